This is an optimization exercise on Yosys and OpenROAD, whose aim is small area, a short achievable clock period and few clock cycles, not a production implementation. The RTL was checked by simulation tests, not by an equivalence proof against the original design. Order is by start time. A run may have started before the one above it ended, and the first run may already hold edits. Some runs may be left out. An edit can pass the tests and still lose a function that they never use. Power is estimated from default activity; no workload was simulated.

File: flow/run.sh
#!/bin/bash
# synth_recipe.tcl (not shown) runs the flow's synth.tcl, then flattens the netlist and writes it again
# the make line also repeats each setting of config.mk as NAME=value (left out here)
make -C /OpenROAD-flow-scripts/flow DESIGN_CONFIG=/design/flow/config.mk WORK_HOME=/design/flow/orfs CLKGATE_MAP_FILE= SYNTH_SCRIPT=/design/flow/synth_recipe.tcl finish
File: flow/config.mk
export PLATFORM = sky130hd
export DESIGN_NAME = exact_sum
export DESIGN_NICKNAME = exact_sum
export VERILOG_FILES = /design/flow/design.v
export SDC_FILE = /design/flow/constraint.sdc
export NUM_CORES = 4
export LEC_CHECK = 0
export CAP_MARGIN = 20
export CORE_MARGIN = 2
export CORE_UTILIZATION = 25
export PLACE_DENSITY = 0.35
export SLEW_MARGIN = 20
File: flow/constraint.sdc
create_clock -name core_clock -period 28.0 [get_ports {clk}]
set_input_delay 5.6000 -clock core_clock [delete_from_list [all_inputs] [get_ports {clk}]]
set_output_delay 5.6000 -clock core_clock [all_outputs]
set_load 0.01 [all_outputs]
File: flow/design.v
module exact_sum_convert (
    input  wire [31:0]  data,
    input  wire [1:0]   dtype,      
    input  wire         en,         
    output wire [295:0] addend,
    output wire         neg,
    output wire         nan,
    output wire         pinf,
    output wire         ninf,
    output wire         negz
);
    reg        sign;
    reg        e_zero;
    reg        e_max;
    reg        f_zero;
    reg [23:0] m;
    reg [7:0]  pos;
    always @* begin
        if (dtype[1]) begin
            sign   = data[31];
            e_zero = ~|data[30:23];
            e_max  = &data[30:23];
            f_zero = ~|data[22:0];
            m      = {~e_zero, data[22:0]};
            pos    = e_zero ? 8'd0 : data[30:23] - 8'd1;
        end else if (dtype[0]) begin
            sign   = data[15];
            e_zero = ~|data[14:7];
            e_max  = &data[14:7];
            f_zero = ~|data[6:0];
            m      = {~e_zero, data[6:0], 16'b0};
            pos    = e_zero ? 8'd0 : data[14:7] - 8'd1;
        end else begin
            sign   = data[15];
            e_zero = ~|data[14:10];
            e_max  = &data[14:10];
            f_zero = ~|data[9:0];
            m      = {~e_zero, data[9:0], 13'b0};
            pos    = (e_zero ? 8'd1 : {3'b0, data[14:10]}) + 8'd111;
        end
    end
    wire [23:0] mg = (en && !e_max) ? m : 24'd0;
    assign neg = en & sign;
    wire [54:0] fsh = {31'd0, mg} << pos[4:0];
    wire [2:0]  kc  = pos[7:5];
    genvar c, i;
    generate
        for (c = 0; c < 10; c = c + 1) begin : g_chunk
            for (i = 0; i < 32; i = i + 1) begin : g_bit
                if (32 * c + i < 296) begin : g_b
                    wire lo;
                    wire hi;
                    if (c < 8) begin : g_lo
                        assign lo = (kc == c) & fsh[i];
                    end else begin : g_nlo
                        assign lo = 1'b0;
                    end
                    if (c >= 1 && c <= 8 && i < 23) begin : g_hi
                        assign hi = (kc == c - 1) & fsh[32 + i];
                    end else begin : g_nhi
                        assign hi = 1'b0;
                    end
                    assign addend[32 * c + i] = neg ^ (lo | hi);
                end
            end
        end
    endgenerate
    assign nan  = en & e_max & ~f_zero;
    assign pinf = en & e_max & f_zero & ~sign;
    assign ninf = en & e_max & f_zero & sign;
    assign negz = e_zero & f_zero & sign;
endmodule
module exact_sum_scan (
    input  wire [295:0] w,
    input  wire [36:0]  c,          
    output wire [63:0]  win_w,
    output wire [15:0]  win_d,
    output wire         sign,
    output wire         below_nz,
    output wire [3:0]   k,
    output wire         zero
);
    wire [36:0] z, f, e, dd, g, p;
    genvar j;
    generate
        for (j = 0; j < 37; j = j + 1) begin : g_seg
            wire [7:0] ws = w[8 * j + 7 : 8 * j];
            wire       cj = (j == 0) ? 1'b0 : c[j];
            assign z[j]  = ws == 8'h00;
            assign f[j]  = ws == 8'hFF;
            assign e[j]  = ws == 8'hFE;
            assign dd[j] = ws == 8'hFD;
            assign g[j]  = f[j] & cj;
            assign p[j]  = f[j] | (e[j] & cj);
        end
    endgenerate
    reg [36:0] gg [0:6];
    reg [36:0] pp [0:6];
    integer l, m;
    always @* begin
        gg[0] = g;
        pp[0] = p;
        for (l = 0; l < 6; l = l + 1) begin
            for (m = 0; m < 37; m = m + 1) begin
                if (m >= (1 << l)) begin
                    gg[l + 1][m] = gg[l][m] | (pp[l][m] & gg[l][m - (1 << l)]);
                    pp[l + 1][m] = pp[l][m] & pp[l][m - (1 << l)];
                end else begin
                    gg[l + 1][m] = gg[l][m];
                    pp[l + 1][m] = pp[l][m];
                end
            end
        end
    end
    wire [36:0] cin = {gg[6][35:0], 1'b0};
    wire [36:0] d_lo, d_hi, rz, ro;
    generate
        for (j = 0; j < 37; j = j + 1) begin : g_res
            wire cj = (j == 0) ? 1'b0 : c[j];
            assign d_lo[j] = cj ^ cin[j];
            assign d_hi[j] = cj & cin[j];
            assign rz[j] = (~cj & ~cin[j] & z[j]) | (d_lo[j] & f[j]) | (d_hi[j] & e[j]);
            assign ro[j] = (~cj & ~cin[j] & f[j]) | (d_lo[j] & e[j]) | (d_hi[j] & dd[j]);
        end
    endgenerate
    wire [7:0] top = w[295:288] + {6'b0, d_hi[36], d_lo[36]};
    assign sign = top[7];
    wire [9:0] cz, co, sig, sel, nzb;
    wire [31:0] cw [0:10];
    wire [7:0]  cd [0:10];
    generate
        for (j = 0; j < 9; j = j + 1) begin : g_chk
            assign cz[j] = &rz[4 * j + 3 : 4 * j];
            assign co[j] = &ro[4 * j + 3 : 4 * j];
            assign cw[j + 1] = w[32 * j + 31 : 32 * j];
            assign cd[j + 1] = {d_hi[4 * j + 3], d_lo[4 * j + 3], d_hi[4 * j + 2], d_lo[4 * j + 2],
                                d_hi[4 * j + 1], d_lo[4 * j + 1], d_hi[4 * j],     d_lo[4 * j]};
        end
    endgenerate
    assign cz[9]  = rz[36];
    assign co[9]  = ro[36];
    assign cw[10] = {{24{sign}}, w[295:288]};
    assign cd[10] = {6'b0, d_hi[36], d_lo[36]};
    assign cw[0]  = 32'd0;
    assign cd[0]  = 8'd0;
    assign sig = sign ? ~co : ~cz;
    generate
        for (j = 0; j < 10; j = j + 1) begin : g_sel
            if (j == 9) begin : g_top
                assign sel[j] = sig[j];
            end else if (j == 0) begin : g_bot
                assign sel[j] = ~|sig[9:1];
            end else begin : g_mid
                assign sel[j] = sig[j] & ~|sig[9:j + 1];
            end
            if (j < 2) begin : g_nz0
                assign nzb[j] = 1'b0;
            end else begin : g_nz
                assign nzb[j] = ~&cz[j - 2 : 0];
            end
        end
    endgenerate
    reg [63:0] ww;
    reg [15:0] wd;
    reg [3:0]  kk;
    reg        bnz;
    integer q;
    always @* begin
        ww = 64'd0;
        wd = 16'd0;
        kk = 4'd0;
        bnz = 1'b0;
        for (q = 0; q < 10; q = q + 1) begin
            ww  = ww | ({64{sel[q]}} & {cw[q + 1], cw[q]});
            wd  = wd | ({16{sel[q]}} & {cd[q + 1], cd[q]});
            kk  = kk | ({4{sel[q]}} & q[3:0]);
            bnz = bnz | (sel[q] & nzb[q]);
        end
    end
    assign win_w    = ww;
    assign win_d    = wd;
    assign k        = kk;
    assign below_nz = bnz;
    assign zero     = &cz;
endmodule
module exact_sum_round (
    input  wire [63:0] win_w,
    input  wire [15:0] win_d,
    input  wire        sign,
    input  wire        below_nz,
    input  wire [3:0]  k,
    input  wire        zero,
    input  wire        nan,
    input  wire        pinf,
    input  wire        ninf,
    input  wire        negz,
    input  wire [1:0]  dtype,      
    output reg  [31:0] result
);
    reg [4:0]  mb;         
    reg [8:0]  min_sh;     
    reg [8:0]  exp_bias;   
    reg [8:0]  exp_all1;   
    always @* begin
        case (dtype)
            2'd0:    begin mb = 5'd10; min_sh = 9'd125; exp_bias = 9'd25;  exp_all1 = 9'd31;  end
            2'd1:    begin mb = 5'd7;  min_sh = 9'd16;  exp_bias = 9'd134; exp_all1 = 9'd255; end
            default: begin mb = 5'd23; min_sh = 9'd0;   exp_bias = 9'd150; exp_all1 = 9'd255; end
        endcase
    end
    wire [63:0] y;
    genvar j;
    generate
        for (j = 0; j < 8; j = j + 1) begin : g_y
            assign y[8 * j + 7 : 8 * j] = win_w[8 * j + 7 : 8 * j] + {6'b0, win_d[2 * j + 1 : 2 * j]};
        end
    endgenerate
    wire [64:0] x = sign ? ({1'b0, ~y} + {64'd0, ~below_nz}) : {1'b0, y};
    reg [6:0] pl;
    integer i;
    always @* begin
        pl = 7'd0;
        for (i = 0; i < 65; i = i + 1)
            if (x[i]) pl = i[6:0];
    end
    wire [10:0] p  = {4'b0, pl} + {2'b0, k, 5'b0} - 11'd32;
    wire [10:0] pm = p - {6'b0, mb};
    wire        use_p = (p >= {6'b0, mb} + {2'b0, min_sh});
    wire [10:0] sh = use_p ? pm : {2'b0, min_sh};
    wire [10:0] ls = sh + 11'd32 - {2'b0, k, 5'b0};    
    wire [6:0]  lsc = (ls > 11'd66) ? 7'd66 : ls[6:0];
    wire [65:0] xe          = {1'b0, x};
    wire [65:0] kept        = xe >> lsc;
    wire [6:0]  lsc_m1      = lsc - 7'd1;
    wire [65:0] sticky_mask = (66'd1 << lsc_m1) - 66'd1;
    wire        guard       = xe[lsc_m1];
    wire        sticky      = below_nz || ((xe & sticky_mask) != 66'd0);
    wire [25:0] q     = {1'b0, kept[24:0]};
    wire [25:0] q_rnd = q + {25'b0, guard & (sticky | q[0])};
    wire        carry  = q_rnd[mb + 5'd1];
    wire [25:0] mant   = carry ? (q_rnd >> 1) : q_rnd;
    wire [10:0] sh_r   = sh + {10'b0, carry};
    wire        normal = mant[mb];
    wire [10:0] exp_b  = sh_r + {2'b0, exp_bias} - 11'd149;
    wire [10:0] exp    = normal ? exp_b : 11'd0;
    wire        ovf    = exp >= {2'b0, exp_all1};
    always @* begin
        if (nan || (pinf && ninf)) begin
            case (dtype)
                2'd0:    result = 32'h0000_7E00;
                2'd1:    result = 32'h0000_7FC0;
                default: result = 32'h7FC0_0000;
            endcase
        end else if (pinf || ninf || ovf) begin
            case (dtype)
                2'd0:    result = {16'b0, ninf || (!pinf && sign), 5'h1F, 10'b0};
                2'd1:    result = {16'b0, ninf || (!pinf && sign), 8'hFF, 7'b0};
                default: result = {ninf || (!pinf && sign), 8'hFF, 23'b0};
            endcase
        end else if (zero) begin
            case (dtype)
                2'd0, 2'd1: result = {16'b0, negz, 15'b0};
                default:    result = {negz, 31'b0};
            endcase
        end else begin
            case (dtype)
                2'd0:    result = {16'b0, sign, exp[4:0], mant[9:0]};
                2'd1:    result = {16'b0, sign, exp[7:0], mant[6:0]};
                default: result = {sign, exp[7:0], mant[22:0]};
            endcase
        end
    end
endmodule
module exact_sum (
    input  wire        clk,
    input  wire        rst,
    input  wire        in_valid,
    output wire        in_ready,
    input  wire [31:0] in_data,
    input  wire [1:0]  in_dtype,
    input  wire        in_last,
    output wire        out_valid,
    input  wire        out_ready,
    output wire [31:0] out_data
);
    reg        in_ready_q;
    reg        ir_valid;
    reg [31:0] ir_data;
    reg [1:0]  ir_dtype;
    reg        ir_last;
    reg [295:0] acc;
    reg [36:1]  carry;
    reg         acc_nan, acc_pinf, acc_ninf, acc_negz;
    reg [1:0]   acc_dtype;
    reg         acc_done;      
    reg         acc_clr;       
    reg         s1_valid;
    reg [63:0]  s1_w;
    reg [15:0]  s1_d;
    reg         s1_sign, s1_bnz, s1_zero;
    reg [3:0]   s1_k;
    reg         s1_nan, s1_pinf, s1_ninf, s1_negz;
    reg [1:0]   s1_dtype;
    reg         out_valid_q;
    reg [31:0]  result_q;
    assign in_ready  = in_ready_q;
    assign out_valid = out_valid_q;
    assign out_data  = result_q;
    wire acc_ok  = ~(acc_done & s1_valid & out_valid_q);
    wire consume = ir_valid & acc_ok;
    wire go      = acc_done & acc_ok;         
    wire base0   = go | acc_clr;              
    wire [295:0] cv_add;
    wire         cv_neg, cv_nan, cv_pinf, cv_ninf, cv_negz;
    exact_sum_convert u_convert (
        .data  (ir_data),
        .dtype (ir_dtype),
        .en    (consume),
        .addend(cv_add),
        .neg   (cv_neg),
        .nan   (cv_nan),
        .pinf  (cv_pinf),
        .ninf  (cv_ninf),
        .negz  (cv_negz)
    );
    wire [295:0] acc_b   = base0 ? 296'd0 : acc;
    wire [36:0]  carry_b = base0 ? 37'd0 : {carry, cv_neg};
    wire [295:0] acc_n;
    wire [37:1]  carry_n;
    genvar j;
    generate
        for (j = 0; j < 37; j = j + 1) begin : g_seg
            assign {carry_n[j + 1], acc_n[8 * j + 7 : 8 * j]} =
                {1'b0, acc_b[8 * j + 7 : 8 * j]} + {1'b0, cv_add[8 * j + 7 : 8 * j]} +
                {8'd0, (j == 0) ? cv_neg : carry_b[j]};
        end
    endgenerate
    wire [63:0] sc_w;
    wire [15:0] sc_d;
    wire        sc_sign, sc_bnz, sc_zero;
    wire [3:0]  sc_k;
    exact_sum_scan u_scan (
        .w       (acc),
        .c       ({carry, 1'b0}),
        .win_w   (sc_w),
        .win_d   (sc_d),
        .sign    (sc_sign),
        .below_nz(sc_bnz),
        .k       (sc_k),
        .zero    (sc_zero)
    );
    wire [31:0] round_result;
    exact_sum_round u_round (
        .win_w   (s1_w),
        .win_d   (s1_d),
        .sign    (s1_sign),
        .below_nz(s1_bnz),
        .k       (s1_k),
        .zero    (s1_zero),
        .nan     (s1_nan),
        .pinf    (s1_pinf),
        .ninf    (s1_ninf),
        .negz    (s1_negz),
        .dtype   (s1_dtype),
        .result  (round_result)
    );
    wire s1_move   = s1_valid & (~out_valid_q | out_ready);
    wire s1_next   = go | (s1_valid & ~s1_move);
    wire out_next  = s1_move | (out_valid_q & ~out_ready);
    wire done_next = (consume & ir_last) | (acc_done & ~acc_ok);
    wire irv_next  = in_ready_q ? in_valid : ir_valid;
    always @(posedge clk) begin
        if (in_ready_q) begin
            ir_data  <= in_data;
            ir_dtype <= in_dtype;
            ir_last  <= in_last;
        end
        acc   <= acc_n;
        carry <= carry_n[36:1];
        if (base0) begin
            acc_nan  <= cv_nan;
            acc_pinf <= cv_pinf;
            acc_ninf <= cv_ninf;
            acc_negz <= ~consume | cv_negz;
        end else if (consume) begin
            acc_nan  <= acc_nan  | cv_nan;
            acc_pinf <= acc_pinf | cv_pinf;
            acc_ninf <= acc_ninf | cv_ninf;
            acc_negz <= acc_negz & cv_negz;
        end
        if (consume)
            acc_dtype <= ir_dtype;
        if (go) begin
            s1_w     <= sc_w;
            s1_d     <= sc_d;
            s1_sign  <= sc_sign;
            s1_bnz   <= sc_bnz;
            s1_zero  <= sc_zero;
            s1_k     <= sc_k;
            s1_nan   <= acc_nan;
            s1_pinf  <= acc_pinf;
            s1_ninf  <= acc_ninf;
            s1_negz  <= acc_negz;
            s1_dtype <= acc_dtype;
        end
        if (s1_move)
            result_q <= round_result;
        if (rst) begin
            in_ready_q  <= 1'b1;
            ir_valid    <= 1'b0;
            acc_done    <= 1'b0;
            acc_clr     <= 1'b1;
            s1_valid    <= 1'b0;
            out_valid_q <= 1'b0;
        end else begin
            in_ready_q  <= ~irv_next | ~(done_next & s1_next & out_next);
            ir_valid    <= irv_next;
            acc_done    <= done_next;
            acc_clr     <= 1'b0;
            s1_valid    <= s1_next;
            out_valid_q <= out_next;
        end
    end
endmodule
==> flow_summary_export.csv, run 1 <==
group,metric,value,unit
worst_hold_path,holdPathStages,0,
clocking,clock_sinks,504,
floorplan,initial_core_util,25.1,%
grt,gr-total-overflow,0,
timing,finalSetupViolCount,0,
clocking,clk_pin_slew,0.06,ns
critical_path,cpPeakStageDelay,0.88,ns
grt,antenna_found_initial,15,
logic_synthesis,synth.most_common_cell,"nand2_1",
critical_path,r2r_end,"result_q[12]$_DFFE_PP_",
critical_path,cp_data_arrival_time,24.11,ns
worst_hold_path,hold_end,"s1_dtype[1]$_DFFE_PP_",
routing,ant_nets,0,
critical_path,reg2reg_depth,91,
logic_synthesis,synth_cell_types,126,
grt,grt_pass1_wl,466,mm
worst_hold_path,hold_class,"flip-flop to flip-flop",
place,place_congestion,0.971,
clocking,numCtsBuffers,70,
critical_path,timing.rr.start,"s1_d[0]$_DFFE_PP_",
routing,wire_per_inst,29.9,um
logic_synthesis,seq_area_frac_synth,19.7,%
clocking,cts_max_level,3,
worst_hold_path,min_from,"acc_dtype[1]$_DFFE_PP_",
critical_path,critPathSlowestCell,"ha_1",
run_status,status,"no timing/DRC/antenna violations",
timing,fin_crit_sh,84.7,%
place,hpwl,261,mm
timing,slew_violations,0,
timing,grt_setup_unrepaired,"false",
timing,fin_ws,4.28,ns
place,io_buffers,72,
layout,nFillCells,25900,
critical_path,critPathKind,"flip-flop to flip-flop",
flow_run,maxCapViolCount,0,
power,peakVddDrop,0.0419,mV
logic_synthesis,yosys_warnings,6,
routing,viasPerCell,5.54,
logic_synthesis,synth.cells.most_frequent,"990 x nand2_1, 736 x nor2_1, 603 x a21oi_1",
routing,via_count,61700,
timing,finalClockSkew,0.0351,ns
critical_path,crit_fanout,24,
timing,setup_tns,0,ns
timing,final_hold_viol_count,0,
logic_synthesis,synth.area.top_cells,"dfxtp_1 11%, ha_1 8.7%, xnor2_1 8.5%, edfxtp_1 8.4%, nand2_1 6.2%",
floorplan,rows,179,
clocking,ctsLongestPathBuffers,3,
routing,first_iter_violations,6109,
floorplan,die-area,243000,um^2
place,pre_cts_slack,4.52,ns
floorplan,num_io_pins,73,
grt,grt_max_degree,95,
layout,final_nets,8447,
routing,totalWireLength,333,mm
critical_path,cp-end-kind,"flip-flop",
clocking,postCtsResizedCells,0,
logic_synthesis,async_flop_share,0,%
logic_synthesis,ys_ff_latch,504,
timing,fin_crit,23.72,ns
logic_synthesis,netlist_area,59700,um^2
floorplan,fp.dieH,493,um
clocking,cts_hold_buf,0,
timing,maxSlewHeadroom,16.2,%
grt,grt_pass1_vias,59400,
power,p_leak,25.8,nW
logic_synthesis,yosysTopAreaCellShare,11.3,%
critical_path,start_kind,"flip-flop",
layout,layout-drive-gt1-share,7.91,%
clocking,cts_setup_buffers,0,
clocking,clock_latency,0.70,ns
logic_synthesis,synth_area_leader_cell,"dfxtp_1",
critical_path,path_common_cell,"a21oi_1",
floorplan,core_area,238000,um^2
power,p_per_area,50.7,nW/um^2
critical_path,r2r_slack,4.28,ns
logic_synthesis,synth_edf_count,166,
floorplan,die_w,493,um
routing,first_pass_iters,9,
clocking,cts_tree,"built",
routing,drc,0,
logic_synthesis,synth_flop_cell,"dfxtp_1",
grt,grtUsageTotal,26.5,%
logic_synthesis,syn_area_per_cell,7.46,um^2
timing,fmax,0.0422,GHz
logic_synthesis,synthCells,7998,
timing,tightest_slew,1.25,ns
clocking,root_buffer,"clkbuf_16",
critical_path,worstPathRequired,28.39,ns
layout,area_growth,12.6,%
## cell usage in the layout, fill, tap and decap left out, types with 58 or more instances in the layout
cell	n
xor2_1	124
a221oi_1	94
a22oi_1	102
dfxtp_1	336
o21ai_0	308
and2_1	321
nand2_1	987
nand2b_1	94
nor3_1	177
a21oi_1	599
clkbuf_16	72
edfxtp_1	166
nand4_1	114
mux2i_1	123
buf_4	238
inv_1	408
mux2_2	62
nor2_1	724
fa_1	83
o21bai_1	109
a31oi_1	58
clkdlybuf4s50_1	72
o22ai_1	130
xnor2_1	559
ha_1	413
nor4_1	68
nand3_1	268
a21o_1	105
## logic make-up after synthesis
group | count (synthesis) | synth area share, %
buf+inv | 890 | 5.89
fa+ha+maj | 513 | 11.7
xor+xnor | 707 | 10.4
flops | 504 | 19.7
other cells | 2 | 0.0126
simple gates | 3099 | 25.0
compound gates | 2086 | 23.7
mux | 197 | 3.58
## per-stage QoR
stage / hold WS [ns] / total power (W) / instance area [um^2] / utilization, % / std cells
after floorplan: 0.400 / 0.00177 / 59700 / - / 7998
after global placement: 0.409 / 0.00240 / 64600 / 27.2 / 11000
after detailed placement: 0.431 / 0.00239 / 64700 / 27.2 / 11000
after CTS: 0.439 / 0.00340 / 67100 / 28.3 / 11100
after global routing: 0.447 / 0.00355 / 67200 / 28.3 / 11100
final: 0.437 / 0.00341 / 67200 / 28.3 / 11100
## metal layers
layer  share of wire [%]  wire (um)  vias up  GRT usage, %
met5               0.041        136        -             0
met3                 5.4      18100      692          3.35
met1                  42     139000    30100          33.4
met2                  46     153000     2358          43.2
li1                    -          -    28500             -
met4                 7.0      23200       20          15.9
## layout make-up
cell class                 instances  area (um^2)  share of cell area [%]
timing repair buffer             315         2590                    3.86
tap                             3167         3960                    5.90
antenna                            4         10.0                  0.0149
multi-input combinational       6604        44900                    66.8
sequential                       504        11800                    17.5
clock inverter                    33          450                   0.671
clock buffer                      93         1960                    2.92
inverter                         417         1570                    2.34
## power breakdown
part           internal (W)  leakage (nW)  switching, W  total (W)
Clock              0.000586          1.18      0.000403   0.000989
Sequential         0.000867          4.39      0.000194    0.00106
Combinational      0.000427          20.2      0.000930    0.00136
Total               0.00188          25.8       0.00153    0.00341
## how the worst max path moves through the flow
stage                            start                     end  slack [ns]  cells after the start
finish               s1_d[0]$_DFFE_PP_  result_q[12]$_DFFE_PP_        4.28                     91
global route        s1_w[24]$_DFFE_PP_  result_q[12]$_DFFE_PP_        2.73                     81
CTS                  s1_d[0]$_DFFE_PP_  result_q[12]$_DFFE_PP_        4.43                     91
detailed placement   s1_w[0]$_DFFE_PP_  result_q[12]$_DFFE_PP_        4.52                     91
global placement     s1_w[0]$_DFFE_PP_  result_q[12]$_DFFE_PP_        4.59                     91
floorplan            s1_sign$_DFFE_PP_   result_q[9]$_DFFE_PP_        8.41                    107
## worst max-delay path, delay by kind of cell, from the launching register on
family,cells,cell delay (ns)
AND/OR/NAND/NOR,26,8.36
AO/OA/AOI/OAI,43,7.78
adder cells (fa/ha/maj),9,3.68
buffers and inverters,9,1.76
XOR/XNOR,2,0.94
multiplexers,2,0.41
flip-flops,1,0.38
## sequential cells by signal (all words and copies together), names as in the netlist, 2 cells and up
name       cells
acc          296
acc_dtype      2
carry         36
ir_data       32
ir_dtype       2
result_q      32
s1_d          16
s1_dtype       2
s1_k           4
s1_w          64
Testbench counts, summed over its fixed seeds: cycles 36,855.
==> inputs of run 2 (changes only) <==
--- a/flow/design.v
+++ b/flow/design.v
@@ -24,3 +24,3 @@
             m      = {~e_zero, data[22:0]};
-            pos    = e_zero ? 8'd0 : data[30:23] - 8'd1;
+            pos    = {data[30:24], data[23] | e_zero};
         end else if (dtype[0]) begin
@@ -31,3 +31,3 @@
             m      = {~e_zero, data[6:0], 16'b0};
-            pos    = e_zero ? 8'd0 : data[14:7] - 8'd1;
+            pos    = {data[14:8], data[7] | e_zero};
         end else begin
@@ -38,3 +38,3 @@
             m      = {~e_zero, data[9:0], 13'b0};
-            pos    = (e_zero ? 8'd1 : {3'b0, data[14:10]}) + 8'd111;
+            pos    = {3'b0, data[14:11], data[10] | e_zero} + 8'd112;
         end
@@ -43,3 +43,4 @@
     assign neg = en & sign;
-    wire [54:0] fsh = {31'd0, mg} << pos[4:0];
+    wire [63:0] fsh = {40'd0, mg} << pos[4:0];
+    wire [63:0] g   = fsh ^ {64{neg}};
     wire [2:0]  kc  = pos[7:5];
@@ -48,17 +49,7 @@
         for (c = 0; c < 10; c = c + 1) begin : g_chunk
+            wire is_lo = (c < 8) && (kc == c);
+            wire is_hi = (c >= 1) && (c <= 8) && (kc == c - 1);
             for (i = 0; i < 32; i = i + 1) begin : g_bit
                 if (32 * c + i < 296) begin : g_b
-                    wire lo;
-                    wire hi;
-                    if (c < 8) begin : g_lo
-                        assign lo = (kc == c) & fsh[i];
-                    end else begin : g_nlo
-                        assign lo = 1'b0;
-                    end
-                    if (c >= 1 && c <= 8 && i < 23) begin : g_hi
-                        assign hi = (kc == c - 1) & fsh[32 + i];
-                    end else begin : g_nhi
-                        assign hi = 1'b0;
-                    end
-                    assign addend[32 * c + i] = neg ^ (lo | hi);
+                    assign addend[32 * c + i] = is_lo ? g[i] : is_hi ? g[32 + i] : neg;
                 end
@@ -127,3 +118,3 @@
     assign sign = top[7];
-    wire [9:0] cz, co, sig, sel, nzb;
+    wire [9:0] cz, co, sel, nzb;
     wire [31:0] cw [0:10];
@@ -145,3 +136,4 @@
     assign cd[0]  = 8'd0;
-    assign sig = sign ? ~co : ~cz;
+    wire [9:0] sig0 = ~cz, sig1 = ~co;
+    wire [9:0] sel0, sel1;
     generate
@@ -149,7 +141,10 @@
             if (j == 9) begin : g_top
-                assign sel[j] = sig[j];
+                assign sel0[j] = sig0[j];
+                assign sel1[j] = sig1[j];
             end else if (j == 0) begin : g_bot
-                assign sel[j] = ~|sig[9:1];
+                assign sel0[j] = ~|sig0[9:1];
+                assign sel1[j] = ~|sig1[9:1];
             end else begin : g_mid
-                assign sel[j] = sig[j] & ~|sig[9:j + 1];
+                assign sel0[j] = sig0[j] & ~|sig0[9:j + 1];
+                assign sel1[j] = sig1[j] & ~|sig1[9:j + 1];
             end
@@ -162,2 +157,3 @@
     endgenerate
+    assign sel = sign ? sel1 : sel0;
     reg [63:0] ww;
@@ -185,3 +181,3 @@
 endmodule
-module exact_sum_round (
+module exact_sum_align (
     input  wire [63:0] win_w,
@@ -191,2 +187,92 @@
     input  wire [3:0]  k,
+    input  wire [1:0]  dtype,      
+    output wire [24:0] kept,
+    output wire        guard,
+    output wire        sticky,
+    output wire [7:0]  exp0,       
+    output wire        ovf0,       
+    output wire        ovf1        
+);
+    wire [63:0] y;
+    genvar j;
+    generate
+        for (j = 0; j < 8; j = j + 1) begin : g_y
+            assign y[8 * j + 7 : 8 * j] = win_w[8 * j + 7 : 8 * j] + {6'b0, win_d[2 * j + 1 : 2 * j]};
+        end
+    endgenerate
+    wire [5:0] p1, p0, tz6;
+    wire       tz_any;
+    exact_sum_lzd u_p1 (.x(y),  .lead(1'b1), .pos(p1), .any());
+    exact_sum_lzd u_p0 (.x(~y), .lead(1'b1), .pos(p0), .any());
+    exact_sum_lzd u_tz (.x(y),  .lead(1'b0), .pos(tz6), .any(tz_any));
+    wire [5:0] pl = sign ? p0 : p1;
+    reg [4:0] mb;
+    reg [8:0] min_sh;
+    reg [8:0] exp_bias;
+    reg [8:0] exp_all1;
+    always @* begin
+        case (dtype)
+            2'd0:    begin mb = 5'd10; min_sh = 9'd126; exp_bias = 9'd25;  exp_all1 = 9'd31;  end
+            2'd1:    begin mb = 5'd7;  min_sh = 9'd17;  exp_bias = 9'd134; exp_all1 = 9'd255; end
+            default: begin mb = 5'd23; min_sh = 9'd1;   exp_bias = 9'd150; exp_all1 = 9'd255; end
+        endcase
+    end
+    wire [9:0] lmin_s = {1'b0, min_sh} + 10'd32 - {1'b0, k, 5'b0};    
+    wire [6:0] lmin   = lmin_s[9] ? 7'd0 : (lmin_s > 10'd65) ? 7'd65 : lmin_s[6:0];
+    wire [7:0] lmb    = {1'b0, lmin} + {3'b0, mb};
+    wire       use_p  = {2'b0, pl} >= lmb;
+    wire [6:0] lp1    = {1'b0, pl} - {2'b0, mb} - 7'd1;                 
+    wire [6:0] lmin1  = lmin - 7'd1;
+    wire [6:0] ls1    = use_p ? lp1 : lmin1;
+    wire [159:0] ye = {{96{sign}}, y};
+    wire [159:0] sr = ye >> ls1;
+    assign guard  = sr[0] ^ sign;
+    assign kept   = sr[25:1] ^ {25{sign}};
+    assign sticky = below_nz | (tz_any & ({1'b0, tz6} < ls1));
+    wire [10:0] eb   = {2'b0, k, 5'b0} + {2'b0, exp_bias} - 11'd182;
+    wire [7:0]  e0   = {1'b0, ls1} + 8'd1 + eb[7:0];
+    wire [10:0] th   = {2'b0, exp_all1} - 11'd1 - eb;
+    wire        thn  = th[10];
+    assign exp0 = e0;
+    assign ovf0 = thn | ({4'b0, ls1} >= th);
+    assign ovf1 = thn | ({4'b0, ls1} + 11'd1 >= th);
+endmodule
+module exact_sum_lzd (
+    input  wire [63:0] x,
+    input  wire        lead,
+    output wire [5:0]  pos,
+    output wire        any
+);
+    reg [63:0]  v;
+    reg [383:0] p;
+    reg [63:0]  nv;
+    reg [383:0] np;
+    reg         pick_hi;
+    integer l, n;
+    always @* begin
+        v = x;
+        p = 384'd0;
+        for (l = 0; l < 6; l = l + 1) begin
+            nv = 64'd0;
+            np = 384'd0;
+            for (n = 0; n < (32 >> l); n = n + 1) begin
+                nv[n] = v[2 * n + 1] | v[2 * n];
+                pick_hi = lead ? v[2 * n + 1] : ~v[2 * n];
+                np[6 * n +: 6] = pick_hi ? (p[6 * (2 * n + 1) +: 6] | (6'd1 << l)) : p[6 * (2 * n) +: 6];
+            end
+            v = nv;
+            p = np;
+        end
+    end
+    assign pos = p[5:0];
+    assign any = v[0];
+endmodule
+module exact_sum_round (
+    input  wire [24:0] kept,
+    input  wire        guard,
+    input  wire        sticky,
+    input  wire [7:0]  exp0,
+    input  wire        ovf0,
+    input  wire        ovf1,
+    input  wire        sign,
     input  wire        zero,
@@ -199,49 +285,17 @@
 );
-    reg [4:0]  mb;         
-    reg [8:0]  min_sh;     
-    reg [8:0]  exp_bias;   
-    reg [8:0]  exp_all1;   
+    wire cin = sign & ~sticky;
+    wire c1  = guard & cin;
+    wire c2  = (guard ^ cin) & (sticky | kept[0]);
+    wire [25:0] q_rnd = {1'b0, kept} + {25'd0, c1 | c2};
+    reg carry, normal;
     always @* begin
         case (dtype)
-            2'd0:    begin mb = 5'd10; min_sh = 9'd125; exp_bias = 9'd25;  exp_all1 = 9'd31;  end
-            2'd1:    begin mb = 5'd7;  min_sh = 9'd16;  exp_bias = 9'd134; exp_all1 = 9'd255; end
-            default: begin mb = 5'd23; min_sh = 9'd0;   exp_bias = 9'd150; exp_all1 = 9'd255; end
+            2'd0:    begin carry = q_rnd[11]; normal = q_rnd[11] | q_rnd[10]; end
+            2'd1:    begin carry = q_rnd[8];  normal = q_rnd[8]  | q_rnd[7];  end
+            default: begin carry = q_rnd[24]; normal = q_rnd[24] | q_rnd[23]; end
         endcase
     end
-    wire [63:0] y;
-    genvar j;
-    generate
-        for (j = 0; j < 8; j = j + 1) begin : g_y
-            assign y[8 * j + 7 : 8 * j] = win_w[8 * j + 7 : 8 * j] + {6'b0, win_d[2 * j + 1 : 2 * j]};
-        end
-    endgenerate
-    wire [64:0] x = sign ? ({1'b0, ~y} + {64'd0, ~below_nz}) : {1'b0, y};
-    reg [6:0] pl;
-    integer i;
-    always @* begin
-        pl = 7'd0;
-        for (i = 0; i < 65; i = i + 1)
-            if (x[i]) pl = i[6:0];
-    end
-    wire [10:0] p  = {4'b0, pl} + {2'b0, k, 5'b0} - 11'd32;
-    wire [10:0] pm = p - {6'b0, mb};
-    wire        use_p = (p >= {6'b0, mb} + {2'b0, min_sh});
-    wire [10:0] sh = use_p ? pm : {2'b0, min_sh};
-    wire [10:0] ls = sh + 11'd32 - {2'b0, k, 5'b0};    
-    wire [6:0]  lsc = (ls > 11'd66) ? 7'd66 : ls[6:0];
-    wire [65:0] xe          = {1'b0, x};
-    wire [65:0] kept        = xe >> lsc;
-    wire [6:0]  lsc_m1      = lsc - 7'd1;
-    wire [65:0] sticky_mask = (66'd1 << lsc_m1) - 66'd1;
-    wire        guard       = xe[lsc_m1];
-    wire        sticky      = below_nz || ((xe & sticky_mask) != 66'd0);
-    wire [25:0] q     = {1'b0, kept[24:0]};
-    wire [25:0] q_rnd = q + {25'b0, guard & (sticky | q[0])};
-    wire        carry  = q_rnd[mb + 5'd1];
-    wire [25:0] mant   = carry ? (q_rnd >> 1) : q_rnd;
-    wire [10:0] sh_r   = sh + {10'b0, carry};
-    wire        normal = mant[mb];
-    wire [10:0] exp_b  = sh_r + {2'b0, exp_bias} - 11'd149;
-    wire [10:0] exp    = normal ? exp_b : 11'd0;
-    wire        ovf    = exp >= {2'b0, exp_all1};
+    wire [22:0] frac = carry ? 23'd0 : q_rnd[22:0];
+    wire [7:0]  exp  = normal ? (exp0 + {7'd0, carry}) : 8'd0;
+    wire        ovf  = normal & (carry ? ovf1 : ovf0);
     always @* begin
@@ -266,5 +320,5 @@
             case (dtype)
-                2'd0:    result = {16'b0, sign, exp[4:0], mant[9:0]};
-                2'd1:    result = {16'b0, sign, exp[7:0], mant[6:0]};
-                default: result = {sign, exp[7:0], mant[22:0]};
+                2'd0:    result = {16'b0, sign, exp[4:0], frac[9:0]};
+                2'd1:    result = {16'b0, sign, exp[7:0], frac[6:0]};
+                default: result = {sign, exp[7:0], frac[22:0]};
             endcase
@@ -295,3 +349,2 @@
     reg         acc_done;      
-    reg         acc_clr;       
     reg         s1_valid;
@@ -303,2 +356,9 @@
     reg [1:0]   s1_dtype;
+    reg         s2_valid;
+    reg [24:0]  s2_kept;
+    reg         s2_guard, s2_sticky, s2_sign, s2_zero;
+    reg [7:0]   s2_exp0;
+    reg         s2_ovf0, s2_ovf1;
+    reg         s2_nan, s2_pinf, s2_ninf, s2_negz;
+    reg [1:0]   s2_dtype;
     reg         out_valid_q;
@@ -308,6 +368,3 @@
     assign out_data  = result_q;
-    wire acc_ok  = ~(acc_done & s1_valid & out_valid_q);
-    wire consume = ir_valid & acc_ok;
-    wire go      = acc_done & acc_ok;         
-    wire base0   = go | acc_clr;              
+    reg  acc_ok, consume, go, base0;
     wire [295:0] cv_add;
@@ -351,4 +408,7 @@
     );
-    wire [31:0] round_result;
-    exact_sum_round u_round (
+    wire [24:0] al_kept;
+    wire        al_guard, al_sticky;
+    wire [7:0]  al_exp0;
+    wire        al_ovf0, al_ovf1;
+    exact_sum_align u_align (
         .win_w   (s1_w),
@@ -358,15 +418,35 @@
         .k       (s1_k),
-        .zero    (s1_zero),
-        .nan     (s1_nan),
-        .pinf    (s1_pinf),
-        .ninf    (s1_ninf),
-        .negz    (s1_negz),
         .dtype   (s1_dtype),
+        .kept    (al_kept),
+        .guard   (al_guard),
+        .sticky  (al_sticky),
+        .exp0    (al_exp0),
+        .ovf0    (al_ovf0),
+        .ovf1    (al_ovf1)
+    );
+    wire [31:0] round_result;
+    exact_sum_round u_round (
+        .kept    (s2_kept),
+        .guard   (s2_guard),
+        .sticky  (s2_sticky),
+        .exp0    (s2_exp0),
+        .ovf0    (s2_ovf0),
+        .ovf1    (s2_ovf1),
+        .sign    (s2_sign),
+        .zero    (s2_zero),
+        .nan     (s2_nan),
+        .pinf    (s2_pinf),
+        .ninf    (s2_ninf),
+        .negz    (s2_negz),
+        .dtype   (s2_dtype),
         .result  (round_result)
     );
-    wire s1_move   = s1_valid & (~out_valid_q | out_ready);
+    wire s2_move   = s2_valid & (~out_valid_q | out_ready);
+    wire s2_next   = s1_valid | (s2_valid & ~s2_move);
+    wire s1_move   = s1_valid & (~s2_valid | s2_move);
     wire s1_next   = go | (s1_valid & ~s1_move);
-    wire out_next  = s1_move | (out_valid_q & ~out_ready);
+    wire out_next  = s2_move | (out_valid_q & ~out_ready);
     wire done_next = (consume & ir_last) | (acc_done & ~acc_ok);
     wire irv_next  = in_ready_q ? in_valid : ir_valid;
+    wire ok_next   = ~(done_next & s1_next & s2_next & out_next);
     always @(posedge clk) begin
@@ -405,3 +485,18 @@
         end
-        if (s1_move)
+        if (s1_move) begin
+            s2_kept   <= al_kept;
+            s2_guard  <= al_guard;
+            s2_sticky <= al_sticky;
+            s2_exp0   <= al_exp0;
+            s2_ovf0   <= al_ovf0;
+            s2_ovf1   <= al_ovf1;
+            s2_sign   <= s1_sign;
+            s2_zero   <= s1_zero;
+            s2_nan    <= s1_nan;
+            s2_pinf   <= s1_pinf;
+            s2_ninf   <= s1_ninf;
+            s2_negz   <= s1_negz;
+            s2_dtype  <= s1_dtype;
+        end
+        if (s2_move)
             result_q <= round_result;
@@ -411,11 +506,19 @@
             acc_done    <= 1'b0;
-            acc_clr     <= 1'b1;
+            acc_ok      <= 1'b1;
+            consume     <= 1'b0;
+            go          <= 1'b0;
+            base0       <= 1'b1;
             s1_valid    <= 1'b0;
+            s2_valid    <= 1'b0;
             out_valid_q <= 1'b0;
         end else begin
-            in_ready_q  <= ~irv_next | ~(done_next & s1_next & out_next);
+            in_ready_q  <= ~irv_next | ok_next;
             ir_valid    <= irv_next;
             acc_done    <= done_next;
-            acc_clr     <= 1'b0;
+            acc_ok      <= ok_next;
+            consume     <= irv_next & ok_next;
+            go          <= done_next & ok_next;
+            base0       <= done_next & ok_next;
             s1_valid    <= s1_next;
+            s2_valid    <= s2_next;
             out_valid_q <= out_next;
--- a/flow/config.mk
+++ b/flow/config.mk
@@ -9,4 +9,4 @@
 export CORE_MARGIN = 2
-export CORE_UTILIZATION = 25
-export PLACE_DENSITY = 0.35
+export CORE_UTILIZATION = 45
+export PLACE_DENSITY = 0.55
 export SLEW_MARGIN = 20
==> run 2 against run 1 <==
Register-to-register slack better by 14 ns. Non-clock buffer count down 131. Utilization up 21 points. Combinational power down about 20%. Clock skew down 0.0068 ns. Sequential share of layout area up 5.0 points. Clock power about the same. Critical path type unchanged. Total power down 0.51%. First-iteration DRC count down 9.7%. Critical path depth down 62. Still clean. Largest power group is now registers.
==> flow_summary_export.csv, run 2 <==
group,metric,value,unit
layout,mostFrequentLayoutCell,"nand2_1",
routing,first_iter_violations,5518,
logic_synthesis,synth_compound_gate_area_share,22.4,%
grt,grt_max_degree,83,
power,power.share.sequential,38.7,%
layout,layout-drive-gt1-share,6.33,%
logic_synthesis,synth_flop_cell,"dfxtp_1",
logic_synthesis,synthCells,6882,
floorplan,initial_core_util,45.5,%
power,p_per_area,57.8,nW/um^2
clocking,clock_sinks,553,
logic_synthesis,netlist_area,53900,um^2
timing,fin_crit_sh,34.0,%
clocking,numCtsBuffers,73,
layout,layout_common_cells,"707 x nand2_1, 684 x a21oi_1, 538 x nor2_1",
layout,final_nets,7271,
routing,viasPerCell,6.23,
floorplan,rows,126,
critical_path,cp_data_arrival_time,9.92,ns
power,p_leak,24.0,nW
grt,antenna_found_initial,5,
floorplan,core_area,118000,um^2
power,internal_power,0.00200,W
critical_path,cp-end-kind,"flip-flop",
clocking,cts_hold_buf,0,
clocking,root_buffer,"clkbuf_16",
logic_synthesis,synth_cell_types,108,
logic_synthesis,synth_edf_count,211,
timing,fin_crit,9.51,ns
logic_synthesis,seq_area_frac_synth,24.5,%
critical_path,worstPathRequired,28.41,ns
routing,wire_per_inst,26.8,um
floorplan,fp.dieH,350,um
critical_path,critPathSlowestCell,"and3_2",
timing,maxSlewHeadroom,18.5,%
timing,finalSetupViolCount,0,
logic_synthesis,synth.most_common_cell,"nand2_1",
timing,final_hold_viol_count,0,
power,clkPwrFrac,29.1,%
routing,drc,0,
logic_synthesis,yosys_warnings,8,
clocking,postCtsResizedCells,0,
layout,largest_register_ffs,296,
grt,grtUsageTotal,35.9,%
logic_synthesis,yosys.area_share.adder,12.9,%
place,io_buffers,72,
timing,setup_tns,0,ns
critical_path,start_kind,"flip-flop",
routing,ant_nets,0,
flow_run,maxCapViolCount,0,
run_status,status,"no timing/DRC/antenna violations",
routing,totalWireLength,225,mm
logic_synthesis,syn_area_per_cell,7.83,um^2
layout,top_register,"acc",
clocking,cts_setup_buffers,0,
clocking,cts_tree,"built",
floorplan,num_io_pins,73,
critical_path,crit_fanout,42,
timing,fmax,0.105,GHz
layout,area_growth,8.76,%
grt,gr-total-overflow,0,
logic_synthesis,ys_ff_latch,553,
critical_path,path_buf_inv,2,
logic_synthesis,synth_comb_area_leader,"compound AO/OA/AOI/OAI gates",
power,power_frac_comb,32.2,%
critical_path,cpPeakStageDelay,0.87,ns
clocking,ctsLongestPathBuffers,3,
logic_synthesis,synth_area_leader_cell,"dfxtp_1",
logic_synthesis,synth-xor-area-share,6.71,%
place,hpwl,177,mm
floorplan,die_w,350,um
timing,slew_violations,0,
layout,reg.largest.list,"acc (296), s1_w (64), carry (36)",
critical_path,critPathKind,"flip-flop to flip-flop",
logic_synthesis,yosysTopAreaCellShare,12.7,%
power,p_sw_share,41.1,%
critical_path,crit_family,"simple AND/OR/NAND/NOR gates",
logic_synthesis,synth_simple_gate_area_share,21.2,%
power,power.switching,0.00139,W
worst_hold_path,hold_class,"flip-flop to flip-flop",
clocking,clk_pin_slew,0.06,ns
grt,grt_pass1_vias,49000,
power,power,0.00339,W
grt,grt_pass1_wl,328,mm
power,peakVddDrop,0.0460,mV
routing,via_count,52400,
timing,tightest_slew,1.21,ns
logic_synthesis,synth.area.top_cells,"dfxtp_1 13%, edfxtp_1 12%, ha_1 9.4%, a21oi_1 6.4%, xnor2_1 5.1%",
place,place_congestion,0.999,
clocking,clock_latency,0.69,ns
timing,finalClockSkew,0.0283,ns
timing,grt_setup_unrepaired,"false",
routing,first_pass_iters,10,
clocking,cts_max_level,3,
logic_synthesis,synth_mux_area_share,6.50,%
floorplan,die-area,123000,um^2
logic_synthesis,async_flop_share,0,%
logic_synthesis,synth.cells.most_frequent,"708 x nand2_1, 686 x a21oi_1, 544 x nor2_1",
-- run 2: cell count changes after synthesis, moves of 99 or more --
cell     before  now
o22ai_1     132   33
nor2b_1      51  291
nand2_1     990  708
and2_1      323   34
nor2_1      736  544
xnor2_1     576  313
-- run 2: final timing paths --
| path | from | endpoint | slack (ns) | cells past startpoint |
|---|---|---|---|---|
| max | s1_w[25]$_DFFE_PP_ | s2_ovf1$_DFFE_PP_ | 18.49 | 29 |
| min | acc_dtype[0]$_DFFE_PP_ | s1_dtype[0]$_DFFE_PP_ | 0.43 | 0 |
| max reg2reg | s1_w[25]$_DFFE_PP_ | s2_ovf1$_DFFE_PP_ | 18.49 | 29 |
| min reg2reg | acc_dtype[0]$_DFFE_PP_ | s1_dtype[0]$_DFFE_PP_ | 0.43 | 0 |
-- run 2: kinds of logic after synthesis --
family,Yosys count
other cells,1
simple gates,2363
xor+xnor,411
buf+inv,812
flops,553
fa+ha+maj,508
compound gates,1919
mux,315
-- run 2: power groups by stage --
stage / sequential, W / combinational [W] / clock [W]
finish: 0.00131 / 0.00109 / 0.000986
global route: 0.00133 / 0.00118 / 0.00102
CTS: 0.00130 / 0.00107 / 0.000995
detailed placement: 0.00131 / 0.00106 / 0
global placement: 0.00131 / 0.00105 / 0
floorplan: 0.00115 / 0.000788 / 0
-- run 2: area by class of cell --
class | count | area, um^2
multi-input cells | 5520 | 37800
well taps | 1600 | 2000
diodes | 2 | 5.00
inverters | 412 | 1550
clock buffers | 101 | 2080
flip-flops and latches | 553 | 13200
clock inverters | 34 | 402
fillers | 11500 | 59800
repair buffers | 184 | 1560
-- run 2: worst reg2reg max path, delay by kind of cell, from the launching register on --
family	cells	cell delay (ns)
and+or+nand+nor	10	3.27
AOI/OAI and AO/OA	12	2.48
adders and majority gates	3	1.18
xor gates and xnor gates	2	0.82
buffers and inverters	2	0.79
DFF	1	0.73
-- run 2: through the flow --
step / cell area, um^2 / cells / worst slack [ns] / util (%) / hold slack, ns
after floorplan: 53900 / 6885 / 19.67 / - / 0.400
final: 58600 / 8406 / 18.49 / 49.5 / 0.430
after global placement: 56100 / 8267 / 18.57 / 47.3 / 0.407
after CTS: 58600 / 8403 / 18.59 / 49.5 / 0.433
after global routing: 58600 / 8404 / 17.75 / 49.5 / 0.448
after detailed placement: 56100 / 8268 / 18.57 / 47.4 / 0.419
-- run 2: metal layers --
| layer | wire [um] | track usage, % | vias to the layer above |
|---|---|---|---|
| met2 | 101000 | 56.9 | 2377 |
| met3 | 17300 | 5.00 | 458 |
| met4 | 16300 | 23.6 | 4 |
| met5 | 31 | 0 | - |
| met1 | 90400 | 45.7 | 25100 |
| li1 | - | - | 24500 |
Testbench counts for the RTL of run 2, summed over its fixed seeds: cycles 36,855.
==> inputs of run 3 (changes only) <==
--- a/flow/config.mk
+++ b/flow/config.mk
@@ -9,4 +9,4 @@
 export CORE_MARGIN = 2
-export CORE_UTILIZATION = 45
-export PLACE_DENSITY = 0.55
+export CORE_UTILIZATION = 60
+export PLACE_DENSITY = 0.7
 export SLEW_MARGIN = 20
==> run 3 against run 2 <==
Via count rose by 3.1%. Non-clock buffer count fell by 12. Global-route usage rose by 8.5 points. Critical path depth rose by 2. Fmax fell by 0.31%. Critical endpoint is now s2_kept[13]$_DFFE_PP_. Die area fell by 25%. Still clean on timing, DRC and antenna. Cell count fell by 5.5%. Largest power group unchanged. Setup slack got worse by 0.029 ns. Routed wire length fell by 5.5%. Sequential power barely moved. Sequential share of layout area rose by 0.28 points. Clock skew rose by 0.035 ns.
==> flow_summary_export.csv, run 3 <==
group,metric,value,unit
critical_path,path_common_cell,"a21oi_1",
clocking,cts_hold_buf,0,
clocking,cts_setup_buffers,0,
layout,layout-drive-gt1-share,6.00,%
logic_synthesis,synth_mux_area_share,6.50,%
critical_path,worstPathRequired,28.45,ns
layout,reg.largest.list,"acc (296), s1_w (64), carry (36)",
timing,grt_setup_unrepaired,"false",
logic_synthesis,syn_area_per_cell,7.83,um^2
critical_path,crit_start,"s1_d[4]$_DFFE_PP_",
place,placed_cell_area,55400,um^2
run_status,status,"no timing/DRC/antenna violations",
floorplan,num_io_pins,73,
power,power,0.00334,W
clocking,clock_latency,0.69,ns
logic_synthesis,netlist_area,53900,um^2
critical_path,cp_data_arrival_time,9.99,ns
timing,slew_violations,0,
clocking,numCtsBuffers,68,
routing,first_iter_violations,8292,
clocking,postCtsResizedCells,0,
layout,largest_register_ffs,296,
logic_synthesis,synth_cell_types,108,
logic_synthesis,yosysTopAreaCellShare,12.7,%
timing,fin_crit_sh,34.1,%
power,peakVddDrop,0.0511,mV
timing,fin_ws,18.46,ns
timing,fmax,0.105,GHz
power,p_per_area,57.8,nW/um^2
routing,wire_per_inst,26.8,um
routing,ant_nets,0,
logic_synthesis,synth.cells.most_frequent,"708 x nand2_1, 686 x a21oi_1, 544 x nor2_1",
power,p_leak,23.9,nW
clocking,cts_tree,"built",
logic_synthesis,async_flop_share,0,%
logic_synthesis,synth_compound_gate_area_share,22.4,%
logic_synthesis,yosys_warnings,8,
logic_synthesis,synth_area_leader_cell,"dfxtp_1",
grt,grt_max_degree,84,
timing,maxSlewHeadroom,14.8,%
layout,diodes,0,
floorplan,fp.dieH,304,um
timing,fin_crit,9.54,ns
critical_path,start_kind,"flip-flop",
logic_synthesis,ys_ff_latch,553,
logic_synthesis,synth_comb_area_leader,"compound AO/OA/AOI/OAI gates",
grt,gr-total-overflow,0,
critical_path,worstSetupEndpoint,"s2_kept[13]$_DFFE_PP_",
logic_synthesis,synth.area.top_cells,"dfxtp_1 13%, edfxtp_1 12%, ha_1 9.4%, a21oi_1 6.4%, xnor2_1 5.1%",
grt,grtUsageTotal,44.4,%
timing,finalSetupViolCount,0,
critical_path,r2r_end,"s2_kept[13]$_DFFE_PP_",
logic_synthesis,synth_flop_cell,"dfxtp_1",
layout,layout_common_cells,"707 x nand2_1, 684 x a21oi_1, 538 x nor2_1",
routing,first_pass_iters,10,
critical_path,critPathKind,"flip-flop to flip-flop",
critical_path,cpPeakStageDelay,0.69,ns
flow_run,maxCapViolCount,0,
timing,final_hold_viol_count,0,
grt,antenna_found_initial,3,
clocking,clk_pin_slew,0.06,ns
critical_path,cp-end-kind,"flip-flop",
critical_path,crit_fanout,66,
floorplan,rows,109,
layout,nFillCells,7770,
layout,design_area,57900,um^2
critical_path,critPathSlowestCell,"buf_4",
timing,finalClockSkew,0.0629,ns
routing,drc,0,
place,place_congestion,1.10,
layout,top_register,"acc",
layout,final_nets,7254,
layout,area_growth,7.40,%
floorplan,core_area,88600,um^2
logic_synthesis,synthCells,6882,
clocking,root_buffer,"clkbuf_16",
logic_synthesis,synth_simple_gate_area_share,21.2,%
floorplan,die_w,304,um
routing,viasPerCell,6.79,
place,hpwl,163,mm
layout,final_cells,7947,
floorplan,initial_core_util,60.8,%
critical_path,r2r_slack,18.46,ns
timing,setup_tns,0,ns
floorplan,die-area,92200,um^2
logic_synthesis,synth-xor-area-share,6.71,%
grt,grt_pass1_vias,49700,
layout,regArea,13200,um^2
layout,multi_input_area,37800,um^2
logic_synthesis,yosys.area_share.adder,12.9,%
critical_path,reg2reg_depth,31,
routing,totalWireLength,213,mm
place,dp_cells,7818,
place,io_buffers,72,
critical_path,timing.rr.start,"s1_d[4]$_DFFE_PP_",
logic_synthesis,synth_edf_count,211,
grt,grt_pass1_wl,313,mm
logic_synthesis,synth.most_common_cell,"nand2_1",
clocking,ctsLongestPathBuffers,3,
worst_hold_path,hold_class,"flip-flop to flip-flop",
routing,via_count,54000,
clocking,clock_sinks,553,
place,pre_cts_slack,18.69,ns
logic_synthesis,seq_area_frac_synth,24.5,%
layout,mostFrequentLayoutCell,"nand2_1",
timing,tightest_slew,1.27,ns
clocking,cts_max_level,3,
run 3: critical path, delay by kind of cell, from the launching register on:
kind            cells  cell delay, ns
compound gates     13            3.04
buf+inv             5            1.57
simple gates        7            1.51
fa+ha+maj           3            1.11
mux                 2            0.96
xor+xnor            1            0.65
flops               1            0.40
run 3: report_power, final:
group / switching [W] / internal [W]
logic: 0.000662 / 0.000435
clock network: 0.000396 / 0.000544
registers: 0.000302 / 0.00100
run 3: final cells by class:
cell class,count,share of cell area (%)
Clock buffer,103,3.41
Clock inverter,22,0.636
Inverter,412,2.68
Multi-Input combinational cell,5520,65.3
Sequential cell,553,22.8
Tap cell,1165,2.52
Timing Repair Buffer,172,2.61
run 3: worst min-delay path by stage:
stage,start,end,slack [ns],cells past startpoint
6_report,s1_negz$_DFFE_PP_,s2_negz$_DFFE_PP_,0.43,0
3_5_place_dp,s1_zero$_DFFE_PP_,s2_zero$_DFFE_PP_,0.41,0
3_3_place_gp,s1_zero$_DFFE_PP_,s2_zero$_DFFE_PP_,0.41,0
2_1_floorplan,acc_dtype[0]$_DFFE_PP_,s1_dtype[0]$_DFFE_PP_,0.40,0
4_1_cts,s1_negz$_DFFE_PP_,s2_negz$_DFFE_PP_,0.43,0
5_1_grt,acc_dtype[1]$_DFFE_PP_,s1_dtype[1]$_DFFE_PP_,0.44,0
run 3: metal layers:
metal | up-vias | wire length (um) | GRT usage (%) | part of all wire, %
li1 | 24400 | - | - | -
met1 | 25300 | 77600 | 54.0 | 36
met2 | 3431 | 91400 | 68.9 | 43
met3 | 856 | 23800 | 10.1 | 11
met4 | 4 | 19800 | 33.1 | 9.3
met5 | - | 27 | 0 | 0.013
run 3: logic make-up (layout without fill, tap and decap cells):
| group | after synthesis | count (layout) |
|---|---|---|
| and+or+nand+nor | 2363 | 2363 |
| xor gates and xnor gates | 411 | 411 |
| AOI/OAI and AO/OA | 1919 | 1919 |
| adders and majority gates | 508 | 508 |
| other | 1 | 4 |
| buffers and inverters | 812 | 709 |
| muxes | 315 | 315 |
| DFF | 553 | 553 |
run 3: through the flow:
stage	hold WS, ns	utilization [%]
after CTS	0.429	65.2
after global placement	0.407	62.5
final	0.428	65.3
after detailed placement	0.406	62.5
after global routing	0.444	65.3
after floorplan	0.400	-
==> inputs of run 4 (changes only) <==
--- a/flow/design.v
+++ b/flow/design.v
@@ -230,10 +230,19 @@
     assign kept   = sr[25:1] ^ {25{sign}};
-    assign sticky = below_nz | (tz_any & ({1'b0, tz6} < ls1));
+    wire [7:0] tzm = {2'b0, tz6} + {3'b0, mb} + 8'd1;
+    wire st_p = tzm < {2'b0, pl};
+    wire st_m = {1'b0, tz6} < lmin1;
+    assign sticky = below_nz | (tz_any & (use_p ? st_p : st_m));
     wire [10:0] eb   = {2'b0, k, 5'b0} + {2'b0, exp_bias} - 11'd182;
-    wire [7:0]  e0   = {1'b0, ls1} + 8'd1 + eb[7:0];
-    wire [10:0] th   = {2'b0, exp_all1} - 11'd1 - eb;
-    wire        thn  = th[10];
-    assign exp0 = e0;
-    assign ovf0 = thn | ({4'b0, ls1} >= th);
-    assign ovf1 = thn | ({4'b0, ls1} + 11'd1 >= th);
+    wire [7:0]  ebm  = eb[7:0] - {3'b0, mb};
+    wire [7:0]  e0p  = {2'b0, pl} + ebm;
+    wire [7:0]  e0m  = {1'b0, lmin} + eb[7:0];
+    wire [10:0] th   = {2'b0, exp_all1} - eb;           
+    wire [10:0] thp  = th + {6'b0, mb};                  
+    wire        o0p  = thp[10] | ({5'b0, pl} >= thp);
+    wire        o1p  = thp[10] | ({5'b0, pl} + 11'd1 >= thp);
+    wire        o0m  = th[10]  | ({4'b0, lmin} >= th);
+    wire        o1m  = th[10]  | ({4'b0, lmin} + 11'd1 >= th);
+    assign exp0 = use_p ? e0p : e0m;
+    assign ovf0 = use_p ? o0p : o0m;
+    assign ovf1 = use_p ? o1p : o1m;
 endmodule
@@ -444,4 +453,4 @@
     wire s2_move   = s2_valid & (~out_valid_q | out_ready);
-    wire s2_next   = s1_valid | (s2_valid & ~s2_move);
-    wire s1_move   = s1_valid & (~s2_valid | s2_move);
+    wire s1_move   = s1_valid & ~(s2_valid & out_valid_q);
+    wire s2_next   = s1_move | (s2_valid & ~s2_move);
     wire s1_next   = go | (s1_valid & ~s1_move);
==> run 4 against run 3 <==
Cell area grew 2.8%. Critical path depth shrank 4. Clock skew shrank 0.031 ns. Register-to-register slack gained 0.50 ns. Routed wire length grew 1.9%. Non-clock buffer count grew 19. Largest power group unchanged. Highest routed layer unchanged.
==> flow_summary_export.csv, run 4 <==
group,metric,value,unit
grt,grt_max_degree,86,
layout,layout_common_cells,"827 x nand2_1, 684 x a21oi_1, 448 x nor2_1",
routing,wire_per_inst,26.7,um
layout,layout-drive-gt1-share,6.39,%
logic_synthesis,synth_cell_types,112,
clocking,root_buffer,"clkbuf_16",
critical_path,critPathSlowestCell,"or3_1",
critical_path,worstPathRequired,28.39,ns
timing,slew_violations,0,
timing,fmax,0.111,GHz
logic_synthesis,yosysTopAreaCellShare,12.4,%
logic_synthesis,synth.cells.most_frequent,"829 x nand2_1, 684 x a21oi_1, 455 x nor2_1",
logic_synthesis,synth.area.top_cells,"dfxtp_1 12%, edfxtp_1 11%, ha_1 10%, mux2i_1 6.3%, a21oi_1 6.2%",
power,p_leak,25.5,nW
clocking,numCtsBuffers,70,
worst_hold_path,hold_class,"flip-flop to flip-flop",
flow_run,maxCapViolCount,0,
run_status,status,"no timing/DRC/antenna violations",
clocking,clock_latency,0.67,ns
timing,finalSetupViolCount,0,
routing,viasPerCell,6.71,
critical_path,r2r_end,"s2_kept[1]$_DFFE_PP_",
clocking,postCtsResizedCells,0,
clocking,clock_sinks,553,
layout,nFillCells,8076,
floorplan,die-area,94500,um^2
timing,finalClockSkew,0.0317,ns
routing,wl_met1,80.1,mm
worst_hold_path,holdPathStages,0,
timing,final_hold_viol_count,0,
critical_path,cp-end-kind,"flip-flop",
worst_hold_path,hold_end,"s2_nan$_DFFE_PP_",
floorplan,die_w,307,um
logic_synthesis,syn_area_per_cell,7.92,um^2
logic_synthesis,synth_flop_cell,"dfxtp_1",
power,peakVddDrop,0.0520,mV
timing,fin_crit,9.04,ns
logic_synthesis,seq_area_frac_synth,23.9,%
timing,tightest_slew,1.20,ns
floorplan,rows,111,
clocking,cts_tree,"built",
place,hpwl,168,mm
clocking,cts_hold_buf,0,
layout,largest_register_ffs,296,
floorplan,num_io_pins,73,
grt,grtUsageTotal,44.7,%
layout,area_growth,7.68,%
grt,grt_pass1_vias,50400,
routing,first_iter_violations,7268,
logic_synthesis,netlist_area,55200,um^2
grt,gr-total-overflow,0,
logic_synthesis,synth_edf_count,211,
place,place_congestion,1.09,
critical_path,cp_data_arrival_time,9.43,ns
logic_synthesis,ys_ff_latch,553,
layout,final_nets,7440,
clocking,cts_max_level,3,
timing,grt_setup_unrepaired,"false",
routing,ant_nets,0,
critical_path,critPathKind,"flip-flop to flip-flop",
floorplan,initial_core_util,60.4,%
critical_path,r2r_slack,18.96,ns
routing,drc,0,
critical_path,crit_fanout,40,
power,p_per_area,58.7,nW/um^2
logic_synthesis,synth.most_common_cell,"nand2_1",
timing,setup_tns,0,ns
critical_path,path_common_cell,"mux2i_1",
routing,top_layer_used,"met5",
logic_synthesis,async_flop_share,0,%
logic_synthesis,yosys_warnings,8,
place,io_buffers,72,
clocking,ctsLongestPathBuffers,3,
floorplan,fp.dieH,307,um
routing,via_count,54500,
routing,wl_met3,24.4,mm
grt,antenna_found_initial,2,
clocking,cts_setup_buffers,0,
routing,totalWireLength,217,mm
layout,top_register,"acc",
critical_path,start_kind,"flip-flop",
critical_path,reg2reg_depth,27,
layout,mostFrequentLayoutCell,"nand2_1",
critical_path,cpPeakStageDelay,0.73,ns
floorplan,core_area,91400,um^2
routing,wl_met2,93.0,mm
timing,maxSlewHeadroom,19.2,%
logic_synthesis,synth_area_leader_cell,"dfxtp_1",
worst_hold_path,min_from,"s1_nan$_DFFE_PP_",
layout,reg.largest.list,"acc (296), s1_w (64), carry (36)",
logic_synthesis,synthCells,6975,
critical_path,timing.rr.start,"s1_w[40]$_DFFE_PP_",
timing,fin_crit_sh,32.3,%
routing,first_pass_iters,9,
clocking,clk_pin_slew,0.08,ns
grt,grt_pass1_wl,319,mm
power,power,0.00349,W
[run 4: how the worst max path moves through the flow]
stage | startpoint | endpoint | slack [ns] | cells past startpoint
6_report | s1_w[40]$_DFFE_PP_ | s2_kept[1]$_DFFE_PP_ | 18.96 | 27
5_1_grt | s1_w[32]$_DFFE_PP_ | s2_kept[1]$_DFFE_PP_ | 18.51 | 27
4_1_cts | s1_w[40]$_DFFE_PP_ | s2_kept[1]$_DFFE_PP_ | 19.03 | 27
3_5_place_dp | s1_w[40]$_DFFE_PP_ | s2_kept[1]$_DFFE_PP_ | 19.07 | 27
3_3_place_gp | s1_w[40]$_DFFE_PP_ | s2_kept[1]$_DFFE_PP_ | 19.22 | 27
2_1_floorplan | out_ready | result_q[0]$_SDFFCE_PP0P_ | 20.47 | 2
[run 4: critical path: cells and delay by family (launching register included)]
kind | cells | cell delay, ns
fa+ha+maj | 3 | 1.05
flops | 1 | 0.37
buf+inv | 3 | 1.19
mux | 6 | 1.35
simple gates | 7 | 2.71
compound gates | 8 | 2.04
[run 4: final cells by class]
class / count / area, um^2 / share of cell area, %
Multi-Input combinational cell: 5624 / 39100 / 65.7
Inverter: 435 / 1630 / 2.75
Tap cell: 1186 / 1480 / 2.50
Timing Repair Buffer: 191 / 1650 / 2.78
Clock inverter: 41 / 542 / 0.911
Sequential cell: 553 / 13200 / 22.2
Clock buffer: 89 / 1900 / 3.19
Antenna cell: 3 / 7.51 / 0.0126
[run 4: through the flow]
stage	std cells	hold WS [ns]	instance area [um^2]	worst slack [ns]	util, %
after CTS	8116	0.421	59400	19.03	65.0
after global placement	7986	0.405	56900	19.22	62.3
after global routing	8119	0.426	59400	18.51	65.1
after floorplan	6983	0.400	55200	20.47	-
after detailed placement	7986	0.410	56900	19.07	62.3
final	8122	0.418	59500	18.96	65.1
[run 4: layer usage]
layer | global-route usage [%] | up-vias
met3 | 10.8 | 837
met1 | 54.5 | 25500
met2 | 68.6 | 3440
li1 | - | 24700
met5 | 0 | -
met4 | 32.6 | 2
[run 4: kinds of logic after synthesis]
kind of cell               synth area share (%)
other                                    0.0136
muxes                                      8.85
xor gates and xnor gates                   6.81
AOI/OAI and AO/OA                          20.6
adders and majority gates                  13.4
and+or+nand+nor                            20.7
buffers and inverters                      5.80
DFF                                        23.9
[run 4: power breakdown]
| part | internal [W] | switching, W | total, W | leakage [nW] |
|---|---|---|---|---|
| combinational | 0.000472 | 0.000693 | 0.00117 | 19.5 |
| clock | 0.000579 | 0.000408 | 0.000987 | 1.17 |
| sequential | 0.00101 | 0.000326 | 0.00134 | 4.84 |
| total | 0.00206 | 0.00143 | 0.00349 | 25.5 |
Testbench counts for the RTL of run 4, summed over its fixed seeds: cycles 36,855.
==> inputs of run 5 (changes only) <==
--- a/flow/design.v
+++ b/flow/design.v
@@ -458,6 +458,7 @@
     wire done_next = (consume & ir_last) | (acc_done & ~acc_ok);
-    wire irv_next  = in_ready_q ? in_valid : ir_valid;
+    wire ir_load   = ~ir_valid | acc_ok;
+    wire irv_next  = ir_load ? in_valid : ir_valid;
     wire ok_next   = ~(done_next & s1_next & s2_next & out_next);
     always @(posedge clk) begin
-        if (in_ready_q) begin
+        if (ir_load) begin
             ir_data  <= in_data;
==> flow/flow/run.sh (new file) <==
#!/bin/bash
set -euo pipefail
MARGIN=$(cat flow/margin.txt)
bash standard.sh \
  "BUFFER_PORTS_ARGS=-buffer_cell sky130_fd_sc_hd__buf_2" \
  "SETUP_SLACK_MARGIN=$MARGIN" \
  finish > flow_make.log 2>&1
==> flow/flow/margin.txt (new file) <==
21
==> flow/standard.sh (new file) <==
#!/bin/bash
# synth_recipe.tcl (not shown) runs the flow's synth.tcl, then flattens the netlist and writes it again
# the make line also repeats each setting of config.mk as NAME=value (left out here)
make -C /OpenROAD-flow-scripts/flow DESIGN_CONFIG=/design/flow/config.mk WORK_HOME=/design/flow/orfs CLKGATE_MAP_FILE= SYNTH_SCRIPT=/design/flow/synth_recipe.tcl "${@:-finish}"
--- a/flow/config.mk
+++ b/flow/config.mk
@@ -9,4 +9,4 @@
 export CORE_MARGIN = 2
-export CORE_UTILIZATION = 60
-export PLACE_DENSITY = 0.7
+export CORE_UTILIZATION = 50
+export PLACE_DENSITY = 0.6
 export SLEW_MARGIN = 20
removed: flow/run.sh
==> run 5 against run 4 <==
Synthesized area shrank 0.26%. Clock skew shrank 0.0035 ns. Cell count rose by 4.1%. Total power rose by 3.2%. Still clean on timing, DRC and antenna. Count of clock-buffer cells in the layout up 12. Largest cell class unchanged. Non-clock buffer count is 180 higher.
==> flow_summary_export.csv, run 5 <==
group,metric,value,unit
critical_path,reg2reg_depth,28,
place,place_congestion,1.02,
critical_path,crit_start,"s1_w[32]$_DFFE_PP_",
timing,tightest_slew,1.30,ns
timing,slew_violations,0,
critical_path,cp-end-kind,"flip-flop",
logic_synthesis,synth_area_leader_cell,"dfxtp_1",
power,p_per_area,56.2,nW/um^2
grt,grt_max_degree,121,
clocking,cts_hold_buf,0,
layout,layout-drive-gt1-share,15.3,%
routing,viasPerCell,6.59,
place,dp_cells,8112,
layout,largest_register_ffs,296,
logic_synthesis,synth_flop_cell,"dfxtp_1",
flow_run,maxCapViolCount,0,
critical_path,critPathKind,"flip-flop to flip-flop",
place,io_buffers,72,
routing,totalWireLength,231,mm
timing,finalSetupViolCount,0,
critical_path,r2r_end,"s2_kept[19]$_DFFE_PP_",
timing,fmax,0.140,GHz
worst_hold_path,hold_class,"flip-flop to flip-flop",
layout,top_register,"acc",
layout,nFillCells,9880,
floorplan,core_area,109000,um^2
timing,grt_setup_unrepaired,"true",
clocking,cts_tree,"built",
grt,grtUsageTotal,38.3,%
grt,grt_pass1_wl,326,mm
logic_synthesis,synth.most_common_cell,"nand2_1",
clocking,numCtsBuffers,71,
critical_path,start_kind,"flip-flop",
floorplan,die_w,336,um
logic_synthesis,async_flop_share,0,%
routing,wire_per_inst,27.4,um
routing,drc,0,
floorplan,initial_core_util,50.5,%
timing,finalClockSkew,0.0282,ns
grt,grt_pass1_vias,50600,
layout,reg.largest.list,"acc (296), s1_w (64), carry (36)",
floorplan,num_io_pins,73,
clocking,clk_pin_slew,0.07,ns
logic_synthesis,yosys_warnings,8,
clocking,clock_latency,0.68,ns
floorplan,rows,121,
routing,first_iter_violations,8001,
critical_path,critPathSlowestCell,"or4_4",
timing,final_hold_viol_count,0,
clocking,clock_sinks,553,
power,peakVddDrop,0.0445,mV
routing,first_pass_iters,12,
layout,regArea,13200,um^2
clocking,cts_max_level,3,
critical_path,r2r_slack,20.85,ns
layout,final_nets,7544,
logic_synthesis,synth.area.top_cells,"dfxtp_1 12%, edfxtp_1 12%, ha_1 10%, a21oi_1 5.5%, xnor2_1 5.3%",
critical_path,worstPathRequired,28.42,ns
timing,hold_ws,0.422,ns
run_status,status,"no timing/DRC/antenna violations",
grt,gr-total-overflow,0,
logic_synthesis,netlist_area,55100,um^2
logic_synthesis,synth.cells.most_frequent,"694 x nand2_1, 610 x a21oi_1, 575 x nor2_1",
power,p_leak,27.1,nW
layout,multi_input_area,41300,um^2
timing,setup_tns,0,ns
layout,area_growth,16.4,%
logic_synthesis,syn_area_per_cell,7.93,um^2
critical_path,worstSetupEndpoint,"s2_kept[19]$_DFFE_PP_",
logic_synthesis,synth_edf_count,211,
timing,maxSlewHeadroom,12.8,%
clocking,root_buffer,"clkbuf_16",
logic_synthesis,yosysTopAreaCellShare,12.4,%
logic_synthesis,synthCells,6949,
layout,final_core_util,58.8,%
critical_path,timing.rr.start,"s1_w[32]$_DFFE_PP_",
logic_synthesis,ys_ff_latch,553,
critical_path,cpPeakStageDelay,0.58,ns
layout,mostFrequentLayoutCell,"nand2_1",
routing,via_count,55700,
timing,fin_crit,7.15,ns
floorplan,die-area,113000,um^2
layout,layout_common_cells,"645 x nand2_1, 554 x nor2_1, 552 x a21oi_1",
logic_synthesis,seq_area_frac_synth,23.9,%
floorplan,fp.dieH,336,um
timing,fin_crit_sh,25.5,%
layout,final_cells,8453,
grt,antenna_found_initial,8,
critical_path,cp_data_arrival_time,7.57,ns
critical_path,crit_fanout,6,
logic_synthesis,synth_cell_types,104,
clocking,ctsLongestPathBuffers,3,
routing,ant_nets,0,
place,hpwl,168,mm
[run 5: kinds of logic (layout without fill, tap and decap cells)]
family | Yosys count | count (layout) | share of synthesized area, %
AND/OR/NAND/NOR | 2263 | 2267 | 19.8
AO/OA/AOI/OAI | 1993 | 1998 | 23.8
buffers and inverters | 863 | 933 | 6.06
flip-flops | 553 | 553 | 23.9
adder cells (fa/ha/maj) | 542 | 542 | 13.4
XOR/XNOR | 422 | 422 | 6.72
multiplexers | 311 | 311 | 6.20
other | 2 | 13 | 0.0136
[run 5: stage by stage]
step | cell area (um^2) | worst slack [ns] | total power (W)
final | 64100 | 20.85 | 0.00360
after detailed placement | 56500 | 18.59 | 0.00244
after CTS | 60900 | 20.99 | 0.00347
after global routing | 64100 | 20.72 | 0.00374
after global placement | 56500 | 18.68 | 0.00242
after floorplan | 55100 | 21.05 | 0.00200
[run 5: final cells by class]
cell class / instances / share of cell area, %
Multi-Input combinational cell: 5550 / 64.5
Sequential cell: 553 / 20.7
Timing Repair Buffer: 371 / 5.81
Clock buffer: 101 / 3.22
Tap cell: 1414 / 2.76
Inverter: 432 / 2.55
Clock inverter: 29 / 0.519
Antenna cell: 3 / 0.0117
[run 5: worst min path at each step]
stage                       endpoint  cells past startpoint  slack [ns]                   start
3_5_place_dp   s1_dtype[0]$_DFFE_PP_                      0        0.41  acc_dtype[0]$_DFFE_PP_
5_1_grt        s1_dtype[0]$_DFFE_PP_                      0        0.43  acc_dtype[0]$_DFFE_PP_
4_1_cts        s1_dtype[0]$_DFFE_PP_                      0        0.42  acc_dtype[0]$_DFFE_PP_
2_1_floorplan  s1_dtype[0]$_DFFE_PP_                      0        0.40  acc_dtype[0]$_DFFE_PP_
6_report       s1_dtype[0]$_DFFE_PP_                      0        0.42  acc_dtype[0]$_DFFE_PP_
3_3_place_gp   s1_dtype[0]$_DFFE_PP_                      0        0.40  acc_dtype[0]$_DFFE_PP_
[run 5: critical path, delay by kind of cell (launching register included)]
kind                     cells  cell delay, ns
AO/OA/AOI/OAI                9            2.01
adder cells (fa/ha/maj)      3            0.80
buffers and inverters        6            0.79
flip-flops                   1            0.43
multiplexers                 4            1.08
AND/OR/NAND/NOR              6            1.79
[run 5: where the power goes]
group | leakage, nW | switching (W) | internal (W) | total, W
Sequential | 4.85 | 0.000353 | 0.00102 | 0.00137
Clock | 1.18 | 0.000406 | 0.000571 | 0.000977
Combinational | 21.0 | 0.000722 | 0.000533 | 0.00125
[run 5: metal layers]
metal,up-vias,share of wire [%],global-route usage [%]
li1,25300,-,-
met5,-,0.034,0
met1,26300,37,47.4
met4,12,9.7,28.1
met2,3233,44,60.1
met3,906,9.2,6.61
[run 5: repair_timing]
action / CTS / global route
gates resized for setup: 299 / 403
pin swaps: 58 / 116
gates cloned: 17 / 35
setup buffers: 57 / 97
setup endpoints to repair: 112 / 127
Testbench counts for the RTL of run 5, summed over its fixed seeds: cycles 36,855.
==> inputs of run 6 (changes only) <==
--- a/flow/design.v
+++ b/flow/design.v
@@ -395,8 +395,14 @@
     wire [37:1]  carry_n;
-    genvar j;
+    genvar j, i;
     generate
         for (j = 0; j < 37; j = j + 1) begin : g_seg
-            assign {carry_n[j + 1], acc_n[8 * j + 7 : 8 * j]} =
-                {1'b0, acc_b[8 * j + 7 : 8 * j]} + {1'b0, cv_add[8 * j + 7 : 8 * j]} +
-                {8'd0, (j == 0) ? cv_neg : carry_b[j]};
+            wire [8:0] rc;
+            assign rc[0] = (j == 0) ? cv_neg : carry_b[j];
+            for (i = 0; i < 8; i = i + 1) begin : g_fa
+                wire a = acc_b[8 * j + i];
+                wire b = cv_add[8 * j + i];
+                assign acc_n[8 * j + i] = a ^ b ^ rc[i];
+                assign rc[i + 1] = (a & b) | (rc[i] & (a ^ b));
+            end
+            assign carry_n[j + 1] = rc[8];
         end
--- a/flow/config.mk
+++ b/flow/config.mk
@@ -10,2 +10,4 @@
 export CORE_UTILIZATION = 50
+export CTS_CLUSTER_DIAMETER = 80
+export CTS_CLUSTER_SIZE = 32
 export PLACE_DENSITY = 0.6
==> run 6 against run 5 <==
Count of clock-buffer cells in the layout is 57 lower. Synthesized cell count fell by 9.8%. Clock skew increased by 0.025 ns. Hold slack gained 0.0077 ns. Flip-flop and latch count unchanged. Cell count down 8.3%. Critical path depth did not move. Sequential power fell by 4%. Die area down 7.7%.
==> flow_summary_export.csv, run 6 <==
group,metric,value,unit
run_status,status,"no timing/DRC/antenna violations",
critical_path,start_kind,"flip-flop",
clocking,clock_latency,0.70,ns
logic_synthesis,synth.area.top_cells,"dfxtp_1 13%, edfxtp_1 12%, fa_1 12%, nand2_1 6.7%, mux2i_1 5.3%",
critical_path,crit_fanout,8,
timing,finalClockSkew,0.0528,ns
timing,finalSetupViolCount,0,
power,peakVddDrop,0.0594,mV
worst_hold_path,hold_class,"flip-flop to flip-flop",
layout,area_growth,18.1,%
floorplan,rows,116,
logic_synthesis,yosys_warnings,8,
grt,grt_pass1_wl,315,mm
clocking,cts_max_level,2,
critical_path,worstPathRequired,28.42,ns
routing,totalWireLength,223,mm
critical_path,cp_data_arrival_time,7.68,ns
logic_synthesis,netlist_area,50800,um^2
logic_synthesis,seq_area_frac_synth,26.0,%
logic_synthesis,synthCells,6265,
grt,grt_max_degree,84,
clocking,root_buffer,"clkbuf_16",
routing,viasPerCell,6.57,
critical_path,critPathSlowestCell,"nor3_1",
timing,setup_tns,0,ns
floorplan,initial_core_util,50.6,%
layout,final_nets,6890,
routing,drc,0,
logic_synthesis,synth.most_common_cell,"nand2_1",
clocking,numCtsBuffers,43,
floorplan,die_w,323,um
timing,fin_ws,20.74,ns
logic_synthesis,async_flop_share,0,%
critical_path,path_buf_inv,6,
logic_synthesis,synth_cell_types,97,
logic_synthesis,yosysTopAreaCellShare,13.5,%
logic_synthesis,synth_area_leader_cell,"dfxtp_1",
logic_synthesis,synth_flop_cell,"dfxtp_1",
logic_synthesis,synth.cells.most_frequent,"907 x nand2_1, 488 x a21oi_1, 463 x nor2_1",
routing,first_iter_violations,6935,
clocking,clk_pin_slew,0.10,ns
floorplan,die-area,104000,um^2
critical_path,critPathKind,"flip-flop to flip-flop",
critical_path,cp_num_cells,28,
routing,first_pass_iters,12,
routing,ant_nets,0,
layout,largest_register_ffs,296,
timing,grt_setup_unrepaired,"true",
timing,fin_crit_sh,25.9,%
timing,tightest_slew,1.22,ns
critical_path,reg2reg_depth,28,
logic_synthesis,synth_edf_count,211,
logic_synthesis,syn_area_per_cell,8.10,um^2
place,hpwl,164,mm
layout,reg.largest.list,"acc (296), s1_w (64), carry (36)",
floorplan,fp.dieH,323,um
timing,fin_crit,7.26,ns
layout,layout-drive-gt1-share,18.3,%
grt,grt_pass1_vias,46700,
timing,slew_violations,0,
critical_path,crit_family,"simple AND/OR/NAND/NOR gates",
clocking,ctsLongestPathBuffers,3,
grt,grtUsageTotal,41.0,%
grt,antenna_found_initial,1,
layout,top_register,"acc",
worst_hold_path,holdPathStages,0,
timing,fmax,0.138,GHz
critical_path,path_common_cell,"mux2i_1",
floorplan,core_area,100000,um^2
layout,mostFrequentLayoutCell,"nand2_1",
grt,gr-total-overflow,0,
critical_path,cp-end-kind,"flip-flop",
routing,wire_per_inst,28.7,um
layout,layout_common_cells,"894 x nand2_1, 446 x inv_1, 444 x a21oi_1",
place,io_buffers,72,
timing,final_hold_viol_count,0,
clocking,clock_sinks,553,
layout,final_core_util,59.7,%
timing,maxSlewHeadroom,17.9,%
place,place_congestion,1.05,
logic_synthesis,ys_ff_latch,553,
clocking,cts_tree,"built",
power,p_leak,23.8,nW
power,power,0.00313,W
critical_path,cpPeakStageDelay,0.51,ns
flow_run,maxCapViolCount,0,
floorplan,num_io_pins,73,
power,p_per_area,52.1,nW/um^2
routing,via_count,51000,
place,pre_cts_slack,18.60,ns
[run 6: cell types whose count changed in the layout (fill, tap and decap cells not counted), sizes merged, moves of 66 or more]
| cell | previous run | this run |
|---|---|---|
| fa | 86 | 307 |
| mux2i | 197 | 267 |
| nand2 | 698 | 907 |
| xnor2 | 332 | 140 |
| ha | 440 | 182 |
| o21bai | 112 | 16 |
| clkbuf | 126 | 60 |
| buf | 341 | 412 |
| a21oi | 613 | 489 |
| nor2 | 577 | 464 |
| nor2b | 289 | 104 |
| a221o | 76 | 3 |
| nand3 | 146 | 263 |
[run 6: where the power goes]
part	internal [W]	switching, W	total, W
Clock	0.000332	0.000408	0.000740
Combinational	0.000402	0.000662	0.00106
Sequential	0.00101	0.000314	0.00132
[run 6: final timing paths]
kind	start	endpoint	slack, ns
max	s1_w[48]$_DFFE_PP_	s2_kept[6]$_DFFE_PP_	20.74
min	s1_ninf$_DFFE_PP_	s2_ninf$_DFFE_PP_	0.43
max reg2reg	s1_w[48]$_DFFE_PP_	s2_kept[6]$_DFFE_PP_	20.74
min reg2reg	s1_ninf$_DFFE_PP_	s2_ninf$_DFFE_PP_	0.43
[run 6: repair_timing]
item	4_1_cts	5_1_grt
pin swaps	71	140
setup buffers	102	96
gates resized for setup	328	472
cloned	22	15
hold buffers	0	0
endpoints found under the setup margin	189	165
[run 6: logic make-up after synthesis]
| kind of cell | after synthesis | synth area share [%] |
|---|---|---|
| flip-flops | 553 | 26.0 |
| adder cells (fa/ha/maj) | 511 | 17.0 |
| AND/OR/NAND/NOR | 2245 | 20.5 |
| buffers and inverters | 853 | 6.42 |
| AO/OA/AOI/OAI | 1533 | 19.1 |
| XOR/XNOR | 209 | 3.61 |
| multiplexers | 359 | 7.46 |
| other | 2 | 0.0148 |
[run 6: cell type report]
| type | count | area [um^2] |
|---|---|---|
| Antenna cell | 2 | 5.00 |
| Clock buffer | 44 | 1100 |
| Clock inverter | 35 | 542 |
| Fill cell | 8990 | 40500 |
| Inverter | 457 | 1730 |
| Multi-Input combinational cell | 4874 | 37500 |
| Sequential cell | 553 | 13300 |
| Tap cell | 1357 | 1700 |
| Timing Repair Buffer | 433 | 4150 |
[run 6: layer usage]
metal  global-route usage (%)  vias to the layer above  routed length, um
met4                     31.0                        2              22400
met5                        0                        -                 13
met3                     7.44                      898              20800
met2                     64.0                     3247              97500
li1                         -                    22400                  -
met1                     50.7                    24400              82000
[run 6: stage by stage]
step           hold slack (ns)  instances  cell area, um^2
3_3_place_gp             0.402       7437            52600
3_5_place_dp             0.405       7438            52600
4_1_cts                  0.429       7641            57100
5_1_grt                  0.434       7753            60000
6_report                 0.430       7755            60000
2_1_floorplan            0.400       6274            51000
Testbench counts for the RTL of run 6, summed over its fixed seeds: cycles 36,855.
==> inputs of run 7 (changes only) <==
==> flow/flow/margin.txt (replaced) <==
20
==> run 7 against run 6 <==
Still clean. Utilization down 4.6 points. Cell count down 2.7%. Via count down 3.8%. Flip-flop and latch count unchanged. Die area unchanged. Critical path type unchanged. Critical endpoint is now s1_d[11]$_DFFE_PP_.
==> flow_summary_export.csv, run 7 <==
group,metric,value,unit
run_status,status,"no timing/DRC/antenna violations",
logic_synthesis,synth.most_common_cell,"nand2_1",
worst_hold_path,min_from,"s1_nan$_DFFE_PP_",
timing,finalClockSkew,0.0374,ns
logic_synthesis,yosys.area_share.adder,17.0,%
worst_hold_path,hold_class,"flip-flop to flip-flop",
timing,final_hold_viol_count,0,
layout,area_growth,8.94,%
routing,wire_per_inst,28.3,um
logic_synthesis,seq_area_frac_synth,26.0,%
place,place_congestion,1.02,
layout,final_nets,6680,
critical_path,crit_fanout,84,
logic_synthesis,async_flop_share,0,%
layout,layout-drive-gt1-share,9.11,%
timing,maxSlewHeadroom,13.1,%
floorplan,die-area,104000,um^2
logic_synthesis,netlist_area,50800,um^2
timing,tightest_slew,1.29,ns
grt,grt_pass1_vias,45600,
clocking,cts_hold_buf,0,
routing,totalWireLength,214,mm
timing,fin_crit,7.85,ns
logic_synthesis,synth_area_leader_cell,"dfxtp_1",
logic_synthesis,yosys_warnings,8,
layout,largest_register_ffs,296,
clocking,clock_latency,0.70,ns
power,peakVddDrop,0.0571,mV
logic_synthesis,synth_comb_area_leader,"simple AND/OR/NAND/NOR gates",
logic_synthesis,synth_compound_gate_area_share,19.1,%
timing,fin_crit_sh,28.0,%
logic_synthesis,synth_edf_count,211,
routing,drc,0,
logic_synthesis,syn_area_per_cell,8.10,um^2
logic_synthesis,synth-xor-area-share,3.61,%
logic_synthesis,synth_simple_gate_area_share,20.5,%
critical_path,r2r_end,"s1_d[11]$_DFFE_PP_",
worst_hold_path,hold_end,"s2_nan$_DFFE_PP_",
floorplan,rows,116,
critical_path,timing.rr.start,"acc[122]$_DFF_P_",
power,p_leak,22.1,nW
logic_synthesis,synth_mux_area_share,7.46,%
logic_synthesis,ys_ff_latch,553,
routing,via_count,49100,
routing,first_pass_iters,10,
clocking,cts_tree,"built",
worst_hold_path,holdPathStages,0,
logic_synthesis,synth_flop_cell,"dfxtp_1",
floorplan,die_w,323,um
timing,grt_setup_unrepaired,"true",
place,hpwl,166,mm
layout,top_register,"acc",
layout,reg.largest.list,"acc (296), s1_w (64), carry (36)",
floorplan,fp.dieH,323,um
critical_path,reg2reg_depth,27,
layout,mostFrequentLayoutCell,"nand2_1",
floorplan,initial_core_util,50.6,%
grt,grt_max_degree,87,
power,p_per_area,54.8,nW/um^2
clocking,clk_pin_slew,0.11,ns
place,io_buffers,72,
logic_synthesis,synthCells,6265,
grt,gr-total-overflow,0,
grt,antenna_found_initial,3,
layout,diodes,0,
grt,grtUsageTotal,40.3,%
logic_synthesis,synth_cell_types,97,
logic_synthesis,synth.area.top_cells,"dfxtp_1 13%, edfxtp_1 12%, fa_1 12%, nand2_1 6.7%, mux2i_1 5.3%",
timing,setup_tns,0,ns
routing,first_iter_violations,6864,
critical_path,cp-end-kind,"flip-flop",
logic_synthesis,synth.cells.most_frequent,"907 x nand2_1, 488 x a21oi_1, 463 x nor2_1",
critical_path,start_kind,"flip-flop",
clocking,root_buffer,"clkbuf_16",
critical_path,worstPathRequired,28.42,ns
clocking,cts_max_level,2,
floorplan,core_area,100000,um^2
layout,layout_common_cells,"906 x nand2_1, 481 x a21oi_1, 451 x inv_1",
flow_run,maxCapViolCount,0,
routing,viasPerCell,6.50,
critical_path,critPathKind,"flip-flop to flip-flop",
logic_synthesis,yosysTopAreaCellShare,13.5,%
routing,ant_nets,0,
critical_path,r2r_slack,20.15,ns
timing,slew_violations,0,
clocking,numCtsBuffers,44,
timing,hold_ws,0.427,ns
clocking,clock_sinks,553,
critical_path,cp_data_arrival_time,8.27,ns
clocking,ctsLongestPathBuffers,3,
grt,grt_pass1_wl,310,mm
timing,finalSetupViolCount,0,
timing,fmax,0.127,GHz
floorplan,num_io_pins,73,
[run 7: power breakdown]
group | switching, W | internal [W]
Clock | 0.000422 | 0.000349
Sequential | 0.000312 | 0.00100
Combinational | 0.000610 | 0.000338
Total | 0.00134 | 0.00169
[run 7: routing by layer]
| metal | wire length [um] | global-route usage (%) | up-vias | share of wire [%] |
|---|---|---|---|---|
| li1 | - | - | 21900 | - |
| met1 | 81800 | 51.6 | 23700 | 38 |
| met2 | 93600 | 62.9 | 2881 | 44 |
| met3 | 19400 | 5.81 | 593 | 9.1 |
| met4 | 18800 | 28.3 | 4 | 8.8 |
| met5 | 27 | 0 | - | 0.013 |
[run 7: repair_timing]
item	in CTS	in global routing
setup endpoints to repair	110	136
setup buffers	13	15
gates resized for setup	54	88
pin swaps	6	10
gates cloned	5	2
[run 7: cell families (layout without fill, tap and decap cells)]
logic type,Yosys count,after routing
compound gates,1533,1534
xor+xnor,209,209
fa+ha+maj,511,511
buf+inv,853,766
flops,553,553
mux,359,359
other cells,2,11
simple gates,2245,2245
[run 7: through the flow]
| stage | instances | cell area [um^2] | setup WS, ns | util (%) | power, W |
|---|---|---|---|---|---|
| 2_1_floorplan | 6274 | 50800 | 20.31 | - | 0.00180 |
| 3_3_place_gp | 7426 | 52500 | 18.84 | 52.3 | 0.00220 |
| 3_5_place_dp | 7426 | 52500 | 18.82 | 52.3 | 0.00221 |
| 4_1_cts | 7526 | 54800 | 20.01 | 54.5 | 0.00299 |
| 5_1_grt | 7545 | 55300 | 19.96 | 55.1 | 0.00317 |
| 6_report | 7545 | 55300 | 20.15 | 55.1 | 0.00303 |
[run 7: layout make-up]
type,instances,area [um^2]
Multi-Input combinational cell,4869,35200
Fill cell,9574,45100
Tap cell,1357,1700
Clock inverter,38,649
Clock buffer,44,1100
Inverter,457,1730
Timing Repair Buffer,227,1780
Sequential cell,553,13200
[run 7: worst max path at each step]
stage / from / to / slack, ns / cells past startpoint
6_report: acc[122]$_DFF_P_ / s1_d[11]$_DFFE_PP_ / 20.15 / 27
5_1_grt: acc[122]$_DFF_P_ / s1_d[11]$_DFFE_PP_ / 19.96 / 27
4_1_cts: ir_dtype[1]$_DFFE_PN_ / acc[111]$_DFF_P_ / 20.01 / 19
3_5_place_dp: s1_w[40]$_DFFE_PP_ / s2_kept[8]$_DFFE_PP_ / 18.82 / 27
3_3_place_gp: s1_w[40]$_DFFE_PP_ / s2_kept[8]$_DFFE_PP_ / 18.84 / 27
2_1_floorplan: s1_w[16]$_DFFE_PP_ / s2_kept[7]$_DFFE_PP_ / 20.31 / 26
[run 7: worst max-delay path, cell delays in order, from the launching register on]
cell and delay [ns]:
dfxtp_1 0.48, nand4_1 0.25, nor3_4 0.34, buf_4 0.20, nand4_1 0.11, or4_1 0.57
a211oi_4 0.32, o211ai_1 0.23, a2111oi_4 0.42, a2111oi_0 0.12, nor3_1 0.22, a32oi_1 0.17
a2111oi_2 0.32, o211a_1 0.22, ha_1 0.23, ha_1 0.25, a31oi_1 0.17, nor2_1 0.09
xnor2_2 0.22, inv_2 0.16, and2_1 0.26, nand2_1 0.13, o22ai_4 0.08, buf_8 0.30
a222oi_1 0.91, nand3_1 0.27, a221oi_2 0.35, nand2_1 0.17
==> inputs of run 8 (changes only) <==
==> flow/flow/margin.txt (replaced) <==
21
--- a/flow/config.mk
+++ b/flow/config.mk
@@ -11,3 +11,3 @@
 export CTS_CLUSTER_DIAMETER = 80
-export CTS_CLUSTER_SIZE = 32
+export CTS_CLUSTER_SIZE = 24
 export PLACE_DENSITY = 0.6
==> run 8 against run 7 <==
Synthesized area unchanged. Non-clock buffer count rose by 178. Combinational power grew 11%. Cell count rose by 2.4%. Fmax grew 8.1%. Hold slack barely moved. Still clean. Critical path depth increased by 5. Count of clock-buffer cells in the layout up 1. First-iteration DRC count decreased by 3.7%. Critical endpoint is now s2_kept[8]$_DFFE_PP_. Critical path type unchanged. Setup slack better by 0.59 ns. Clock skew increased by 0.019 ns. Sequential power about the same.
==> flow_summary_export.csv, run 8 <==
group,metric,value,unit
logic_synthesis,seq_area_frac_synth,26.0,%
grt,grt_pass1_vias,46500,
logic_synthesis,synth.area.top_cells,"dfxtp_1 13%, edfxtp_1 12%, fa_1 12%, nand2_1 6.7%, mux2i_1 5.3%",
power,peakVddDrop,0.0620,mV
logic_synthesis,synth.most_common_cell,"nand2_1",
layout,reg.largest.list,"acc (296), s1_w (64), carry (36)",
clocking,numCtsBuffers,43,
power,power_frac_comb,33.9,%
floorplan,core_area,100000,um^2
logic_synthesis,synth_area_leader_cell,"dfxtp_1",
timing,final_hold_viol_count,0,
critical_path,cp_data_arrival_time,7.63,ns
flow_run,maxCapViolCount,0,
power,p_sw_share,44.4,%
place,place_congestion,1.05,
timing,tightest_slew,1.22,ns
grt,grt_max_degree,84,
layout,largest_register_ffs,296,
layout,layout_common_cells,"892 x nand2_1, 450 x inv_1, 437 x nor2_1",
routing,wire_per_inst,28.7,um
floorplan,rows,116,
timing,slew_violations,0,
routing,totalWireLength,222,mm
timing,fmax,0.138,GHz
layout,final_cells,7727,
logic_synthesis,async_flop_share,0,%
grt,gr-total-overflow,0,
routing,wl_met1,81.0,mm
timing,fin_crit,7.26,ns
routing,via_count,50600,
critical_path,cpPeakStageDelay,0.51,ns
grt,grtUsageTotal,41.1,%
logic_synthesis,yosysTopAreaCellShare,13.5,%
layout,area_growth,17.5,%
logic_synthesis,syn_area_per_cell,8.10,um^2
floorplan,initial_core_util,50.6,%
power,p_leak,23.7,nW
logic_synthesis,netlist_area,50800,um^2
layout,design_area,59700,um^2
power,clkPwrFrac,23.1,%
grt,antenna_found_initial,3,
clocking,clock_latency,0.70,ns
place,io_buffers,72,
critical_path,critPathKind,"flip-flop to flip-flop",
logic_synthesis,synthCells,6265,
floorplan,num_io_pins,73,
floorplan,fp.dieH,323,um
layout,top_register,"acc",
clocking,cts_max_level,2,
routing,wl_met2,98.4,mm
routing,top_layer_used,"met5",
logic_synthesis,synth_flop_cell,"dfxtp_1",
place,dp_cells,7438,
floorplan,die-area,104000,um^2
critical_path,critPathSlowestCell,"mux4_2",
clocking,ctsLongestPathBuffers,3,
timing,maxSlewHeadroom,18.4,%
power,power.share.sequential,43.0,%
place,hpwl,164,mm
logic_synthesis,synth.cells.most_frequent,"907 x nand2_1, 488 x a21oi_1, 463 x nor2_1",
timing,setup_tns,0,ns
timing,finalClockSkew,0.0568,ns
layout,mostFrequentLayoutCell,"nand2_1",
critical_path,path_common_cell,"buf_12",
layout,final_nets,6863,
logic_synthesis,synth_cell_types,97,
place,placed_cell_area,52600,um^2
layout,layout-drive-gt1-share,17.9,%
power,power.switching,0.00137,W
clocking,clock_sinks,553,
critical_path,worstPathRequired,28.37,ns
grt,grt_pass1_wl,315,mm
power,internal_power,0.00172,W
timing,grt_setup_unrepaired,"true",
clocking,root_buffer,"clkbuf_16",
run_status,status,"no timing/DRC/antenna violations",
timing,fin_crit_sh,25.9,%
routing,ant_nets,0,
power,p_per_area,51.8,nW/um^2
clocking,cts_tree,"built",
routing,first_iter_violations,6613,
worst_hold_path,hold_class,"flip-flop to flip-flop",
routing,first_pass_iters,17,
critical_path,start_kind,"flip-flop",
logic_synthesis,yosys_warnings,8,
routing,drc,0,
logic_synthesis,synth_edf_count,211,
floorplan,die_w,323,um
timing,finalSetupViolCount,0,
clocking,clk_pin_slew,0.10,ns
routing,wl_met3,21.2,mm
routing,viasPerCell,6.55,
logic_synthesis,ys_ff_latch,553,
clocking,cts_hold_buf,0,
critical_path,cp-end-kind,"flip-flop",
critical_path,crit_fanout,7,
## run 8: cell counts after synthesis
No cell type changed its count.
## run 8: critical path, delay by kind of cell, from the launching register on
kind | cells | cell delay (ns)
AO/OA/AOI/OAI | 12 | 2.77
XOR/XNOR | 1 | 0.16
adder cells (fa/ha/maj) | 3 | 0.77
buffers and inverters | 7 | 0.95
flip-flops | 1 | 0.45
multiplexers | 4 | 1.09
AND/OR/NAND/NOR | 5 | 0.75
## run 8: cell families after synthesis
family | after synthesis | share of synthesized area, %
other | 2 | 0.0148
AO/OA/AOI/OAI | 1533 | 19.1
flip-flops | 553 | 26.0
multiplexers | 359 | 7.46
AND/OR/NAND/NOR | 2245 | 20.5
adder cells (fa/ha/maj) | 511 | 17.0
buffers and inverters | 853 | 6.42
XOR/XNOR | 209 | 3.61
## run 8: area by class of cell
| type | count | area, um^2 |
|---|---|---|
| Timing Repair Buffer | 405 | 3760 |
| Inverter | 457 | 1730 |
| Tap cell | 1357 | 1700 |
| Fill cell | 8990 | 40800 |
| Multi-Input combinational cell | 4875 | 37700 |
| Clock inverter | 34 | 443 |
| Sequential cell | 553 | 13200 |
| Antenna cell | 1 | 2.50 |
| Clock buffer | 45 | 1090 |
## run 8: stage by stage
step	utilization (%)	setup WS, ns	hold slack (ns)	total power [W]
3_5_place_dp	52.4	18.60	0.405	0.00221
5_1_grt	59.4	20.54	0.435	0.00322
6_report	59.4	20.74	0.427	0.00309
2_1_floorplan	-	21.02	0.400	0.00180
4_1_cts	56.6	20.91	0.428	0.00297
3_3_place_gp	52.4	18.78	0.402	0.00219
## run 8: worst paths after layout
check                           slack, ns          startpoint  cells after the start                   end
worst max-delay path                20.74  s1_w[32]$_DFFE_PP_                     32  s2_kept[8]$_DFFE_PP_
worst max register to register      20.74  s1_w[32]$_DFFE_PP_                     32  s2_kept[8]$_DFFE_PP_
worst min-delay path                 0.43   s1_ninf$_DFFE_PP_                      0     s2_ninf$_DFFE_PP_
worst min register to register       0.43   s1_ninf$_DFFE_PP_                      0     s2_ninf$_DFFE_PP_
## run 8: power by group through the flow
stage	combinational, W	clock (W)	sequential, W
global placement	0.000882	0	0.00131
detailed placement	0.000898	0	0.00131
finish	0.00105	0.000713	0.00133
floorplan	0.000652	0	0.00115
CTS	0.000950	0.000720	0.00130
global route	0.00113	0.000747	0.00135
## run 8: what timing repair did
| item | CTS | global route |
|---|---|---|
| gates resized for setup | 304 | 470 |
| gates cloned | 23 | 9 |
| pin swaps | 66 | 140 |
| setup endpoints to repair | 190 | 166 |
| setup buffers | 97 | 79 |
## run 8: layer usage
| layer | vias up | track usage (%) |
|---|---|---|
| met4 | 2 | 30.6 |
| li1 | 22300 | - |
| met2 | 3212 | 64.1 |
| met5 | - | 0 |
| met1 | 24300 | 50.9 |
| met3 | 812 | 7.50 |
==> inputs of run 9 (changes only) <==
==> flow/flow/margin.txt (replaced) <==
20
==> run 9 against run 8 <==
Sequential power about the same. Global-route usage decreased by 0.86 points. Utilization is 4.3 points lower. Still clean on timing, DRC and antenna. Flip-flop and latch count is the same.
==> flow_summary_export.csv, run 9 <==
group,metric,value,unit
run_status,status,"no timing/DRC/antenna violations",
logic_synthesis,synth.area.top_cells,"dfxtp_1 13%, edfxtp_1 12%, fa_1 12%, nand2_1 6.7%, mux2i_1 5.3%",
flow_run,maxCapViolCount,0,
power,power.switching,0.00132,W
routing,totalWireLength,213,mm
timing,fmax,0.127,GHz
timing,setup_tns,0,ns
floorplan,num_io_pins,73,
critical_path,cp_data_arrival_time,8.27,ns
grt,gr-total-overflow,0,
grt,grt_pass1_wl,309,mm
clocking,clock_sinks,553,
critical_path,cpPeakStageDelay,0.51,ns
power,internal_power,0.00170,W
layout,largest_register_ffs,296,
worst_hold_path,hold_end,"s2_zero$_DFFE_PP_",
logic_synthesis,synth_flop_cell,"dfxtp_1",
floorplan,core_area,100000,um^2
power,p_sw_share,43.6,%
routing,viasPerCell,6.48,
logic_synthesis,async_flop_share,0,%
floorplan,initial_core_util,50.6,%
logic_synthesis,synthCells,6265,
critical_path,timing.rr.start,"s1_w[32]$_DFFE_PP_",
logic_synthesis,synth_edf_count,211,
logic_synthesis,seq_area_frac_synth,26.0,%
critical_path,critPathSlowestCell,"edfxtp_1",
routing,via_count,48900,
critical_path,worstPathRequired,28.41,ns
floorplan,die-area,104000,um^2
timing,fin_crit,7.86,ns
clocking,cts_max_level,2,
timing,tightest_slew,1.22,ns
timing,slew_violations,0,
clocking,numCtsBuffers,44,
routing,drc,0,
timing,hold_ws,0.423,ns
place,place_congestion,1.02,
critical_path,start_kind,"flip-flop",
layout,area_growth,8.90,%
timing,final_hold_viol_count,0,
logic_synthesis,syn_area_per_cell,8.10,um^2
place,hpwl,166,mm
power,peakVddDrop,0.0565,mV
critical_path,path_common_cell,"a311o_1",
clocking,clk_pin_slew,0.09,ns
power,clkPwrFrac,25.0,%
power,power_frac_comb,31.4,%
grt,grtUsageTotal,40.2,%
grt,antenna_found_initial,5,
worst_hold_path,min_from,"s1_zero$_DFFE_PP_",
power,p_leak,22.1,nW
clocking,cts_hold_buf,0,
timing,finalClockSkew,0.0419,ns
clocking,clock_latency,0.69,ns
place,io_buffers,72,
critical_path,reg2reg_depth,29,
floorplan,rows,116,
floorplan,die_w,323,um
grt,grt_max_degree,87,
logic_synthesis,ys_ff_latch,553,
clocking,cts_tree,"built",
routing,first_iter_violations,6652,
layout,layout_common_cells,"905 x nand2_1, 481 x a21oi_1, 451 x inv_1",
logic_synthesis,synth.cells.most_frequent,"907 x nand2_1, 488 x a21oi_1, 463 x nor2_1",
critical_path,critPathKind,"flip-flop to flip-flop",
logic_synthesis,synth_cell_types,97,
critical_path,cp-end-kind,"flip-flop",
worst_hold_path,holdPathStages,0,
logic_synthesis,synth_area_leader_cell,"dfxtp_1",
timing,finalSetupViolCount,0,
clocking,root_buffer,"clkbuf_16",
timing,maxSlewHeadroom,17.9,%
logic_synthesis,yosysTopAreaCellShare,13.5,%
logic_synthesis,netlist_area,50800,um^2
grt,grt_pass1_vias,45600,
layout,top_register,"acc",
layout,reg.largest.list,"acc (296), s1_w (64), carry (36)",
layout,design_area,55300,um^2
power,p_per_area,54.6,nW/um^2
place,placed_cell_area,52500,um^2
clocking,ctsLongestPathBuffers,3,
layout,mostFrequentLayoutCell,"nand2_1",
worst_hold_path,hold_class,"flip-flop to flip-flop",
critical_path,crit_fanout,46,
timing,fin_crit_sh,28.1,%
timing,grt_setup_unrepaired,"true",
critical_path,r2r_slack,20.14,ns
layout,final_nets,6681,
power,power.share.sequential,43.6,%
routing,first_pass_iters,10,
logic_synthesis,synth.most_common_cell,"nand2_1",
routing,wire_per_inst,28.3,um
logic_synthesis,yosys_warnings,8,
floorplan,fp.dieH,323,um
layout,layout-drive-gt1-share,9.16,%
routing,ant_nets,0,
critical_path,r2r_end,"s2_kept[7]$_DFFE_PP_",
==> run 9: cell counts after synthesis <==
Identical to the previous run, type by type.
==> run 9: cell families after synthesis <==
kind of cell	synth area share, %
AOI/OAI and AO/OA	19.1
muxes	7.46
DFF	26.0
other	0.0148
adders and majority gates	17.0
xor gates and xnor gates	3.61
buffers and inverters	6.42
and+or+nand+nor	20.5
==> run 9: per-stage QoR <==
step / setup slack (ns) / std cells / util, % / total power (W)
after floorplan: 20.31 / 6274 / - / 0.00180
after global placement: 18.84 / 7426 / 52.3 / 0.00220
after detailed placement: 18.82 / 7426 / 52.3 / 0.00221
after CTS: 20.00 / 7522 / 54.4 / 0.00297
after global routing: 19.95 / 7546 / 55.1 / 0.00315
final: 20.14 / 7547 / 55.1 / 0.00302
==> run 9: cell type report <==
| type | instances | area [um^2] |
|---|---|---|
| Inverter | 457 | 1730 |
| Fill cell | 9581 | 45100 |
| Multi-Input combinational cell | 4868 | 35200 |
| Antenna cell | 1 | 2.50 |
| Sequential cell | 553 | 13200 |
| Clock buffer | 50 | 1200 |
| Timing Repair Buffer | 229 | 1820 |
| Tap cell | 1357 | 1700 |
| Clock inverter | 32 | 489 |
==> run 9: routing by layer <==
layer / share of wire (%) / up-vias / global-route usage, %
met5: 0.0061 / - / 0
met4: 8.8 / 2 / 28.2
met3: 9.3 / 616 / 6.16
met2: 44 / 2818 / 62.4
met1: 38 / 23500 / 51.5
li1: - / 21900 / -
==> run 9: how the worst max path moves through the flow <==
stage                     slack [ns]                from              endpoint  cells after the start
after floorplan                20.31  s1_w[16]$_DFFE_PP_  s2_kept[7]$_DFFE_PP_                     26
after global placement         18.84  s1_w[40]$_DFFE_PP_  s2_kept[8]$_DFFE_PP_                     27
after detailed placement       18.82  s1_w[40]$_DFFE_PP_  s2_kept[8]$_DFFE_PP_                     27
after CTS                      20.00  s1_w[32]$_DFFE_PP_  s2_kept[7]$_DFFE_PP_                     29
after global routing           19.95  s1_w[32]$_DFFE_PP_  s2_kept[8]$_DFFE_PP_                     28
final                          20.14  s1_w[32]$_DFFE_PP_  s2_kept[7]$_DFFE_PP_                     29
==> run 9: worst max-delay path: cells and delay by family, from the launching register on <==
kind | cells | cell delay, ns
adder cells (fa/ha/maj) | 3 | 0.84
AO/OA/AOI/OAI | 11 | 2.89
buffers and inverters | 4 | 0.67
XOR/XNOR | 1 | 0.21
AND/OR/NAND/NOR | 4 | 0.76
multiplexers | 6 | 1.62
flip-flops | 1 | 0.51
==> run 9: repair_timing <==
item | in CTS | in global routing
cloned | 4 | 5
gates resized for setup | 53 | 90
endpoints found under the setup margin | 110 | 134
setup buffers | 10 | 18
pin swaps | 6 | 10
==> run 9: power by group through the flow <==
stage | Sequential, W | Clock [W] | Combinational, W
global placement | 0.00132 | 0 | 0.000884
CTS | 0.00130 | 0.000760 | 0.000909
finish | 0.00131 | 0.000755 | 0.000949
detailed placement | 0.00131 | 0 | 0.000900
global route | 0.00133 | 0.000788 | 0.00103
floorplan | 0.00115 | 0 | 0.000650

## re-timing with driven ports
The results above use ideal ports. As a check the final layouts listed here were re-extracted and re-timed, cells and wires unchanged. Step 1: set_driving_cell puts a clkbuf_16 on clk and a buf_2 on each other input, an assumption about the parent block. Step 2 moves the port delays by t, midway between the first and last clock arrival at a register: inputs arrive t later, outputs are due t later. That takes back most of the time a late clock gives input paths. Slacks: ideal ports / drivers / drivers and shift; pairs: ideal ports / drivers.
| run | t (ns) | slack for setup (ns) | clock arrival spread, ns |
|---|---|---|---|
| run 1 | 0.766 | 4.282 / 4.282 / 4.282 | 0.035 / 0.035 |
| run 2 | 0.747 | 18.490 / 18.490 / 18.490 | 0.029 / 0.028 |
| run 3 | 0.736 | 18.461 / 18.461 / 18.461 | 0.063 / 0.063 |
| run 4 | 0.738 | 18.957 / 18.957 / 18.957 | 0.033 / 0.033 |
| run 5 | 0.736 | 20.851 / 20.851 / 20.851 | 0.028 / 0.028 |
| run 6 | 0.753 | 20.743 / 20.743 / 20.743 | 0.054 / 0.054 |
| run 7 | 0.756 | 20.150 / 20.150 / 20.150 | 0.038 / 0.038 |
| run 8 | 0.744 | 20.741 / 20.741 / 20.741 | 0.057 / 0.057 |
| run 9 | 0.748 | 20.142 / 20.142 / 20.142 | 0.042 / 0.042 |
After both steps every run listed still meets setup and hold.
